Context: an optimization exercise on an open-source flow, tuned for small area, a short achievable clock period and few clock cycles per item. The choices shown serve that exercise and are no tape-out recipe. Where RTL was checked, it was by simulation tests only, not by an equivalence proof against the original. The runs stand in the order in which they began. Some may have run side by side, so a run need not build on the results above it, and the first need not be the original design. Some runs may be left out. An edit can pass the tests and still lose a function that they never use. Function not checked in runs 2 and 3: the RTL went through the layout flow alone. Power figures rest on the tool's default switching activity, not on a simulated workload.

$ cat run.sh
#!/bin/bash
# synth_recipe.tcl (not shown) runs the flow's synth.tcl, then flattens the netlist and writes it again
# the make line also repeats each setting of config.mk as NAME=value (left out here)
make -C /OpenROAD-flow-scripts/flow DESIGN_CONFIG=/design/flow/config.mk WORK_HOME=/design/flow/orfs CLKGATE_MAP_FILE= SYNTH_SCRIPT=/design/flow/synth_recipe.tcl finish
$ cat config.mk
export PLATFORM = sky130hd
export DESIGN_NAME = frer_recovery
export DESIGN_NICKNAME = frer_recovery
export VERILOG_FILES = /design/flow/design.v
export SDC_FILE = /design/flow/constraint.sdc
export NUM_CORES = 4
export LEC_CHECK = 0
export CAP_MARGIN = 20
export CORE_MARGIN = 2
export CORE_UTILIZATION = 40
export SLEW_MARGIN = 20
$ cat constraint.sdc
create_clock -name core_clock -period 20.0 [get_ports {clk}]
set_input_delay 4.0000 -clock core_clock [delete_from_list [all_inputs] [get_ports {clk}]]
set_output_delay 4.0000 -clock core_clock [all_outputs]
set_load 0.01 [all_outputs]
$ cat design.v
module frer_recovery (
    input  wire        clk,
    input  wire        rst,
    input  wire        cmd_valid,
    output wire        cmd_ready,
    input  wire [1:0]  cmd_op,
    input  wire [2:0]  cmd_stream,
    input  wire [2:0]  cmd_sel,
    input  wire        cmd_has_seq,
    input  wire [15:0] cmd_seq,
    input  wire [31:0] cmd_data,
    output reg         rsp_valid,
    output reg  [31:0] rsp_data
);
    localparam OP_FRAME  = 2'd0;
    localparam OP_READ   = 2'd1;
    localparam OP_CONFIG = 2'd2;
    localparam OP_WRITE  = 2'd3;
    localparam [31:0] CC_PER_US = 32'd3000;
    reg        take_no_seq [0:7];
    reg [6:0]  hist_len    [0:7];
    reg [15:0] rec_timeout [0:7];
    reg [15:0] rec_seq     [0:7];
    reg [63:0] hist        [0:7];
    reg        rst_pending [0:7];
    reg [31:0] last_pass   [0:7];
    reg [31:0] c_passed    [0:7];
    reg [31:0] c_discarded [0:7];
    reg [31:0] c_rogue     [0:7];
    reg [31:0] c_ooo       [0:7];
    reg [31:0] c_lost      [0:7];
    reg [31:0] c_resets    [0:7];
    assign cmd_ready = 1'b1;
    wire accept = cmd_valid & cmd_ready;
    wire [2:0] s = cmd_stream;
    function [31:0] sat_add;
        input [31:0] a;
        input [6:0]  b;
        reg   [32:0] sum;
        begin
            sum = {1'b0, a} + {26'd0, b};
            sat_add = sum[32] ? 32'hFFFF_FFFF : sum[31:0];
        end
    endfunction
    function [63:0] low_mask;
        input [6:0] k;
        begin
            if (k >= 7'd64)
                low_mask = {64{1'b1}};
            else
                low_mask = (64'd1 << k) - 64'd1;
        end
    endfunction
    function [6:0] popcount64;
        input [63:0] v;
        integer i;
        begin
            popcount64 = 7'd0;
            for (i = 0; i < 64; i = i + 1)
                popcount64 = popcount64 + {6'd0, v[i]};
        end
    endfunction
    wire [6:0]  hl      = (hist_len[s] > 7'd64) ? 7'd64 : hist_len[s];
    wire [63:0] hl_mask = low_mask(hl);
    wire [31:0] since   = cmd_data - last_pass[s];
    wire [31:0] limit   = {16'd0, rec_timeout[s]} * CC_PER_US;
    wire        timeout = since > limit;
    wire        pending = rst_pending[s] | timeout;
    wire [15:0] delta     = cmd_seq - rec_seq[s];
    wire        delta_neg = delta[15];
    wire [15:0] delta_abs = delta_neg ? (16'd0 - delta) : delta;
    wire        delta_pos = !delta_neg && (delta != 16'd0);
    wire        rogue     = delta_abs >= {9'd0, hl};
    wire [5:0]  d         = delta_abs[5:0];
    wire        dup       = hist[s][d];
    wire [63:0] top_mask  = hl_mask & ~low_mask(hl - {1'b0, d});
    wire [6:0]  lost      = popcount64(~hist[s] & top_mask);
    wire [63:0] hist_adv  = ((hist[s] << d) | 64'd1) & hl_mask;
    wire [63:0] hist_mark = hist[s] | ({63'd0, 1'b1} << d);
    reg        f_pass;
    reg        f_reset;      
    reg        f_disc;       
    reg        f_rogue;      
    reg        f_ooo;        
    reg [6:0]  f_lost;       
    reg        f_pend;
    reg [15:0] f_seq;
    reg [63:0] f_hist;
    always @(*) begin
        f_pass  = 1'b0;
        f_reset = 1'b0;
        f_disc  = 1'b0;
        f_rogue = 1'b0;
        f_ooo   = 1'b0;
        f_lost  = 7'd0;
        f_pend  = pending;
        f_seq   = rec_seq[s];
        f_hist  = hist[s];
        if (!cmd_has_seq) begin
            if (take_no_seq[s])
                f_pass = 1'b1;
            else
                f_disc = 1'b1;
        end else if (pending) begin
            f_seq   = cmd_seq;
            f_hist  = 64'd1;
            f_pend  = 1'b0;
            f_reset = 1'b1;
            f_pass  = 1'b1;
        end else if (rogue) begin
            f_rogue = 1'b1;
        end else if (!delta_pos) begin
            if (dup) begin
                f_disc = 1'b1;
            end else begin
                f_hist = hist_mark;
                f_ooo  = 1'b1;
                f_pass = 1'b1;
            end
        end else begin
            f_lost = lost;
            f_hist = hist_adv;
            f_seq  = cmd_seq;
            f_ooo  = (delta_abs > 16'd1);
            f_pass = 1'b1;
        end
    end
    reg [31:0] rd_val;
    always @(*) begin
        case (cmd_sel)
            3'd0: rd_val = c_passed[s];
            3'd1: rd_val = c_discarded[s];
            3'd2: rd_val = c_rogue[s];
            3'd3: rd_val = c_ooo[s];
            3'd4: rd_val = c_lost[s];
            3'd5: rd_val = c_resets[s];
            3'd6: rd_val = {rec_seq[s], 15'd0, rst_pending[s]};
            default: rd_val = {2'd0, take_no_seq[s], hist_len[s], 6'd0, rec_timeout[s]};
        endcase
    end
    integer i;
    always @(posedge clk) begin
        if (rst) begin
            rsp_valid <= 1'b0;
            rsp_data  <= 32'd0;
            for (i = 0; i < 8; i = i + 1) begin
                take_no_seq[i] <= 1'b0;
                hist_len[i]    <= 7'd0;
                rec_timeout[i] <= 16'd0;
                rec_seq[i]     <= 16'd0;
                hist[i]        <= 64'd0;
                rst_pending[i] <= 1'b1;
                last_pass[i]   <= 32'd0;
                c_passed[i]    <= 32'd0;
                c_discarded[i] <= 32'd0;
                c_rogue[i]     <= 32'd0;
                c_ooo[i]       <= 32'd0;
                c_lost[i]      <= 32'd0;
                c_resets[i]    <= 32'd0;
            end
        end else begin
            rsp_valid <= accept;
            rsp_data  <= 32'd0;
            if (accept) begin
                case (cmd_op)
                    OP_FRAME: begin
                        rsp_data       <= {31'd0, f_pass};
                        rst_pending[s] <= f_pend;
                        rec_seq[s]     <= f_seq;
                        hist[s]        <= f_hist;
                        if (f_pass) begin
                            last_pass[s] <= cmd_data;
                            c_passed[s]  <= sat_add(c_passed[s], 7'd1);
                        end
                        if (f_disc)
                            c_discarded[s] <= sat_add(c_discarded[s], 7'd1);
                        if (f_rogue)
                            c_rogue[s] <= sat_add(c_rogue[s], 7'd1);
                        if (f_ooo)
                            c_ooo[s] <= sat_add(c_ooo[s], 7'd1);
                        if (f_lost != 7'd0)
                            c_lost[s] <= sat_add(c_lost[s], f_lost);
                        if (f_reset)
                            c_resets[s] <= sat_add(c_resets[s], 7'd1);
                    end
                    OP_READ: begin
                        rsp_data <= rd_val;
                    end
                    OP_CONFIG: begin
                        take_no_seq[s] <= cmd_data[29];
                        hist_len[s]    <= cmd_data[28:22];
                        rec_timeout[s] <= cmd_data[15:0];
                        if (cmd_data[29] != take_no_seq[s] ||
                            cmd_data[28:22] != hist_len[s])
                            rst_pending[s] <= 1'b1;
                    end
                    OP_WRITE: begin
                        case (cmd_sel)
                            3'd0: c_passed[s]    <= cmd_data;
                            3'd1: c_discarded[s] <= cmd_data;
                            3'd2: c_rogue[s]     <= cmd_data;
                            3'd3: c_ooo[s]       <= cmd_data;
                            3'd4: c_lost[s]      <= cmd_data;
                            3'd5: c_resets[s]    <= cmd_data;
                            default: ;
                        endcase
                    end
                endcase
            end
        end
    end
endmodule
==> flow_metrics.env, run 1 <==
export IMPL_start_kind="primary input"
export IMPL_max_stage_delay_ns=0.64
export IMPL_max_slew_margin_rel_pct=9.64
export IMPL_numClockSinks=2665
export IMPL_start_util_pct=40.1
export IMPL_ant_nets=0
export IMPL_fin_nets=12600
export IMPL_avgViaCountPerCell=6.56
export IMPL_vias=112000
export IMPL_place_gp_congestion=1.05
export IMPL_cp_max_fo=37
export IMPL_setup_viol=0
export IMPL_fin_crit_sh_pct=94.7
export IMPL_netlist_area_sq_um=139000
export IMPL_slew_viol_final=0
export IMPL_dp_cells=16500
export IMPL_worstMarginPinSlew_ns=1.36
export IMPL_cp_data_arrival_time_ns=19.67
export IMPL_drtPass1Iterations=6
export IMPL_ys_seq_area_share_pct=57.4
export IMPL_hold_end="rst_pending[0]"
export IMPL_hold_viol_final=0
export IMPL_post_drt_wl_per_cell_um=36.7
export IMPL_die_w_um=593
export IMPL_final_cell_mix="2649 x nor2_1, 2624 x edfxtp_1, 607 x buf_4, 553 x nand2_1, 483 x and2_1"
export IMPL_grt_pass1_wl_mm=859
export IMPL_overflow=0
export IMPL_rsz0062_at_grt="false"
export IMPL_r2r_cells=48
export IMPL_synthesis_nets=12400
export IMPL_cap_violations=0
export IMPL_leakage_nw=55.9
export IMPL_ir_drop_mv=0.717
export IMPL_cts_buffers=296
export IMPL_worstReg2RegStart="rec_seq[1][0]"
export IMPL_worst_hold_path_type="register to register"
export IMPL_ios=94
export IMPL_drtIter0Drc=18500
export IMPL_hold_path_depth=2
export IMPL_finClkSkew_ns=0.0920
export IMPL_synth_seq_cells=2665
export IMPL_root_buffer="clkbuf_16"
export IMPL_clk_pin_slew_ns=0.06
export IMPL_tns_ns=0
export IMPL_die_area_sq_um=352000
export IMPL_synth_distinct_cells=110
export IMPL_crit_slowest_cell="fa_1"
export IMPL_antenna_found_initial=64
export IMPL_grt_max_degree=104
export IMPL_r2r_end="c_lost[2][20]"
export IMPL_r2r_setup_slack_ns=4.49
export IMPL_cts_tree="built"
export IMPL_status="finished clean"
export IMPL_synth_edf_count=2624
export IMPL_period_minus_slack_ns=18.95
export IMPL_hold_buffers=0
export IMPL_min_delay_start="rst_pending[0]"
export IMPL_layout_commonest_cell="nor2_1"
export IMPL_area_growth_pct=13.2
export IMPL_fmax_mhz=52.8
export IMPL_dp_hpwl_mm=404
export IMPL_post_cts_buffers=0
export IMPL_insertion_delay_ns=0.96
export IMPL_core_sq_um=346000
export IMPL_rows=216
export IMPL_drcViolationCount=0
export IMPL_port_buffers=92
export IMPL_grt_usage_pct=34.9
export IMPL_grt_pass1_vias=105000
export IMPL_htree_num_levels=5
export IMPL_drive_gt1_share_pct=13.9
export IMPL_cp_common_cell="fa_1"
export IMPL_fin_cells=17100
export IMPL_powerDensity_nw_per_um2=130
export IMPL_cp_required_ns=20.72
export IMPL_synth_cells=12100
export IMPL_worstSetupEndpointType="register"
export IMPL_syn_avg_cell_area_sq_um=11.5
export IMPL_clk_path_buf_depth=4
export IMPL_cts_resized=0
export IMPL_die_y_um=593
export IMPL_async_flop_share_pct=0
export IMPL_ys_warnings_count=1
export IMPL_ys_flop_type="edfxtp_1"
export IMPL_crit_type="primary input to register"
export IMPL_drt_wl_total_mm=627
## report_power, final
group | switching (mW) | internal (mW)
combinational | 5.70 | 2.98
clock | 2.34 | 3.06
sequential | 0.0579 | 6.33
total | 8.10 | 12.4
## registers in the layout (all words and copies together) (netlist names)
signal / flops
c_discarded: 256
c_lost: 256
c_ooo: 256
c_passed: 256
c_resets: 256
c_rogue: 256
hist: 512
hist_len: 56
last_pass: 256
rec_seq: 128
rec_timeout: 128
rsp_data: 32
rsp_valid: 1
rst_pending: 8
take_no_seq: 8
## synthesized netlist by cell type (185+ instances only)
cell      number  share of area (%)
a21oi_1      389                1.4
a221oi_1     280                1.8
a22oi_1      253                1.4
and2_1       486                2.2
clkbuf_1     531                1.4
edfxtp_1    2624                 57
ha_1         185                1.7
inv_1        234               0.63
mux2i_1      456                3.3
nand2_1      561                1.5
nor2_1      2672                7.2
nor3_1       187               0.67
o21ai_0      313                1.1
o22ai_1      305                1.4
## metal layers
metal / global-route usage, % / share of wire, % / vias to the layer above / wire, um
met5: 0 / 0.037 / - / 233
met4: 22.8 / 7.8 / 34 / 48700
met3: 9.25 / 13 / 1863 / 79800
met2: 51.9 / 43 / 8652 / 271000
met1: 45.0 / 36 / 56400 / 227000
li1: - / - / 45100 / -
## layout make-up
class                   instances  area [sq um]
well taps                    4578          5730
inverters                     246           938
repair buffers                722          5830
diodes                         64           160
fillers                     31500        189000
flip-flops and latches       2665         79600
clock inverters               154          1490
multi-input cells            8271         55400
clock buffers                 377          7880
## critical path: cells and delay by family
family                   cells  cell delay, ns
adder cells (fa/ha/maj)     12            5.67
AND/OR/NAND/NOR             11            3.14
buffers and inverters        9            1.69
multiplexers                 1            0.38
XOR/XNOR                     2            0.55
AO/OA/AOI/OAI               17            4.09
## through the flow
step	hold WS, ns	worst slack [ns]	power [mW]	util [%]	cell area [sq um]
after global routing	0.538	0.316	21.3	45.4	157000
after detailed placement	0.508	0.519	14.9	42.7	147000
after global placement	0.490	0.418	15.0	42.6	147000
final	0.521	1.05	20.5	45.4	157000
after CTS	0.521	1.32	20.3	45.4	157000
after floorplan	0.474	0.0139	11.8	-	139000
## how the worst max path moves through the flow
stage                        startpoint            end  slack, ns  cells past startpoint
after floorplan           cmd_stream[1]  c_lost[0][30]       0.01                     74
after global placement    cmd_stream[2]   c_lost[7][8]       0.42                     53
after detailed placement  cmd_stream[2]   c_lost[7][2]       0.52                     53
after CTS                 cmd_stream[2]  c_lost[2][20]       1.32                     53
after global routing      cmd_stream[2]  c_lost[2][20]       0.32                     55
final                     cmd_stream[2]  c_lost[2][20]       1.05                     52
## kinds of logic after synthesis
family | synth area share (%)
other | 0.00270
and+or+nand+nor | 14.6
AOI/OAI and AO/OA | 11.8
adders and majority gates | 3.49
DFF | 57.4
buffers and inverters | 3.56
xor gates and xnor gates | 1.65
muxes | 7.49
Testbench counts, summed over its fixed seeds: cycles 24,584, items 24,576.
==> run 2: changes to the inputs <==
==> design.v (replaced) <==
module frer_recovery (
    input  wire        clk,
    input  wire        rst,
    input  wire        cmd_valid,
    output wire        cmd_ready,
    input  wire [1:0]  cmd_op,
    input  wire [2:0]  cmd_stream,
    input  wire [2:0]  cmd_sel,
    input  wire        cmd_has_seq,
    input  wire [15:0] cmd_seq,
    input  wire [31:0] cmd_data,
    output reg         rsp_valid,
    output reg  [31:0] rsp_data
);
    localparam OP_FRAME  = 2'd0;
    localparam OP_READ   = 2'd1;
    localparam OP_CONFIG = 2'd2;
    localparam OP_WRITE  = 2'd3;
    assign cmd_ready = 1'b1;
    integer i;
    reg        take_no_seq [0:7];
    reg [6:0]  hist_len    [0:7];
    reg [15:0] rec_timeout [0:7];
    reg [15:0] rec_seq     [0:7];
    reg [63:1] hist        [0:7];    
    reg        rst_pending [0:7];
    reg [31:0] last_pass   [0:7];
    reg        p1_v;
    reg [1:0]  p1_op;
    reg [2:0]  p1_s;
    reg [2:0]  p1_sel;
    reg        p1_hs;
    reg [15:0] p1_seq;
    reg [31:0] p1_d;
    always @(posedge clk) begin
        p1_v   <= cmd_valid & ~rst;
        p1_op  <= cmd_op;
        p1_s   <= cmd_stream;
        p1_sel <= cmd_sel;
        p1_hs  <= cmd_has_seq;
        p1_seq <= cmd_seq;
        p1_d   <= cmd_data;
    end
    reg        p2_v;
    reg [1:0]  p2_op;
    reg [2:0]  p2_s;
    reg [2:0]  p2_sel;
    reg        p2_hs;
    reg [15:0] p2_seq;
    reg [31:0] p2_d;
    reg [27:0] p2_limit;
    reg [6:0]  p2_hl;
    reg        p2_tns;
    reg        p2_chg;
    wire       s1_fwd = p2_v && (p2_op == OP_CONFIG) && (p2_s == p1_s);
    wire       s1_tns = s1_fwd ? p2_d[29]    : take_no_seq[p1_s];
    wire [6:0] s1_hl  = s1_fwd ? p2_d[28:22] : hist_len[p1_s];
    wire [15:0] s1_rt = s1_fwd ? p2_d[15:0]  : rec_timeout[p1_s];
    wire [27:0] s1_limit = {s1_rt, 12'd0} - {2'd0, s1_rt, 10'd0}
                         - {6'd0, s1_rt, 6'd0} - {9'd0, s1_rt, 3'd0};
    wire [31:0] s1_cfg = {2'd0, s1_tns, s1_hl, 6'd0, s1_rt};
    always @(posedge clk) begin
        p2_v     <= p1_v & ~rst;
        p2_op    <= p1_op;
        p2_s     <= p1_s;
        p2_sel   <= p1_sel;
        p2_hs    <= p1_hs;
        p2_seq   <= p1_seq;
        p2_d     <= (p1_op == OP_READ) ? s1_cfg : p1_d;
        p2_limit <= s1_limit;
        p2_hl    <= (s1_hl > 7'd64) ? 7'd64 : s1_hl;
        p2_tns   <= s1_tns;
        p2_chg   <= (p1_d[29] != s1_tns) || (p1_d[28:22] != s1_hl);
    end
    wire [2:0]  s = p2_s;
    wire [6:0]  hl = p2_hl;
    wire [63:0] H  = {hist[s], 1'b1};
    wire [15:0] rs = rec_seq[s];
    wire [31:0] since   = p2_d - last_pass[s];
    wire        timeout = since > {4'd0, p2_limit};
    wire        pending = rst_pending[s] | timeout;
    wire [15:0] delta     = p2_seq - rs;
    wire [15:0] ndelta    = rs - p2_seq;
    wire        delta_neg = delta[15];
    wire [15:0] delta_abs = delta_neg ? ndelta : delta;
    wire        delta_pos = !delta_neg && (delta != 16'd0);
    wire        rogue     = delta_abs >= {9'd0, hl};
    wire [5:0]  dp        = delta[5:0];
    wire [5:0]  dn        = ndelta[5:0];
    wire        dup       = H[dn];
    function [63:0] lowk;
        input [6:0] k;
        integer j;
        begin
            for (j = 0; j < 64; j = j + 1)
                lowk[j] = (k > j);
        end
    endfunction
    wire [6:0]  hl_m_d    = hl - {1'b0, dp};
    wire [63:0] hl_mask   = lowk(hl);
    wire [63:0] top_mask  = hl_mask & ~lowk(hl_m_d);
    wire [63:0] hist_adv  = ((H << dp) | 64'd1) & hl_mask;
    wire [63:0] hist_mark = H | (64'd1 << dn);
    reg        f_pass, f_reset, f_disc, f_rogue, f_ooo, f_adv, f_pend;
    reg [15:0] f_seq;
    reg [63:0] f_hist;
    always @(*) begin
        f_pass  = 1'b0;
        f_reset = 1'b0;
        f_disc  = 1'b0;
        f_rogue = 1'b0;
        f_ooo   = 1'b0;
        f_adv   = 1'b0;
        f_pend  = pending;
        f_seq   = rs;
        f_hist  = H;
        if (!p2_hs) begin
            if (p2_tns)
                f_pass = 1'b1;
            else
                f_disc = 1'b1;
        end else if (pending) begin
            f_seq   = p2_seq;
            f_hist  = 64'd1;
            f_pend  = 1'b0;
            f_reset = 1'b1;
            f_pass  = 1'b1;
        end else if (rogue) begin
            f_rogue = 1'b1;
        end else if (!delta_pos) begin
            if (dup) begin
                f_disc = 1'b1;
            end else begin
                f_hist = hist_mark;
                f_ooo  = 1'b1;
                f_pass = 1'b1;
            end
        end else begin
            f_adv  = 1'b1;
            f_hist = hist_adv;
            f_seq  = p2_seq;
            f_ooo  = (delta > 16'd1);
            f_pass = 1'b1;
        end
    end
    wire s2_frame = p2_v && (p2_op == OP_FRAME);
    wire s2_cfg   = p2_v && (p2_op == OP_CONFIG);
    always @(posedge clk) begin
        if (rst) begin
            for (i = 0; i < 8; i = i + 1) begin
                take_no_seq[i] <= 1'b0;
                hist_len[i]    <= 7'd0;
                rec_timeout[i] <= 16'd0;
                rec_seq[i]     <= 16'd0;
                hist[i]        <= 63'd0;
                rst_pending[i] <= 1'b1;
                last_pass[i]   <= 32'd0;
            end
        end else begin
            if (s2_frame) begin
                rst_pending[s] <= f_pend;
                rec_seq[s]     <= f_seq;
                hist[s]        <= f_hist[63:1];
                if (f_pass)
                    last_pass[s] <= p2_d;
            end
            if (s2_cfg) begin
                take_no_seq[s] <= p2_d[29];
                hist_len[s]    <= p2_d[28:22];
                rec_timeout[s] <= p2_d[15:0];
                if (p2_chg)
                    rst_pending[s] <= 1'b1;
            end
        end
    end
    reg        p3_v;
    reg [1:0]  p3_op;
    reg [2:0]  p3_s;
    reg [2:0]  p3_sel;
    reg [31:0] p3_d;
    reg [63:1] p3_lvec;
    reg [4:0]  p3_inc;    
    always @(posedge clk) begin
        p3_v    <= p2_v & ~rst;
        p3_op   <= p2_op;
        p3_s    <= p2_s;
        p3_sel  <= p2_sel;
        p3_d    <= (p2_op == OP_READ && p2_sel == 3'd6) ?
                   {rs, 15'd0, rst_pending[s]} : p2_d;
        p3_lvec <= f_adv ? (~H[63:1] & top_mask[63:1]) : 63'd0;
        p3_inc  <= {f_pass, f_disc, f_rogue, f_ooo, f_reset};
    end
    function [6:0] popcount63;
        input [63:1] v;
        integer j;
        begin
            popcount63 = 7'd0;
            for (j = 1; j < 64; j = j + 1)
                popcount63 = popcount63 + {6'd0, v[j]};
        end
    endfunction
    reg        p4_v;
    reg [1:0]  p4_op;
    reg [2:0]  p4_s;
    reg [2:0]  p4_sel;
    reg [31:0] p4_d;
    reg [6:0]  p4_lost;
    reg [4:0]  p4_inc;
    always @(posedge clk) begin
        p4_v    <= p3_v & ~rst;
        p4_op   <= p3_op;
        p4_s    <= p3_s;
        p4_sel  <= p3_sel;
        p4_d    <= p3_d;
        p4_lost <= popcount63(p3_lvec);
        p4_inc  <= p3_inc;
    end
    function [31:0] sat_add;
        input [31:0] a;
        input [6:0]  b;
        reg   [32:0] sum;
        begin
            sum = {1'b0, a} + {26'd0, b};
            sat_add = sum[32] ? 32'hFFFF_FFFF : sum[31:0];
        end
    endfunction
    wire s4_frame = p4_v && (p4_op == OP_FRAME);
    wire s4_write = p4_v && (p4_op == OP_WRITE);
    wire [6:0] amt [0:5];
    assign amt[0] = {6'd0, p4_inc[4]};
    assign amt[1] = {6'd0, p4_inc[3]};
    assign amt[2] = {6'd0, p4_inc[2]};
    assign amt[3] = {6'd0, p4_inc[1]};
    assign amt[4] = p4_lost;
    assign amt[5] = {6'd0, p4_inc[0]};
    wire [31:0] cur [0:5];
    genvar g;
    generate
        for (g = 0; g < 6; g = g + 1) begin : gcnt
            reg [31:0] cnt [0:7];
            integer k;
            assign cur[g] = cnt[p4_s];
            always @(posedge clk) begin
                if (rst) begin
                    for (k = 0; k < 8; k = k + 1)
                        cnt[k] <= 32'd0;
                end else if (s4_frame && amt[g] != 7'd0) begin
                    cnt[p4_s] <= sat_add(cur[g], amt[g]);
                end else if (s4_write && p4_sel == g) begin
                    cnt[p4_s] <= p4_d;
                end
            end
        end
    endgenerate
    reg [31:0] rd_val;
    always @(*) begin
        case (p4_sel)
            3'd0: rd_val = cur[0];
            3'd1: rd_val = cur[1];
            3'd2: rd_val = cur[2];
            3'd3: rd_val = cur[3];
            3'd4: rd_val = cur[4];
            3'd5: rd_val = cur[5];
            default: rd_val = p4_d;
        endcase
    end
    always @(posedge clk) begin
        rsp_valid <= p4_v & ~rst;
        case (p4_op)
            OP_FRAME: rsp_data <= {31'd0, p4_inc[4]};
            OP_READ:  rsp_data <= rd_val;
            default:  rsp_data <= 32'd0;
        endcase
    end
endmodule
==> run 2 against run 1 <==
Compared with the run above:
- core utilization down 0.61 points
- synthesized cell count up 2.6%
- via count about the same
- largest power group is now sequential cells
- highest routed layer unchanged
==> flow_metrics.env, run 2 <==
export IMPL_syn_avg_cell_area_sq_um=12.1
export IMPL_cp_required_ns=20.63
export IMPL_synthTopCellsByArea="edfxtp_1 53%, mux4_2 7.1%, nor2_1 4.8%, dfxtp_1 4.7%, mux2i_1 2.4%"
export IMPL_insertion_delay_ns=0.99
export IMPL_post_drt_wl_per_cell_um=32.0
export IMPL_avgViaCountPerCell=6.40
export IMPL_ys_warnings_count=1
export IMPL_worstMarginPinSlew_ns=1.22
export IMPL_die_y_um=615
export IMPL_dp_hpwl_mm=350
export IMPL_leakage_nw=58.3
export IMPL_utilization_pct=44.8
export IMPL_worst_slack_ns=9.16
export IMPL_total_power_mw=16.3
export IMPL_cap_violations=0
export IMPL_synth_top_cell_area_share_pct=52.6
export IMPL_crit_start="p2_s[0]"
export IMPL_rows=224
export IMPL_cp_common_cell="buf_4"
export IMPL_ir_drop_mv=0.0707
export IMPL_synth_cells=12400
export IMPL_tns_ns=0
export IMPL_start_util_pct=40.2
export IMPL_final_cell_mix="2616 x edfxtp_1, 1912 x nor2_1, 689 x nand2_1, 587 x a21oi_1, 569 x nor3_1"
export IMPL_cp_max_fo=101
export IMPL_min_delay_start="p3_d[1]"
export IMPL_htree_num_levels=5
export IMPL_whs_ns=0.316
export IMPL_ys_flop_type="edfxtp_1"
export IMPL_post_cts_buffers=0
export IMPL_setup_viol=0
export IMPL_place_gp_congestion=1.00
export IMPL_port_buffers=92
export IMPL_worstSetupEndpointType="register"
export IMPL_max_stage_delay_ns=0.95
export IMPL_slew_viol_final=0
export IMPL_rsz0062_at_grt="false"
export IMPL_max_slew_margin_rel_pct=18.7
export IMPL_grt_max_degree=110
export IMPL_fin_nets=12500
export IMPL_clk_pin_slew_ns=0.06
export IMPL_root_buffer="clkbuf_16"
export IMPL_core_sq_um=372000
export IMPL_post_synth_top_area_cell="edfxtp_1"
export IMPL_combPwrFrac_pct=19.0
export IMPL_drt_wl_total_mm=559
export IMPL_finClkSkew_ns=0.0724
export IMPL_switchingPower_mw=4.88
export IMPL_worst_path_buf_inv=5
export IMPL_drtPass1Iterations=8
export IMPL_period_minus_slack_ns=10.84
export IMPL_layout_commonest_cell="edfxtp_1"
export IMPL_powerDensity_nw_per_um2=97.6
export IMPL_die_w_um=615
export IMPL_hold_buffers=0
export IMPL_synth_most_common_cell="edfxtp_1"
export IMPL_drive_gt1_share_pct=15.0
export IMPL_synthesis_nets=12700
export IMPL_die_area_sq_um=378000
export IMPL_largestRegisters="gcnt.cnt (1536), hist (504), last_pass (256)"
export IMPL_grt_pass1_wl_mm=793
export IMPL_synth_common_cells="2616 x edfxtp_1, 1927 x nor2_1, 754 x nand2_1"
export IMPL_crit_type="register to register"
export IMPL_crit_slowest_cell="o311a_4"
export IMPL_place_area_sq_um=156000
export IMPL_antenna_found_initial=23
export IMPL_cts_resized=0
export IMPL_grt_usage_pct=28.6
export IMPL_synth_edf_count=2616
export IMPL_final_area_sq_um=167000
export IMPL_place_ws_ns=9.40
export IMPL_cts_buffers=326
export IMPL_p_int_mw=11.4
export IMPL_overflow=0
export IMPL_status="finished clean"
export IMPL_cts_tree="built"
export IMPL_p_seq_share_pct=43.6
export IMPL_crit_family="buffers and inverters"
export IMPL_fmax_mhz=92.3
export IMPL_ant_nets=0
export IMPL_fin_cells=17500
export IMPL_netlist_area_sq_um=149000
export IMPL_synth_seq_cells=2969
export IMPL_async_flop_share_pct=0
export IMPL_grt_pass1_vias=107000
export IMPL_swShare_pct=30.0
export IMPL_vias=112000
export IMPL_synth_distinct_cells=127
export IMPL_largest_reg_flops=1536
export IMPL_ys_seq_area_share_pct=57.3
export IMPL_dp_cells=16900
export IMPL_r2r_setup_slack_ns=9.16
export IMPL_top_register="gcnt.cnt"
export IMPL_worst_hold_path_type="register to register"
export IMPL_fin_crit_sh_pct=54.2
export IMPL_start_kind="register"
export IMPL_numClockSinks=2969
export IMPL_hold_viol_final=0
export IMPL_drtIter0Drc=16800
export IMPL_clk_path_buf_depth=4
export IMPL_cp_data_arrival_time_ns=11.47
export IMPL_nFillCells=34200
export IMPL_ios=94
export IMPL_area_growth_pct=11.6
export IMPL_pwr_share_clk_pct=37.4
export IMPL_worstReg2RegStart="p2_s[0]"
export IMPL_drcViolationCount=0
-- run 2: power by group through the flow --
| stage | Sequential, mW | Combinational, mW | Clock [mW] |
|---|---|---|---|
| final | 7.10 | 3.09 | 6.08 |
| after global routing | 7.12 | 3.22 | 6.36 |
| after CTS | 7.10 | 2.98 | 6.12 |
| after detailed placement | 7.23 | 2.96 | 0 |
| after global placement | 7.22 | 2.97 | 0 |
| after floorplan | 7.17 | 1.86 | 0 |
-- run 2: worst paths after layout --
check,cells after the start,to
hold reg to reg,0,p4_d[1]
setup / recovery,29,last_pass[7][15]
setup reg to reg,29,last_pass[7][15]
hold / removal,0,p4_d[1]
-- run 2: layout make-up --
| class | count | area, sq um | share of cell area, % |
|---|---|---|---|
| clock inverter | 174 | 1620 | 0.969 |
| inverter | 245 | 933 | 0.560 |
| multi-input combinational | 8182 | 59000 | 35.4 |
| sequential | 2969 | 85700 | 51.4 |
| antenna | 29 | 72.6 | 0.0435 |
| clock buffer | 424 | 9040 | 5.42 |
| timing repair buffer | 499 | 4140 | 2.48 |
| tap | 4972 | 6220 | 3.73 |
-- run 2: cell families (layout without fill, tap and decap cells) --
kind of cell               after synthesis  after routing  synth area share [%]
DFF                                   2969           2969                  57.3
xor gates and xnor gates               239            239                  1.40
buffers and inverters                 1218           1342                  3.73
other                                    1             30               0.00251
muxes                                  997            997                  10.8
adders and majority gates              250            250                  2.49
and+or+nand+nor                       4290           4290                  13.2
AOI/OAI and AO/OA                     2405           2405                  11.1
-- run 2: routing by layer --
metal	routed length [um]	track usage [%]	share of wire (%)	up-vias
met3	66700	7.17	12	1526
met1	213000	38.0	38	56300
met4	33500	14.8	6.0	20
met5	164	0.0505	0.029	-
met2	246000	43.2	44	7509
li1	-	-	-	46600
==> run 3: changes to the inputs <==
==> design.v (replaced) <==
module frer_recovery (
    input  wire        clk,
    input  wire        rst,
    input  wire        cmd_valid,
    output wire        cmd_ready,
    input  wire [1:0]  cmd_op,
    input  wire [2:0]  cmd_stream,
    input  wire [2:0]  cmd_sel,
    input  wire        cmd_has_seq,
    input  wire [15:0] cmd_seq,
    input  wire [31:0] cmd_data,
    output reg         rsp_valid,
    output reg  [31:0] rsp_data
);
    localparam OP_FRAME  = 2'd0;
    localparam OP_READ   = 2'd1;
    localparam OP_CONFIG = 2'd2;
    localparam OP_WRITE  = 2'd3;
    assign cmd_ready = 1'b1;
    integer i;
    reg rst_q;
    always @(posedge clk) rst_q <= rst;
    reg [23:0] cfg         [0:7];    
    reg [15:0] rec_seq     [0:7];
    reg [63:1] hist        [0:7];    
    reg        rst_pending [0:7];
    reg [31:0] last_pass   [0:7];    
    reg        p1_v;
    reg [1:0]  p1_op;
    reg [7:0]  p1_oh;
    reg [2:0]  p1_sel;
    reg        p1_hs;
    reg [15:0] p1_seq;
    reg [31:0] p1_d;
    always @(posedge clk) begin
        p1_v   <= cmd_valid & ~rst;
        p1_op  <= cmd_op;
        p1_oh  <= 8'd1 << cmd_stream;
        p1_sel <= cmd_sel;
        p1_hs  <= cmd_has_seq;
        p1_seq <= cmd_seq;
        p1_d   <= cmd_data;
    end
    reg        p2_v;
    reg [1:0]  p2_op;
    reg [7:0]  p2_oh;
    reg [2:0]  p2_sel;
    reg        p2_hs;
    reg [15:0] p2_seq;
    reg [31:0] p2_d;
    reg [6:0]  p2_hl;
    reg        p2_tns;
    reg        p2_chg;
    reg [23:0] s1_rd;
    reg [15:0] s1_rs;
    reg [31:0] s1_lp;
    always @(*) begin
        s1_rd = 24'd0;
        s1_rs = 16'd0;
        s1_lp = 32'd0;
        for (i = 0; i < 8; i = i + 1) begin
            s1_rd = s1_rd | (cfg[i]       & {24{p1_oh[i]}});
            s1_rs = s1_rs | (rec_seq[i]   & {16{p1_oh[i]}});
            s1_lp = s1_lp | (last_pass[i] & {32{p1_oh[i]}});
        end
    end
    wire        s1_same = p2_v && (p2_oh == p1_oh);
    wire        s1_fwd  = s1_same && (p2_op == OP_CONFIG);
    wire [23:0] s1_cfgv = s1_fwd ? {p2_d[29:22], p2_d[15:0]} : s1_rd;
    wire        s1_tns = s1_cfgv[23];
    wire [6:0]  s1_hl  = s1_cfgv[22:16];
    wire [15:0] s1_rt  = s1_cfgv[15:0];
    wire [6:0]  s1_hlc = (s1_hl > 7'd64) ? 7'd64 : s1_hl;
    wire [31:0] s1_limit = {4'd0, s1_rt, 12'd0} - {6'd0, s1_rt, 10'd0}
                         - {10'd0, s1_rt, 6'd0} - {13'd0, s1_rt, 3'd0};
    wire [31:0] s1_cfg = {2'd0, s1_tns, s1_hl, 6'd0, s1_rt};
    wire        s1_to_r = (p1_d - s1_lp) > s1_limit;
    wire        s1_to_f = (p1_d - p2_d)  > s1_limit;
    function [14:0] dinfo;    
        input [15:0] seq;
        input [15:0] rsq;
        input [6:0]  hlc;
        reg   [15:0] dl, nd, ab;
        begin
            dl = seq - rsq;
            nd = rsq - seq;
            ab = dl[15] ? nd : dl;
            dinfo = {ab >= {9'd0, hlc}, !dl[15] && (dl != 16'd0),
                     ab > 16'd1, dl[5:0], nd[5:0]};
        end
    endfunction
    reg [14:0] p2_di_r, p2_di_f;
    reg        p2_to_r, p2_to_f, p2_same;
    always @(posedge clk) begin
        p2_v     <= p1_v & ~rst;
        p2_op    <= p1_op;
        p2_oh    <= p1_oh;
        p2_sel   <= p1_sel;
        p2_hs    <= p1_hs;
        p2_seq   <= p1_seq;
        p2_d     <= (p1_op == OP_READ) ? s1_cfg : p1_d;
        p2_hl    <= s1_hlc;
        p2_tns   <= s1_tns;
        p2_chg   <= (p1_d[29] != s1_tns) || (p1_d[28:22] != s1_hl);
        p2_di_r  <= dinfo(p1_seq, s1_rs, s1_hlc);
        p2_di_f  <= dinfo(p1_seq, p2_seq, s1_hlc);
        p2_to_r  <= s1_to_r;
        p2_to_f  <= s1_to_f;
        p2_same  <= s1_same;
    end
    reg [63:1] H_rd;
    reg [15:0] rs;
    reg        pend_rd;
    always @(*) begin
        H_rd    = 63'd0;
        rs      = 16'd0;
        pend_rd = 1'b0;
        for (i = 0; i < 8; i = i + 1) begin
            H_rd    = H_rd    | (hist[i]        & {63{p2_oh[i]}});
            rs      = rs      | (rec_seq[i]     & {16{p2_oh[i]}});
            pend_rd = pend_rd | (rst_pending[i] & p2_oh[i]);
        end
    end
    reg         p3_setseq, p3_pass;
    wire        use_f   = p2_same && p3_setseq;
    wire [14:0] di      = use_f ? p2_di_f : p2_di_r;
    wire        timeout = (p2_same && p3_pass) ? p2_to_f : p2_to_r;
    wire [6:0]  hl = p2_hl;
    wire [63:0] H  = {H_rd, 1'b1};
    wire        pending   = pend_rd | timeout;
    wire        rogue     = di[14];
    wire        delta_pos = di[13];
    wire        delta_gt1 = di[12];
    wire [5:0]  dp        = di[11:6];
    wire [5:0]  dn        = di[5:0];
    wire        dup       = H[dn];
    function [63:0] lowk;
        input [6:0] k;
        integer j;
        begin
            for (j = 0; j < 64; j = j + 1)
                lowk[j] = (k > j);
        end
    endfunction
    wire [6:0]  hl_m_d    = hl - {1'b0, dp};
    wire [63:0] hl_mask   = lowk(hl);
    wire [63:0] top_mask  = hl_mask & ~lowk(hl_m_d);
    wire [63:0] hist_adv  = ((H << dp) | 64'd1) & hl_mask;
    wire [63:0] hist_mark = H | (64'd1 << dn);
    reg        f_pass, f_reset, f_disc, f_rogue, f_ooo, f_adv, f_pend;
    reg [63:0] f_hist;
    always @(*) begin
        f_pass  = 1'b0;
        f_reset = 1'b0;
        f_disc  = 1'b0;
        f_rogue = 1'b0;
        f_ooo   = 1'b0;
        f_adv   = 1'b0;
        f_pend  = pending;
        f_hist  = H;
        if (!p2_hs) begin
            if (p2_tns)
                f_pass = 1'b1;
            else
                f_disc = 1'b1;
        end else if (pending) begin
            f_hist  = 64'd1;
            f_pend  = 1'b0;
            f_reset = 1'b1;
            f_pass  = 1'b1;
        end else if (rogue) begin
            f_rogue = 1'b1;
        end else if (!delta_pos) begin
            if (dup) begin
                f_disc = 1'b1;
            end else begin
                f_hist = hist_mark;
                f_ooo  = 1'b1;
                f_pass = 1'b1;
            end
        end else begin
            f_adv  = 1'b1;
            f_hist = hist_adv;
            f_ooo  = delta_gt1;
            f_pass = 1'b1;
        end
    end
    wire s2_frame = p2_v && (p2_op == OP_FRAME);
    wire s2_cfg   = p2_v && (p2_op == OP_CONFIG);
    wire [23:0] wd_cfg  = rst_q ? 24'd0 : {p2_d[29:22], p2_d[15:0]};
    wire [15:0] wd_seq  = rst_q ? 16'd0 : p2_seq;
    wire        wd_pend = rst_q | (s2_frame ? f_pend : (pend_rd | p2_chg));
    always @(posedge clk) begin
        for (i = 0; i < 8; i = i + 1) begin
            if (rst_q || (s2_cfg && p2_oh[i]))
                cfg[i] <= wd_cfg;
            if (rst_q || (s2_frame && (f_reset || f_adv) && p2_oh[i]))
                rec_seq[i] <= wd_seq;
            if (rst_q || ((s2_frame || s2_cfg) && p2_oh[i]))
                rst_pending[i] <= wd_pend;
            if (s2_frame && p2_oh[i])
                hist[i] <= f_hist[63:1];
            if (s2_frame && f_pass && p2_oh[i])
                last_pass[i] <= p2_d;
        end
    end
    reg        p3_v;
    reg [1:0]  p3_op;
    reg [7:0]  p3_oh;
    reg [2:0]  p3_sel;
    reg [31:0] p3_d;
    reg [63:1] p3_lvec;
    reg [5:0]  p3_inc;    
    always @(posedge clk) begin
        p3_v    <= p2_v & ~rst;
        p3_op   <= p2_op;
        p3_oh   <= p2_oh;
        p3_sel  <= p2_sel;
        p3_d    <= (p2_op == OP_READ && p2_sel == 3'd6) ?
                   {rs, 15'd0, pend_rd} : p2_d;
        p3_lvec <= f_adv ? (~H[63:1] & top_mask[63:1]) : 63'd0;
        p3_inc  <= {f_pass, f_disc, f_rogue, f_ooo, f_adv, f_reset};
        p3_setseq <= s2_frame && (f_reset || f_adv);
        p3_pass   <= s2_frame && f_pass;
    end
    wire [1:0] pc1 [0:31];
    wire [2:0] pc2 [0:15];
    wire [3:0] pc3 [0:7];
    wire [4:0] pc4 [0:3];
    wire [5:0] pc5 [0:1];
    wire [64:0] lv = {1'b0, p3_lvec, 1'b0};
    genvar g;
    generate
        for (g = 0; g < 32; g = g + 1) begin : gpc1
            assign pc1[g] = {1'b0, lv[2*g]} + {1'b0, lv[2*g+1]};
        end
        for (g = 0; g < 16; g = g + 1) begin : gpc2
            assign pc2[g] = {1'b0, pc1[2*g]} + {1'b0, pc1[2*g+1]};
        end
        for (g = 0; g < 8; g = g + 1) begin : gpc3
            assign pc3[g] = {1'b0, pc2[2*g]} + {1'b0, pc2[2*g+1]};
        end
        for (g = 0; g < 4; g = g + 1) begin : gpc4
            assign pc4[g] = {1'b0, pc3[2*g]} + {1'b0, pc3[2*g+1]};
        end
        for (g = 0; g < 2; g = g + 1) begin : gpc5
            assign pc5[g] = {1'b0, pc4[2*g]} + {1'b0, pc4[2*g+1]};
        end
    endgenerate
    wire [6:0] lost = {1'b0, pc5[0]} + {1'b0, pc5[1]};
    reg        p4_v;
    reg [1:0]  p4_op;
    reg [7:0]  p4_oh;
    reg [2:0]  p4_sel;
    reg [31:0] p4_d;
    reg [6:0]  p4_lost;
    reg [5:0]  p4_inc;
    always @(posedge clk) begin
        p4_v    <= p3_v & ~rst;
        p4_op   <= p3_op;
        p4_oh   <= p3_oh;
        p4_sel  <= p3_sel;
        p4_d    <= p3_d;
        p4_lost <= lost;
        p4_inc  <= p3_inc;
    end
    wire s4_frame = p4_v && (p4_op == OP_FRAME);
    wire s4_write = p4_v && (p4_op == OP_WRITE);
    wire [6:0] amt [0:5];
    assign amt[0] = {6'd0, p4_inc[5]};
    assign amt[1] = {6'd0, p4_inc[4]};
    assign amt[2] = {6'd0, p4_inc[3]};
    assign amt[3] = {6'd0, p4_inc[2]};
    assign amt[4] = p4_lost;
    assign amt[5] = {6'd0, p4_inc[0]};
    wire [31:0] cur [0:5];
    generate
        for (g = 0; g < 6; g = g + 1) begin : gcnt
            reg [31:0] cnt [0:7];
            reg [31:0] rdv;
            integer k;
            always @(*) begin
                rdv = 32'd0;
                for (k = 0; k < 8; k = k + 1)
                    rdv = rdv | (cnt[k] & {32{p4_oh[k]}});
            end
            assign cur[g] = rdv;
            wire [32:0] sum = {1'b0, rdv} + {26'd0, amt[g]};
            wire [31:0] wd  = rst_q ? 32'd0 :
                              (s4_write ? p4_d : (sum[32] ? 32'hFFFF_FFFF : sum[31:0]));
            wire        upd = (s4_frame && p4_inc[5 - g]) || (s4_write && p4_sel == g);
            always @(posedge clk) begin
                for (k = 0; k < 8; k = k + 1)
                    if (rst_q || (upd && p4_oh[k]))
                        cnt[k] <= wd;
            end
        end
    endgenerate
    reg [31:0] rd_val;
    always @(*) begin
        case (p4_sel)
            3'd0: rd_val = cur[0];
            3'd1: rd_val = cur[1];
            3'd2: rd_val = cur[2];
            3'd3: rd_val = cur[3];
            3'd4: rd_val = cur[4];
            3'd5: rd_val = cur[5];
            default: rd_val = p4_d;
        endcase
    end
    always @(posedge clk) begin
        rsp_valid <= p4_v & ~rst;
        case (p4_op)
            OP_FRAME: rsp_data <= {31'd0, p4_inc[5]};
            OP_READ:  rsp_data <= rd_val;
            default:  rsp_data <= 32'd0;
        endcase
    end
endmodule
==> run 3 against run 2 <==
Compared with the run above:
- area after synthesis down 13%
- die area fell by 13%
- synthesized cell count down 23%
- worst hold slack worse by 0.017 ns
- via count decreased by 21%
- wire length fell by 21%
- clock power shrank 5.9%
- sequential share of layout area up 8.0 points
==> flow_metrics.env, run 3 <==
export IMPL_synth_top_cell_area_share_pct=60.9
export IMPL_top_register="gcnt.cnt"
export IMPL_antenna_found_initial=23
export IMPL_insertion_delay_ns=0.97
export IMPL_synth_cells=9520
export IMPL_root_buffer="clkbuf_16"
export IMPL_clk_path_buf_depth=4
export IMPL_port_buffers=92
export IMPL_start_kind="register"
export IMPL_synth_distinct_cells=102
export IMPL_r2r_end="p2_to_r"
export IMPL_m1WireLength_mm=181
export IMPL_status="finished clean"
export IMPL_synth_seq_cells=3000
export IMPL_ant_nets=0
export IMPL_clk_pin_slew_ns=0.06
export IMPL_worst_slack_ns=11.54
export IMPL_cp_data_arrival_time_ns=9.26
export IMPL_avgViaCountPerCell=6.22
export IMPL_ys_seq_area_share_pct=66.7
export IMPL_hold_buffers=0
export IMPL_place_gp_congestion=1.01
export IMPL_crit_type="register to register"
export IMPL_ir_drop_mv=0.0910
export IMPL_post_synth_top_area_cell="edfxtp_1"
export IMPL_synthesis_nets=9917
export IMPL_largestRegisters="gcnt.cnt (1536), hist (504), last_pass (256)"
export IMPL_vias=88100
export IMPL_grt_max_degree=83
export IMPL_cap_violations=0
export IMPL_synth_most_common_cell="edfxtp_1"
export IMPL_die_w_um=573
export IMPL_dp_hpwl_mm=288
export IMPL_drcViolationCount=0
export IMPL_area_growth_pct=12.4
export IMPL_grt_pass1_wl_mm=625
export IMPL_crit_slowest_cell="dfxtp_4"
export IMPL_rsz0062_at_grt="false"
export IMPL_ys_flop_type="edfxtp_1"
export IMPL_synthTopCellsByArea="edfxtp_1 61%, a22oi_1 8.0%, dfxtp_1 5.8%, ha_1 2.6%, a21oi_1 2.1%"
export IMPL_worst_path_stages=29
export IMPL_drt_wl_total_mm=441
export IMPL_r2r_setup_slack_ns=11.54
export IMPL_post_drt_wl_per_cell_um=31.1
export IMPL_overflow=0
export IMPL_ios=94
export IMPL_hold_viol_final=0
export IMPL_synth_edf_count=2624
export IMPL_fmax_mhz=118
export IMPL_leakage_nw=50.2
export IMPL_drive_gt1_share_pct=9.48
export IMPL_drtPass1Iterations=7
export IMPL_powerDensity_nw_per_um2=114
export IMPL_slew_viol_final=0
export IMPL_ys_warnings_count=12
export IMPL_numClockSinks=3000
export IMPL_worst_hold_path_type="register to register"
export IMPL_synth_common_cells="2624 x edfxtp_1, 1374 x a22oi_1, 558 x nor2_1"
export IMPL_finClkSkew_ns=0.105
export IMPL_cts_resized=0
export IMPL_worst_path_buf_inv=2
export IMPL_top_layer_used="met5"
export IMPL_grt_usage_pct=25.9
export IMPL_crit_family="compound AO/OA/AOI/OAI gates"
export IMPL_fin_cells=14200
export IMPL_place_ws_ns=11.61
export IMPL_async_flop_share_pct=0
export IMPL_route_met2_wl_mm=198
export IMPL_final_cell_mix="2624 x edfxtp_1, 1374 x a22oi_1, 555 x nor2_1, 543 x a21oi_1, 365 x nand2_1"
export IMPL_rows=208
export IMPL_drtIter0Drc=11300
export IMPL_post_cts_buffers=0
export IMPL_die_area_sq_um=328000
export IMPL_utilization_pct=45.3
export IMPL_max_stage_delay_ns=0.89
export IMPL_cts_tree="built"
export IMPL_largest_reg_flops=1536
export IMPL_r2r_cells=29
export IMPL_hold_path_depth=0
export IMPL_setup_viol=0
export IMPL_dp_cells=13600
export IMPL_period_minus_slack_ns=8.46
export IMPL_grt_pass1_vias=84900
export IMPL_cts_buffers=317
export IMPL_start_util_pct=40.3
export IMPL_core_sq_um=321000
export IMPL_tns_ns=0
export IMPL_cp_max_fo=46
export IMPL_worstSetupEndpointType="register"
export IMPL_netlist_area_sq_um=129000
export IMPL_hold_end="p4_d[27]"
export IMPL_met3WireLength_mm=42.5
export IMPL_fin_nets=9990
export IMPL_fin_crit_sh_pct=42.3
export IMPL_die_y_um=573
export IMPL_syn_avg_cell_area_sq_um=13.6
export IMPL_cp_required_ns=20.80
export IMPL_layout_commonest_cell="edfxtp_1"
export IMPL_worstReg2RegStart="p2_oh[6]"
export IMPL_max_slew_margin_rel_pct=18.5
export IMPL_worstMarginPinSlew_ns=1.21
export IMPL_min_delay_start="p3_d[27]"
export IMPL_htree_num_levels=5
run 3: metal layers:
metal	global-route usage [%]	up-vias
met3	5.11	813
li1	-	37500
met4	10.1	10
met1	36.0	44600
met5	0	-
met2	39.8	5119
run 3: power breakdown:
part           switching [mW]  total, mW  internal, mW
combinational            2.31       3.37          1.06
sequential              0.194       7.48          7.29
clock                    2.47       5.72          3.25
run 3: worst max path at each step:
stage / to / slack (ns) / startpoint
floorplan: p2_to_f / 12.84 / p1_oh[2]
global placement: p2_to_r / 11.41 / p2_oh[6]
detailed placement: p2_to_r / 11.61 / p2_oh[6]
CTS: p2_to_r / 11.62 / p2_oh[6]
global route: p2_to_r / 11.04 / p2_oh[6]
finish: p2_to_r / 11.54 / p2_oh[6]
run 3: logic make-up after synthesis:
group,Yosys count,share of synthesized area [%]
other,1,0.00290
AO/OA/AOI/OAI,2902,15.4
buffers and inverters,854,2.73
XOR/XNOR,328,2.26
multiplexers,221,1.86
adder cells (fa/ha/maj),346,3.73
AND/OR/NAND/NOR,1868,7.35
flip-flops,3000,66.7
run 3: through the flow:
| step | cell area [sq um] | power, mW | hold WS (ns) |
|---|---|---|---|
| after CTS | 145000 | 16.6 | 0.304 |
| after global placement | 135000 | 10.9 | 0.312 |
| after global routing | 145000 | 17.2 | 0.306 |
| after floorplan | 129000 | 9.62 | 0.310 |
| final | 145000 | 16.6 | 0.298 |
| after detailed placement | 135000 | 10.9 | 0.312 |
run 3: cell type report:
class / count / area, sq um
Inverter: 298 / 1120
Tap cell: 4305 / 5390
Multi-Input combinational cell: 5666 / 39800
Fill cell: 28300 / 176000
Antenna cell: 10 / 25.0
Clock inverter: 158 / 1440
Sequential cell: 3000 / 86400
Timing Repair Buffer: 310 / 2610
Clock buffer: 412 / 8660
==> run 4: changes to the inputs <==
--- a/design.v
+++ b/design.v
@@ -29,4 +29,8 @@
     reg [1:0]  p1_op;
     reg [7:0]  p1_oh;
+    reg [7:0]  p1_ohL;      
+    reg        p1_samep;    
+    reg        p1_fwdp;     
+    reg        p1_fwdt;     
     reg [2:0]  p1_sel;
     reg        p1_hs;
@@ -37,4 +41,10 @@
         p1_op  <= cmd_op;
         p1_oh  <= 8'd1 << cmd_stream;
+        p1_ohL <= (8'd1 << cmd_stream) & {8{cmd_op == OP_FRAME}};
+        p1_samep <= p1_v && !rst && ((p1_oh & (8'd1 << cmd_stream)) != 8'd0);
+        p1_fwdp  <= p1_v && !rst && ((p1_oh & (8'd1 << cmd_stream)) != 8'd0) &&
+                    (p1_op == OP_CONFIG);
+        p1_fwdt  <= p1_v && !rst && ((p1_oh & (8'd1 << cmd_stream)) != 8'd0) &&
+                    (p1_op == OP_CONFIG) && (cmd_op == OP_FRAME);
         p1_sel <= cmd_sel;
         p1_hs  <= cmd_has_seq;
@@ -45,4 +55,5 @@
     reg [1:0]  p2_op;
     reg [7:0]  p2_oh;
+    reg [7:0]  p2_ohH;    
     reg [2:0]  p2_sel;
     reg        p2_hs;
@@ -62,9 +73,9 @@
             s1_rd = s1_rd | (cfg[i]       & {24{p1_oh[i]}});
             s1_rs = s1_rs | (rec_seq[i]   & {16{p1_oh[i]}});
-            s1_lp = s1_lp | (last_pass[i] & {32{p1_oh[i]}});
+            s1_lp = s1_lp | (last_pass[i] & {32{p1_ohL[i]}});
         end
     end
-    wire        s1_same = p2_v && (p2_oh == p1_oh);
-    wire        s1_fwd  = s1_same && (p2_op == OP_CONFIG);
+    wire        s1_same = p1_samep;
+    wire        s1_fwd  = p1_fwdp;
     wire [23:0] s1_cfgv = s1_fwd ? {p2_d[29:22], p2_d[15:0]} : s1_rd;
     wire        s1_tns = s1_cfgv[23];
@@ -72,28 +83,75 @@
     wire [15:0] s1_rt  = s1_cfgv[15:0];
     wire [6:0]  s1_hlc = (s1_hl > 7'd64) ? 7'd64 : s1_hl;
-    wire [31:0] s1_limit = {4'd0, s1_rt, 12'd0} - {6'd0, s1_rt, 10'd0}
-                         - {10'd0, s1_rt, 6'd0} - {13'd0, s1_rt, 3'd0};
     wire [31:0] s1_cfg = {2'd0, s1_tns, s1_hl, 6'd0, s1_rt};
-    wire        s1_to_r = (p1_d - s1_lp) > s1_limit;
-    wire        s1_to_f = (p1_d - p2_d)  > s1_limit;
+    function [35:0] ks36;
+        input [35:0] a;
+        input [35:0] b;
+        input        cin;
+        reg   [35:0] p, G, P;
+        integer j, d;
+        begin
+            p = a ^ b;
+            G = a & b;
+            G[0] = G[0] | (p[0] & cin);
+            P = p;
+            for (d = 1; d < 36; d = d * 2)
+                for (j = 35; j >= d; j = j - 1) begin
+                    G[j] = G[j] | (P[j] & G[j - d]);
+                    P[j] = P[j] & P[j - d];
+                end
+            ks36 = p ^ {G[34:0], cin};
+        end
+    endfunction
+    function [71:0] rtrows;
+        input [15:0] rt;
+        reg   [35:0] r1, r2, r3, r4, s, c;
+        begin
+            r1 = ~{8'd0, rt, 12'd0};
+            r2 = {10'd0, rt, 10'd0};
+            r3 = {14'd0, rt, 6'd0};
+            r4 = {17'd0, rt, 3'd0};
+            s  = r1 ^ r2 ^ r3;
+            c  = ((r1 & r2) | (r1 & r3) | (r2 & r3)) << 1;
+            rtrows = {s ^ c ^ r4, ((s & c) | (s & r4) | (c & r4)) << 1};
+        end
+    endfunction
+    function [35:0] vcalc;      
+        input [31:0] n;
+        input [71:0] rows;
+        reg   [35:0] r0, a, b;
+        begin
+            r0 = {4'd0, n};
+            a  = rows[71:36];
+            b  = rows[35:0];
+            vcalc = ks36(r0 ^ a ^ b, ((r0 & a) | (r0 & b) | (a & b)) << 1, 1'b0);
+        end
+    endfunction
+    wire [71:0] s1_rows = p1_fwdt ? rtrows(p2_d[15:0]) : rtrows(s1_rd[15:0]);
     function [14:0] dinfo;    
         input [15:0] seq;
         input [15:0] rsq;
         input [6:0]  hlc;
-        reg   [15:0] dl, nd, ab;
+        reg   [35:0] dl, nd;
+        reg          rg;
         begin
-            dl = seq - rsq;
-            nd = rsq - seq;
-            ab = dl[15] ? nd : dl;
-            dinfo = {ab >= {9'd0, hlc}, !dl[15] && (dl != 16'd0),
-                     ab > 16'd1, dl[5:0], nd[5:0]};
+            dl = {20'd0, seq - rsq};
+            nd = {20'd0, rsq - seq};
+            if (dl[15])
+                rg = (nd[15:7] != 9'd0) || (nd[6:0] >= hlc);
+            else
+                rg = (dl[14:7] != 8'd0) || (dl[6:0] >= hlc);
+            dinfo = {rg, !dl[15] && (dl[15:0] != 16'd0),
+                     dl[15:1] != 15'd0, dl[5:0], nd[5:0]};
         end
     endfunction
     reg [14:0] p2_di_r, p2_di_f;
-    reg        p2_to_r, p2_to_f, p2_same;
+    reg        p2_same;
+    reg [35:0] p2_v36;
+    reg [31:0] p2_lpr;
     always @(posedge clk) begin
         p2_v     <= p1_v & ~rst;
         p2_op    <= p1_op;
         p2_oh    <= p1_oh;
+        p2_ohH   <= p1_oh & {8{p1_op == OP_FRAME}};
         p2_sel   <= p1_sel;
         p2_hs    <= p1_hs;
@@ -105,6 +163,6 @@
         p2_di_r  <= dinfo(p1_seq, s1_rs, s1_hlc);
         p2_di_f  <= dinfo(p1_seq, p2_seq, s1_hlc);
-        p2_to_r  <= s1_to_r;
-        p2_to_f  <= s1_to_f;
+        p2_v36   <= vcalc(p1_d, s1_rows);
+        p2_lpr   <= s1_lp;
         p2_same  <= s1_same;
     end
@@ -117,5 +175,5 @@
         pend_rd = 1'b0;
         for (i = 0; i < 8; i = i + 1) begin
-            H_rd    = H_rd    | (hist[i]        & {63{p2_oh[i]}});
+            H_rd    = H_rd    | (hist[i]        & {63{p2_ohH[i]}});
             rs      = rs      | (rec_seq[i]     & {16{p2_oh[i]}});
             pend_rd = pend_rd | (rst_pending[i] & p2_oh[i]);
@@ -123,7 +181,20 @@
     end
     reg         p3_setseq, p3_pass;
+    reg  [31:0] p3_d;
     wire        use_f   = p2_same && p3_setseq;
     wire [14:0] di      = use_f ? p2_di_f : p2_di_r;
-    wire        timeout = (p2_same && p3_pass) ? p2_to_f : p2_to_r;
+    function tcmp;
+        input [35:0] v;
+        input [31:0] n;
+        input [31:0] lpv;
+        reg          ge, lt;
+        begin
+            ge   = v[31:0] >= lpv;
+            lt   = n < lpv;
+            tcmp = (!v[35] && ge) || (lt && (!v[35] || ge));
+        end
+    endfunction
+    wire        timeout = (p2_same && p3_pass) ? tcmp(p2_v36, p2_d, p3_d)
+                                               : tcmp(p2_v36, p2_d, p2_lpr);
     wire [6:0]  hl = p2_hl;
     wire [63:0] H  = {H_rd, 1'b1};
@@ -199,5 +270,5 @@
             if (rst_q || ((s2_frame || s2_cfg) && p2_oh[i]))
                 rst_pending[i] <= wd_pend;
-            if (s2_frame && p2_oh[i])
+            if (p2_v && p2_ohH[i])
                 hist[i] <= f_hist[63:1];
             if (s2_frame && f_pass && p2_oh[i])
@@ -209,5 +280,4 @@
     reg [7:0]  p3_oh;
     reg [2:0]  p3_sel;
-    reg [31:0] p3_d;
     reg [63:1] p3_lvec;
     reg [5:0]  p3_inc;    
@@ -219,52 +289,38 @@
         p3_d    <= (p2_op == OP_READ && p2_sel == 3'd6) ?
                    {rs, 15'd0, pend_rd} : p2_d;
-        p3_lvec <= f_adv ? (~H[63:1] & top_mask[63:1]) : 63'd0;
-        p3_inc  <= {f_pass, f_disc, f_rogue, f_ooo, f_adv, f_reset};
+        p3_lvec <= (s2_frame && f_adv) ? (~H[63:1] & top_mask[63:1]) : 63'd0;
+        p3_inc  <= s2_frame ? {f_pass, f_disc, f_rogue, f_ooo, f_adv, f_reset} : 6'd0;
         p3_setseq <= s2_frame && (f_reset || f_adv);
         p3_pass   <= s2_frame && f_pass;
     end
-    wire [1:0] pc1 [0:31];
-    wire [2:0] pc2 [0:15];
-    wire [3:0] pc3 [0:7];
-    wire [4:0] pc4 [0:3];
-    wire [5:0] pc5 [0:1];
-    wire [64:0] lv = {1'b0, p3_lvec, 1'b0};
-    genvar g;
-    generate
-        for (g = 0; g < 32; g = g + 1) begin : gpc1
-            assign pc1[g] = {1'b0, lv[2*g]} + {1'b0, lv[2*g+1]};
-        end
-        for (g = 0; g < 16; g = g + 1) begin : gpc2
-            assign pc2[g] = {1'b0, pc1[2*g]} + {1'b0, pc1[2*g+1]};
-        end
-        for (g = 0; g < 8; g = g + 1) begin : gpc3
-            assign pc3[g] = {1'b0, pc2[2*g]} + {1'b0, pc2[2*g+1]};
-        end
-        for (g = 0; g < 4; g = g + 1) begin : gpc4
-            assign pc4[g] = {1'b0, pc3[2*g]} + {1'b0, pc3[2*g+1]};
-        end
-        for (g = 0; g < 2; g = g + 1) begin : gpc5
-            assign pc5[g] = {1'b0, pc4[2*g]} + {1'b0, pc4[2*g+1]};
-        end
-    endgenerate
-    wire [6:0] lost = {1'b0, pc5[0]} + {1'b0, pc5[1]};
+    reg [4:0] pcg [0:3];
+    always @(*) begin
+        for (i = 0; i < 4; i = i + 1)
+            pcg[i] = 5'd0;
+        for (i = 1; i < 64; i = i + 1)
+            pcg[i / 16] = pcg[i / 16] + {4'd0, p3_lvec[i]};
+    end
     reg        p4_v;
     reg [1:0]  p4_op;
-    reg [7:0]  p4_oh;
+    reg [47:0] p4_m;      
     reg [2:0]  p4_sel;
     reg [31:0] p4_d;
-    reg [6:0]  p4_lost;
+    reg [19:0] p4_pcg;
     reg [5:0]  p4_inc;
     always @(posedge clk) begin
         p4_v    <= p3_v & ~rst;
         p4_op   <= p3_op;
-        p4_oh   <= p3_oh;
+        for (i = 0; i < 6; i = i + 1)
+            p4_m[8 * i +: 8] <= p3_oh & {8{(p3_v && p3_op == OP_FRAME && p3_inc[5 - i]) ||
+                                            (p3_v && p3_op[0] && p3_sel == i)}};
         p4_sel  <= p3_sel;
         p4_d    <= p3_d;
-        p4_lost <= lost;
+        p4_pcg  <= {pcg[3], pcg[2], pcg[1], pcg[0]};
         p4_inc  <= p3_inc;
     end
     wire s4_frame = p4_v && (p4_op == OP_FRAME);
     wire s4_write = p4_v && (p4_op == OP_WRITE);
+    wire [6:0] p4_lost = {2'd0, p4_pcg[4:0]} + {2'd0, p4_pcg[9:5]}
+                       + {2'd0, p4_pcg[14:10]} + {2'd0, p4_pcg[19:15]};
     wire [6:0] amt [0:5];
     assign amt[0] = {6'd0, p4_inc[5]};
@@ -275,4 +331,5 @@
     assign amt[5] = {6'd0, p4_inc[0]};
     wire [31:0] cur [0:5];
+    genvar g;
     generate
         for (g = 0; g < 6; g = g + 1) begin : gcnt
@@ -283,14 +340,13 @@
                 rdv = 32'd0;
                 for (k = 0; k < 8; k = k + 1)
-                    rdv = rdv | (cnt[k] & {32{p4_oh[k]}});
+                    rdv = rdv | (cnt[k] & {32{p4_m[8 * g + k]}});
             end
             assign cur[g] = rdv;
-            wire [32:0] sum = {1'b0, rdv} + {26'd0, amt[g]};
+            wire [35:0] sum = ks36({4'd0, rdv}, {29'd0, amt[g]}, 1'b0);
             wire [31:0] wd  = rst_q ? 32'd0 :
                               (s4_write ? p4_d : (sum[32] ? 32'hFFFF_FFFF : sum[31:0]));
-            wire        upd = (s4_frame && p4_inc[5 - g]) || (s4_write && p4_sel == g);
             always @(posedge clk) begin
                 for (k = 0; k < 8; k = k + 1)
-                    if (rst_q || (upd && p4_oh[k]))
+                    if (rst_q || p4_m[8 * g + k])
                         cnt[k] <= wd;
             end
--- a/config.mk
+++ b/config.mk
@@ -9,3 +9,5 @@
 export CORE_MARGIN = 2
 export CORE_UTILIZATION = 40
+export CTS_CLUSTER_DIAMETER = 100
+export CTS_CLUSTER_SIZE = 20
 export SLEW_MARGIN = 20
==> run 4 against run 3 <==
Compared with the run above:
- worst hold slack better by 0.033 ns
- largest power group unchanged
- clock power shrank 33%
- highest routed layer unchanged
- largest cell class unchanged
- maximum frequency increased by 37%
==> flow_metrics.env, run 4 <==
export IMPL_status="finished clean"
export IMPL_p_seq_share_pct=53.7
export IMPL_die_area_sq_um=336000
export IMPL_cp_data_arrival_time_ns=6.91
export IMPL_top_register="gcnt.cnt"
export IMPL_die_w_um=580
export IMPL_grt_max_degree=92
export IMPL_clk_pin_slew_ns=0.09
export IMPL_crit_slowest_cell="xnor2_1"
export IMPL_die_y_um=580
export IMPL_syn_avg_cell_area_sq_um=14.0
export IMPL_grt_pass1_vias=83700
export IMPL_synth_distinct_cells=104
export IMPL_worstSetupEndpointType="register"
export IMPL_ir_drop_mv=0.0788
export IMPL_numClockSinks=3133
export IMPL_synth_cells=9484
export IMPL_worstMarginPinSlew_ns=1.28
export IMPL_final_cell_mix="2640 x edfxtp_1, 1365 x a22oi_1, 472 x dfxtp_1, 422 x a21oi_1, 386 x inv_1"
export IMPL_place_gp_congestion=0.993
export IMPL_p_int_mw=9.90
export IMPL_grt_pass1_wl_mm=610
export IMPL_synthesis_nets=9985
export IMPL_synth_seq_cells=3133
export IMPL_insertion_delay_ns=0.93
export IMPL_grt_util_met3_pct=4.63
export IMPL_core_sq_um=330000
export IMPL_antenna_found_initial=26
export IMPL_crit_family="simple AND/OR/NAND/NOR gates"
export IMPL_synthTopCellsByArea="edfxtp_1 60%, a22oi_1 7.7%, dfxtp_1 7.4%, ha_1 3.1%, nand4_1 1.8%"
export IMPL_rows=211
export IMPL_ant_nets=0
export IMPL_ys_warnings_count=13
export IMPL_hold_buffers=0
export IMPL_synth_edf_count=2640
export IMPL_worst_path_buf_inv=2
export IMPL_largest_reg_flops=1536
export IMPL_clk_path_buf_depth=4
export IMPL_swShare_pct=29.1
export IMPL_rsz0062_at_grt="false"
export IMPL_async_flop_share_pct=0
export IMPL_cts_resized=0
export IMPL_combPwrFrac_pct=18.8
export IMPL_area_growth_pct=8.90
export IMPL_crit_type="register to register"
export IMPL_worstReg2RegStart="p2_same"
export IMPL_cp_cell_sequence="nand2_1, mux2_2, buf_4, inv_1, ha_1, a21oi_1, o21bai_1, a21oi_1, xnor2_1, and2_1, nand4_1, nand2b_1, a2111oi_0"
export IMPL_cts_tree="built"
export IMPL_port_buffers=92
export IMPL_netlist_area_sq_um=133000
export IMPL_overflow=0
export IMPL_drtPass1Iterations=8
export IMPL_switchingPower_mw=4.06
export IMPL_multi_input_area_sq_um=40100
export IMPL_finClkSkew_ns=0.104
export IMPL_largestRegisters="gcnt.cnt (1536), hist (504), last_pass (256)"
export IMPL_place_area_sq_um=139000
export IMPL_vias=86300
export IMPL_max_slew_margin_rel_pct=13.8
export IMPL_layout_commonest_cell="edfxtp_1"
export IMPL_post_synth_top_area_cell="edfxtp_1"
export IMPL_tns_ns=0
export IMPL_drtIter0Drc=9872
export IMPL_leakage_nw=49.2
export IMPL_ys_flop_type="edfxtp_1"
export IMPL_grt_usage_pct=24.6
export IMPL_drt_wl_total_mm=429
export IMPL_synth_most_common_cell="edfxtp_1"
export IMPL_post_cts_buffers=0
export IMPL_synth_common_cells="2640 x edfxtp_1, 1365 x a22oi_1, 493 x dfxtp_1"
export IMPL_cp_max_fo=59
export IMPL_pwr_share_clk_pct=27.5
export IMPL_slew_viol_final=0
export IMPL_grt_util_met1_pct=33.1
export IMPL_crit_start="p2_same"
export IMPL_drive_gt1_share_pct=7.11
export IMPL_htree_num_levels=4
export IMPL_powerDensity_nw_per_um2=96.7
export IMPL_final_area_sq_um=144000
export IMPL_ios=94
export IMPL_total_power_mw=14.0
export IMPL_fmax_mhz=161
export IMPL_grt_util_met2_pct=39.5
export IMPL_ys_seq_area_share_pct=67.2
export IMPL_max_stage_delay_ns=0.77
export IMPL_hold_viol_final=0
export IMPL_period_minus_slack_ns=6.19
export IMPL_min_delay_start="p1_sel[2]"
export IMPL_cts_buffers=181
export IMPL_nFillCells=29500
export IMPL_fin_crit_sh_pct=31.0
export IMPL_grt_busiest_layer="met2"
export IMPL_synth_top_cell_area_share_pct=59.8
export IMPL_start_util_pct=40.2
export IMPL_worst_hold_path_type="register to register"
export IMPL_fin_nets=9998
export IMPL_drcViolationCount=0
export IMPL_avgViaCountPerCell=6.17
export IMPL_start_kind="register"
export IMPL_dp_hpwl_mm=278
export IMPL_cap_violations=0
export IMPL_regArea_sq_um=89200
export IMPL_cp_common_cell="a21oi_1"
export IMPL_root_buffer="clkbuf_16"
export IMPL_cp_required_ns=20.72
export IMPL_setup_viol=0
export IMPL_post_drt_wl_per_cell_um=30.6
-- run 4: changes by cell type in the layout (fill, tap and decap cells not counted), moves of 52 or more --
cell | previous run | this run
a21oi_1 | 543 | 422
and4_1 | 84 | 23
clkbuf_16 | 326 | 182
clkinv_2 | 60 | 2
dfxtp_1 | 348 | 472
ha_1 | 269 | 328
inv_1 | 294 | 386
mux2_2 | 91 | 35
nand4_1 | 324 | 376
nor2_1 | 555 | 375
o21ai_0 | 325 | 222
o22ai_1 | 21 | 85
xnor2_1 | 221 | 158
-- run 4: cells by family (layout without fill, tap and decap cells) --
kind of cell,Yosys count,count (layout),synth area share (%)
adders and majority gates,443,443,4.82
DFF,3133,3133,67.2
buffers and inverters,902,1041,2.64
other,1,4,0.00283
xor gates and xnor gates,272,272,1.80
and+or+nand+nor,1741,1741,6.86
muxes,208,208,1.89
AOI/OAI and AO/OA,2784,2784,14.7
-- run 4: final cells by class --
class                           count  share of cell area, %
Antenna cell                        3                0.00520
Sequential cell                  3133                   61.8
Timing Repair Buffer              344                   2.00
Tap cell                         4366                   3.78
Multi-Input combinational cell   5449                   27.8
Inverter                          388                   1.01
Clock buffer                      289                   3.43
Clock inverter                     20                  0.202
-- run 4: path summary, 6_finish.rpt --
check,slack [ns],end,cells after the start
worst max-delay path,13.81,p3_lvec[13],13
worst min-delay path,0.33,p2_sel[2],0
worst max register to register,13.81,p3_lvec[13],13
worst min register to register,0.33,p2_sel[2],0
-- run 4: per-layer routing --
metal  part of all wire, %  wire (um)
met1                    40     172000
met2                    46     199000
met3                   8.8      37900
met4                   4.5      19300
met5                 0.022         95
-- run 4: power by group through the flow --
stage | sequential [mW] | clock (mW) | combinational (mW)
2_1_floorplan | 7.55 | 0 | 1.65
3_3_place_gp | 7.63 | 0 | 2.51
3_5_place_dp | 7.64 | 0 | 2.53
4_1_cts | 7.49 | 3.91 | 2.54
5_1_grt | 7.52 | 4.12 | 2.81
6_report | 7.50 | 3.85 | 2.62
-- run 4: stage by stage --
stage	utilization [%]	std cells	worst slack, ns	hold slack [ns]
5_1_grt	43.7	14000	13.35	0.352
4_1_cts	43.7	14000	13.86	0.335
6_report	43.7	14000	13.81	0.331
3_5_place_dp	42.1	13700	13.90	0.321
3_3_place_gp	42.1	13700	13.91	0.315
2_1_floorplan	-	9484	14.55	0.310
Testbench counts for the RTL of run 4, summed over its fixed seeds: cycles 24,616, items 24,576.
==> run 5: changes to the inputs <==
--- a/design.v
+++ b/design.v
@@ -37,4 +37,17 @@
     reg [15:0] p1_seq;
     reg [31:0] p1_d;
+    reg [23:0] p1_cfg;      
+    reg        p1_fwdA;     
+    reg [7:0]  p2_oh;
+    reg        p2_v;
+    reg [1:0]  p2_op;
+    reg [31:0] p2_d;
+    reg [31:0] p3_d;
+    reg [23:0] in_cfg;
+    always @(*) begin
+        in_cfg = 24'd0;
+        for (i = 0; i < 8; i = i + 1)
+            in_cfg = in_cfg | (cfg[i] & {24{cmd_stream == i}});
+    end
     always @(posedge clk) begin
         p1_v   <= cmd_valid & ~rst;
@@ -51,25 +64,21 @@
         p1_seq <= cmd_seq;
         p1_d   <= cmd_data;
+        p1_cfg <= rst_q ? 24'd0 : in_cfg;    
+        p1_fwdA <= p2_v && !rst && ((p2_oh & (8'd1 << cmd_stream)) != 8'd0) &&
+                   (p2_op == OP_CONFIG);
     end
-    reg        p2_v;
-    reg [1:0]  p2_op;
-    reg [7:0]  p2_oh;
     reg [7:0]  p2_ohH;    
     reg [2:0]  p2_sel;
     reg        p2_hs;
     reg [15:0] p2_seq;
-    reg [31:0] p2_d;
     reg [6:0]  p2_hl;
     reg        p2_tns;
     reg        p2_chg;
-    reg [23:0] s1_rd;
     reg [15:0] s1_rs;
     reg [31:0] s1_lp;
     always @(*) begin
-        s1_rd = 24'd0;
         s1_rs = 16'd0;
         s1_lp = 32'd0;
         for (i = 0; i < 8; i = i + 1) begin
-            s1_rd = s1_rd | (cfg[i]       & {24{p1_oh[i]}});
             s1_rs = s1_rs | (rec_seq[i]   & {16{p1_oh[i]}});
             s1_lp = s1_lp | (last_pass[i] & {32{p1_ohL[i]}});
@@ -78,5 +87,6 @@
     wire        s1_same = p1_samep;
     wire        s1_fwd  = p1_fwdp;
-    wire [23:0] s1_cfgv = s1_fwd ? {p2_d[29:22], p2_d[15:0]} : s1_rd;
+    wire [23:0] s1_cfgv = s1_fwd  ? {p2_d[29:22], p2_d[15:0]} :
+                          p1_fwdA ? {p3_d[29:22], p3_d[15:0]} : p1_cfg;
     wire        s1_tns = s1_cfgv[23];
     wire [6:0]  s1_hl  = s1_cfgv[22:16];
@@ -127,5 +137,6 @@
         end
     endfunction
-    wire [71:0] s1_rows = p1_fwdt ? rtrows(p2_d[15:0]) : rtrows(s1_rd[15:0]);
+    wire [71:0] s1_rows = s1_fwd  ? rtrows(p2_d[15:0]) :
+                          p1_fwdA ? rtrows(p3_d[15:0]) : rtrows(p1_cfg[15:0]);
     function [14:0] dinfo;    
         input [15:0] seq;
@@ -181,5 +192,4 @@
     end
     reg         p3_setseq, p3_pass;
-    reg  [31:0] p3_d;
     wire        use_f   = p2_same && p3_setseq;
     wire [14:0] di      = use_f ? p2_di_f : p2_di_r;
@@ -289,5 +299,5 @@
         p3_d    <= (p2_op == OP_READ && p2_sel == 3'd6) ?
                    {rs, 15'd0, pend_rd} : p2_d;
-        p3_lvec <= (s2_frame && f_adv) ? (~H[63:1] & top_mask[63:1]) : 63'd0;
+        p3_lvec <= ~H[63:1] & top_mask[63:1];    
         p3_inc  <= s2_frame ? {f_pass, f_disc, f_rogue, f_ooo, f_adv, f_reset} : 6'd0;
         p3_setseq <= s2_frame && (f_reset || f_adv);
@@ -328,5 +338,5 @@
     assign amt[2] = {6'd0, p4_inc[3]};
     assign amt[3] = {6'd0, p4_inc[2]};
-    assign amt[4] = p4_lost;
+    assign amt[4] = p4_inc[1] ? p4_lost : 7'd0;
     assign amt[5] = {6'd0, p4_inc[0]};
     wire [31:0] cur [0:5];
==> run 5 against run 4 <==
Compared with the run above:
- still clean
- worst hold slack improved by 0.0043 ns
- final cell count increased by 3.6%
- setup slack improved by 0.13 ns
- non-clock buffer count increased by 19
- via count increased by 5.4%
- critical path depth increased by 4
- register-to-register slack improved by 0.13 ns
- clock power increased by 2%
- critical endpoint is now gcnt[4].cnt[2][20]
- highest routed layer unchanged
==> flow_metrics.env, run 5 <==
export IMPL_status="finished clean"
export IMPL_whs_ns=0.335
export IMPL_r2r_setup_slack_ns=13.94
export IMPL_ys_seq_area_share_pct=66.0
export IMPL_worstMarginPinSlew_ns=1.31
export IMPL_core_sq_um=337000
export IMPL_total_power_mw=14.0
export IMPL_synth_comb_area_leader="compound AO/OA/AOI/OAI gates"
export IMPL_root_buffer="clkbuf_16"
export IMPL_ant_nets=0
export IMPL_cts_resized=0
export IMPL_place_ws_ns=13.95
export IMPL_dp_cells=14200
export IMPL_cts_buffers=185
export IMPL_vias=91000
export IMPL_syn_avg_cell_area_sq_um=13.8
export IMPL_die_w_um=587
export IMPL_antenna_found_initial=34
export IMPL_synthesis_nets=10400
export IMPL_layout_commonest_cell="edfxtp_1"
export IMPL_dp_hpwl_mm=301
export IMPL_drive_gt1_share_pct=7.55
export IMPL_r2r_cells=17
export IMPL_powerDensity_nw_per_um2=94.8
export IMPL_utilization_pct=43.8
export IMPL_synth_cells=9838
export IMPL_cp_required_ns=20.56
export IMPL_drcViolationCount=0
export IMPL_hold_end="p2_sel[1]"
export IMPL_area_growth_pct=8.69
export IMPL_fmax_mhz=165
export IMPL_synth_top_cell_area_share_pct=58.4
export IMPL_synth_xor_area_share_pct=1.62
export IMPL_rsz0062_at_grt="false"
export IMPL_post_drt_wl_per_cell_um=32.0
export IMPL_setup_viol=0
export IMPL_worst_hold_path_type="register to register"
export IMPL_place_gp_congestion=1.05
export IMPL_worst_slack_ns=13.94
export IMPL_hold_viol_final=0
export IMPL_place_area_sq_um=142000
export IMPL_post_cts_buffers=0
export IMPL_ir_drop_mv=0.0700
export IMPL_netlist_area_sq_um=136000
export IMPL_grt_usage_pct=25.9
export IMPL_avgViaCountPerCell=6.28
export IMPL_crit_type="register to register"
export IMPL_synthSimpleGateAreaFrac_pct=6.93
export IMPL_final_area_sq_um=148000
export IMPL_async_flop_share_pct=0
export IMPL_min_delay_start="p1_sel[1]"
export IMPL_fin_cells=14500
export IMPL_fin_nets=10400
export IMPL_final_cell_mix="2640 x edfxtp_1, 1320 x a22oi_1, 505 x dfxtp_1, 448 x inv_1, 440 x a21oi_1"
export IMPL_overflow=0
export IMPL_synthAdderAreaFrac_pct=5.26
export IMPL_start_kind="register"
export IMPL_worstSetupEndpointType="register"
export IMPL_die_y_um=587
export IMPL_drtIter0Drc=12300
export IMPL_insertion_delay_ns=0.95
export IMPL_fin_crit_sh_pct=30.3
export IMPL_synthTopCellsByArea="edfxtp_1 58%, dfxtp_1 7.6%, a22oi_1 7.3%, ha_1 3.1%, fa_1 2.2%"
export IMPL_worstReg2RegStart="p4_pcg[1]"
export IMPL_die_area_sq_um=344000
export IMPL_synth_distinct_cells=114
export IMPL_drt_wl_total_mm=463
export IMPL_max_slew_margin_rel_pct=12.5
export IMPL_period_minus_slack_ns=6.06
export IMPL_post_synth_top_area_cell="edfxtp_1"
export IMPL_synth_compound_area_share_pct=15.5
export IMPL_ys_warnings_count=13
export IMPL_hold_buffers=0
export IMPL_cts_tree="built"
export IMPL_numClockSinks=3158
export IMPL_largestRegisters="gcnt.cnt (1536), hist (504), last_pass (256)"
export IMPL_slew_viol_final=0
export IMPL_cp_data_arrival_time_ns=6.63
export IMPL_grt_pass1_wl_mm=653
export IMPL_synth_most_common_cell="edfxtp_1"
export IMPL_tns_ns=0
export IMPL_clk_path_buf_depth=4
export IMPL_synth_edf_count=2640
export IMPL_top_register="gcnt.cnt"
export IMPL_cap_violations=0
export IMPL_htree_num_levels=4
export IMPL_synth_common_cells="2640 x edfxtp_1, 1320 x a22oi_1, 518 x dfxtp_1"
export IMPL_port_buffers=92
export IMPL_largest_reg_flops=1536
export IMPL_grt_max_degree=79
export IMPL_finClkSkew_ns=0.118
export IMPL_clk_pin_slew_ns=0.08
export IMPL_ys_flop_type="edfxtp_1"
export IMPL_grt_pass1_vias=87100
export IMPL_r2r_end="gcnt[4].cnt[2][20]"
export IMPL_hold_path_depth=0
export IMPL_drtPass1Iterations=9
export IMPL_cp_max_fo=30
export IMPL_start_util_pct=40.3
export IMPL_rows=213
export IMPL_synth_seq_cells=3158
export IMPL_ios=94
export IMPL_synth_mux_area_share_pct=1.55
export IMPL_leakage_nw=50.3
[run 5: changes by cell type after synthesis, moves of 43 or more]
cell	previous run	this run
o21ai_0	225	268
inv_1	386	449
buf_2	73	121
buf_4	4	48
clkbuf_1	360	285
a221oi_1	27	106
a22oi_1	1365	1320
[run 5: where the power goes]
part	internal (mW)	switching [mW]
sequential	7.38	0.198
clock	1.78	2.15
combinational	0.774	1.72
[run 5: worst max path at each step]
stage	end	start	slack [ns]	cells after the start
floorplan	p1_cfg[17]	cmd_stream[1]	14.22	6
global placement	p1_fwdp	cmd_stream[2]	14.09	7
detailed placement	gcnt[4].cnt[0][19]	p4_pcg[1]	13.95	17
CTS	rsp_valid	rsp_valid	13.86	1
global route	gcnt[4].cnt[7][27]	p4_pcg[1]	13.50	17
finish	gcnt[4].cnt[2][20]	p4_pcg[1]	13.94	17
[run 5: cell families after synthesis]
group	count (synthesis)
xor gates and xnor gates	251
other	1
buffers and inverters	999
adders and majority gates	483
AOI/OAI and AO/OA	2967
muxes	195
and+or+nand+nor	1784
DFF	3158
[run 5: cell type report]
type                            count  area (sq um)
Antenna cell                       15          37.5
Timing Repair Buffer              363          3000
Multi-Input combinational cell   5681         42200
Tap cell                         4515          5650
Sequential cell                  3158         89700
Clock buffer                      294          5100
Clock inverter                     20           269
Fill cell                       30300        190000
Inverter                          455          1710
[run 5: worst max-delay path: stages, from the launching register on]
cell	delay, ns
dfxtp_1	0.32
inv_1	0.06
fa_1	0.49
fa_1	0.49
inv_1	0.05
ha_1	0.21
fa_1	0.47
a21o_1	0.17
a21oi_1	0.17
xnor2_1	0.08
and2_1	0.15
ha_1	0.36
a31oi_1	0.18
nor3_1	0.89
nand3_1	0.29
nor3b_1	0.54
nor2_4	0.31
a21oi_1	0.50
[run 5: per-layer routing]
metal	global-route usage, %	up-vias	share of wire, %	routed length [um]
met5	0	-	0.029	135
li1	-	38600	-	-
met2	39.6	5207	44	206000
met3	5.16	1029	9.9	46000
met1	35.5	46200	40	187000
met4	12.1	20	5.4	25000
Testbench counts for the RTL of run 5, summed over its fixed seeds: cycles 24,616, items 24,576.
==> run 6: changes to the inputs <==
==> flow/run.sh (new file) <==
#!/bin/bash
# Own flow: the standard layout (standard.sh, unchanged synthesis and
# steps), except that the port buffers that global placement inserts on every
# input and output are sky130_fd_sc_hd__buf_4 cells instead of the default
# choice (a clkdlybuf4s50 delay cell). Each tool's output goes to the ORFS
# logs under orfs/logs; make's own output goes to standard.log here.
set -euo pipefail
export BUFFER_PORTS_ARGS="-buffer_cell sky130_fd_sc_hd__buf_4"
bash standard.sh > standard.log 2>&1
==> standard.sh (new file) <==
#!/bin/bash
# synth_recipe.tcl (not shown) runs the flow's synth.tcl, then flattens the netlist and writes it again
# the make line also repeats each setting of config.mk as NAME=value (left out here)
make -C /OpenROAD-flow-scripts/flow DESIGN_CONFIG=/design/flow/config.mk WORK_HOME=/design/flow/orfs CLKGATE_MAP_FILE= SYNTH_SCRIPT=/design/flow/synth_recipe.tcl "${@:-finish}"
removed: run.sh
==> run 6 against run 5 <==
Compared with the run above:
- synthesized cell count unchanged
- sequential cell count stayed put
- critical path depth shrank 3
- critical path type unchanged
==> flow_metrics.env, run 6 <==
export IMPL_status="finished clean"
export IMPL_cts_tree="built"
export IMPL_fin_crit_sh_pct=31.0
export IMPL_tns_ns=0
export IMPL_rsz0062_at_grt="false"
export IMPL_worst_hold_path_type="register to register"
export IMPL_synth_edf_count=2640
export IMPL_ys_flop_type="edfxtp_1"
export IMPL_powerDensity_nw_per_um2=95.1
export IMPL_drtPass1Iterations=9
export IMPL_top_register="gcnt.cnt"
export IMPL_clk_path_buf_depth=4
export IMPL_ios=94
export IMPL_dp_cells=14200
export IMPL_avgViaCountPerCell=6.30
export IMPL_leakage_nw=50.4
export IMPL_drive_gt1_share_pct=8.65
export IMPL_largestRegisters="gcnt.cnt (1536), hist (504), last_pass (256)"
export IMPL_grt_pass1_vias=87800
export IMPL_ir_drop_mv=0.0661
export IMPL_die_y_um=587
export IMPL_synth_cells=9838
export IMPL_vias=91400
export IMPL_cp_data_arrival_time_ns=6.91
export IMPL_crit_type="register to register"
export IMPL_clk_pin_slew_ns=0.08
export IMPL_start_kind="register"
export IMPL_start_util_pct=40.3
export IMPL_post_cts_buffers=0
export IMPL_final_cell_mix="2640 x edfxtp_1, 1320 x a22oi_1, 505 x dfxtp_1, 447 x inv_1, 439 x a21oi_1"
export IMPL_area_growth_pct=8.51
export IMPL_netlist_area_sq_um=136000
export IMPL_layout_commonest_cell="edfxtp_1"
export IMPL_synthesis_nets=10400
export IMPL_synth_distinct_cells=114
export IMPL_cp_required_ns=20.71
export IMPL_worstSetupEndpointType="register"
export IMPL_overflow=0
export IMPL_insertion_delay_ns=0.97
export IMPL_fin_nets=10400
export IMPL_drt_wl_total_mm=468
export IMPL_cts_buffers=183
export IMPL_synth_top_cell_area_share_pct=58.4
export IMPL_async_flop_share_pct=0
export IMPL_fin_cells=14500
export IMPL_ys_warnings_count=13
export IMPL_place_gp_congestion=1.05
export IMPL_ys_seq_area_share_pct=66.0
export IMPL_ant_nets=0
export IMPL_grt_max_degree=96
export IMPL_post_drt_wl_per_cell_um=32.3
export IMPL_cts_resized=0
export IMPL_synth_seq_cells=3158
export IMPL_cp_max_fo=39
export IMPL_synth_common_cells="2640 x edfxtp_1, 1320 x a22oi_1, 518 x dfxtp_1"
export IMPL_port_buffers=92
export IMPL_dp_hpwl_mm=307
export IMPL_post_synth_top_area_cell="edfxtp_1"
export IMPL_rows=213
export IMPL_synth_most_common_cell="edfxtp_1"
export IMPL_largest_reg_flops=1536
export IMPL_core_sq_um=337000
export IMPL_setup_viol=0
export IMPL_grt_pass1_wl_mm=659
export IMPL_grt_usage_pct=26.2
export IMPL_worstMarginPinSlew_ns=1.27
export IMPL_htree_num_levels=4
export IMPL_antenna_found_initial=28
export IMPL_slew_viol_final=0
export IMPL_root_buffer="clkbuf_16"
export IMPL_die_area_sq_um=344000
export IMPL_hold_buffers=0
export IMPL_max_slew_margin_rel_pct=15.5
export IMPL_drcViolationCount=0
export IMPL_syn_avg_cell_area_sq_um=13.8
export IMPL_synthTopCellsByArea="edfxtp_1 58%, dfxtp_1 7.6%, a22oi_1 7.3%, ha_1 3.1%, fa_1 2.2%"
export IMPL_hold_viol_final=0
export IMPL_cap_violations=0
export IMPL_finClkSkew_ns=0.119
export IMPL_fmax_mhz=161
export IMPL_die_w_um=587
export IMPL_drtIter0Drc=12100
export IMPL_period_minus_slack_ns=6.21
export IMPL_numClockSinks=3158
## run 6: critical path, cell delays in order (launching register included)
cell	delay, ns
dfxtp_1	0.87
nand2_4	0.33
mux2_2	0.32
buf_4	0.50
inv_2	0.40
buf_4	0.35
ha_1	0.39
a21o_1	0.21
a21oi_1	0.30
o21bai_1	0.11
a21oi_1	0.39
xor2_1	0.30
nor2_1	0.60
nor2_1	0.21
a2111oi_0	0.63
## run 6: cell families (layout without fill, tap and decap cells)
family	Yosys count	in the layout	synth area share (%)
DFF	3158	3158	66.0
AOI/OAI and AO/OA	2967	2967	15.5
and+or+nand+nor	1784	1784	6.93
buffers and inverters	999	1147	3.17
adders and majority gates	483	483	5.26
xor gates and xnor gates	251	251	1.62
muxes	195	195	1.55
other	1	8	0.00276
## run 6: final cells by class
type                       instances  area (sq um)
inverter                         455          1710
tap                             4515          5650
clock buffer                     292          5050
sequential                      3158         89700
timing repair buffer             381          2870
clock inverter                    19           226
antenna                            7          17.5
multi-input combinational       5681         42200
fill                           30400        190000
## run 6: path summary, 6_finish.rpt
path	startpoint	end	slack [ns]	depth (start not counted)
max	p2_same	p3_lvec[35]	13.79	14
min	p1_sel[2]	p2_sel[2]	0.30	0
max reg2reg	p2_same	p3_lvec[35]	13.79	14
min reg2reg	p1_sel[2]	p2_sel[2]	0.30	0
## run 6: through the flow
stage	setup WS (ns)	total power [mW]	utilization, %	hold WS (ns)	instance area, sq um
5_1_grt	13.60	14.5	43.7	0.330	147000
4_1_cts	14.09	14.0	43.7	0.308	147000
6_report	13.79	14.0	43.7	0.297	147000
3_3_place_gp	14.35	10.2	42.1	0.311	142000
3_5_place_dp	14.12	10.2	42.1	0.314	142000
2_1_floorplan	14.22	9.15	-	0.310	136000
## run 6: per-layer routing
layer | up-vias | wire length, um | share of wire, % | global-route usage, %
met1 | 46800 | 190000 | 41 | 36.0
met4 | 12 | 23700 | 5.1 | 11.5
li1 | 38600 | - | - | -
met5 | - | 82 | 0.018 | 0
met3 | 962 | 44700 | 9.6 | 5.15
met2 | 4995 | 209000 | 45 | 40.3
## run 6: power breakdown
part           leakage [nW]  switching, mW  total (mW)  internal [mW]
sequential             30.6          0.200        7.58           7.38
clock                  2.51           2.15        3.91           1.75
combinational          17.3           1.75        2.52          0.773
total                  50.4           4.10        14.0           9.91
==> run 7: changes to the inputs <==
--- a/design.v
+++ b/design.v
@@ -139,5 +139,5 @@
     wire [71:0] s1_rows = s1_fwd  ? rtrows(p2_d[15:0]) :
                           p1_fwdA ? rtrows(p3_d[15:0]) : rtrows(p1_cfg[15:0]);
-    function [14:0] dinfo;    
+    function [21:0] dinfo;    
         input [15:0] seq;
         input [15:0] rsq;
@@ -152,9 +152,9 @@
             else
                 rg = (dl[14:7] != 8'd0) || (dl[6:0] >= hlc);
-            dinfo = {rg, !dl[15] && (dl[15:0] != 16'd0),
+            dinfo = {hlc - {1'b0, dl[5:0]}, rg, !dl[15] && (dl[15:0] != 16'd0),
                      dl[15:1] != 15'd0, dl[5:0], nd[5:0]};
         end
     endfunction
-    reg [14:0] p2_di_r, p2_di_f;
+    reg [21:0] p2_di_r, p2_di_f;
     reg        p2_same;
     reg [35:0] p2_v36;
@@ -193,5 +193,5 @@
     reg         p3_setseq, p3_pass;
     wire        use_f   = p2_same && p3_setseq;
-    wire [14:0] di      = use_f ? p2_di_f : p2_di_r;
+    wire [21:0] di      = use_f ? p2_di_f : p2_di_r;
     function tcmp;
         input [35:0] v;
@@ -224,5 +224,5 @@
         end
     endfunction
-    wire [6:0]  hl_m_d    = hl - {1'b0, dp};
+    wire [6:0]  hl_m_d    = di[21:15];    
     wire [63:0] hl_mask   = lowk(hl);
     wire [63:0] top_mask  = hl_mask & ~lowk(hl_m_d);
==> run 7 against run 6 <==
Compared with the run above:
- still clean
- via count shrank 3.1%
- sequential power grew 0.7%
- final area shrank 0.24%
- combinational power shrank 8%
- wire length shrank 2.3%
- first-iteration DRC count shrank 4.7%
- largest power group unchanged
- highest routed layer unchanged
==> flow_metrics.env, run 7 <==
export IMPL_clk_path_buf_depth=4
export IMPL_fin_nets=10300
export IMPL_die_w_um=586
export IMPL_die_y_um=586
export IMPL_crit_type="register to register"
export IMPL_largest_reg_flops=1536
export IMPL_dp_hpwl_mm=297
export IMPL_r2r_setup_slack_ns=13.36
export IMPL_root_buffer="clkbuf_16"
export IMPL_worst_hold_path_type="register to register"
export IMPL_worst_path_buf_inv=1
export IMPL_worstSetupEndpointType="register"
export IMPL_grt_usage_pct=25.9
export IMPL_synth_edf_count=2640
export IMPL_switchingPower_mw=4.00
export IMPL_fin_crit_sh_pct=33.2
export IMPL_ys_flop_type="edfxtp_1"
export IMPL_post_cts_buffers=0
export IMPL_synth_most_common_cell="edfxtp_1"
export IMPL_final_cell_mix="2640 x edfxtp_1, 1319 x a22oi_1, 518 x dfxtp_1, 490 x a21oi_1, 428 x inv_1"
export IMPL_synth_top_cell_area_share_pct=58.6
export IMPL_overflow=0
export IMPL_clk_pin_slew_ns=0.08
export IMPL_crit_slowest_cell="a2111oi_1"
export IMPL_top_register="gcnt.cnt"
export IMPL_antenna_found_initial=21
export IMPL_cts_tree="built"
export IMPL_cap_violations=0
export IMPL_rsz0062_at_grt="false"
export IMPL_p_int_mw=9.95
export IMPL_syn_avg_cell_area_sq_um=13.9
export IMPL_ys_seq_area_share_pct=66.5
export IMPL_cts_resized=0
export IMPL_drtIter0Drc=11600
export IMPL_start_util_pct=40.2
export IMPL_grt_pass1_vias=85300
export IMPL_finClkSkew_ns=0.147
export IMPL_fmax_mhz=151
export IMPL_ios=94
export IMPL_largestRegisters="gcnt.cnt (1536), hist (504), last_pass (256)"
export IMPL_cp_cell_sequence="ha_1, nand4_1, nor4_1, nand2_1, a2111oi_2, nor4_1, o211ai_2, o2111ai_4, buf_4, nand2b_1, a2111oi_1, a21o_1"
export IMPL_crit_family="compound AO/OA/AOI/OAI gates"
export IMPL_post_drt_wl_per_cell_um=31.8
export IMPL_avgViaCountPerCell=6.15
export IMPL_drive_gt1_share_pct=8.10
export IMPL_hold_viol_final=0
export IMPL_synth_cells=9729
export IMPL_start_kind="register"
export IMPL_netlist_area_sq_um=135000
export IMPL_cp_required_ns=20.69
export IMPL_synth_common_cells="2640 x edfxtp_1, 1319 x a22oi_1, 532 x dfxtp_1"
export IMPL_powerDensity_nw_per_um2=94.9
export IMPL_post_synth_top_area_cell="edfxtp_1"
export IMPL_final_area_sq_um=147000
export IMPL_grt_max_degree=62
export IMPL_cp_data_arrival_time_ns=7.33
export IMPL_place_area_sq_um=141000
export IMPL_pwr_share_clk_pct=28.6
export IMPL_drt_wl_total_mm=458
export IMPL_vias=88600
export IMPL_ys_warnings_count=13
export IMPL_die_area_sq_um=343000
export IMPL_rows=213
export IMPL_cp_max_fo=38
export IMPL_synth_seq_cells=3172
export IMPL_p_seq_share_pct=54.7
export IMPL_numClockSinks=3172
export IMPL_layout_commonest_cell="edfxtp_1"
export IMPL_slew_viol_final=0
export IMPL_port_buffers=92
export IMPL_synth_distinct_cells=103
export IMPL_drcViolationCount=0
export IMPL_max_slew_margin_rel_pct=18.2
export IMPL_leakage_nw=50.6
export IMPL_setup_viol=0
export IMPL_htree_num_levels=4
export IMPL_period_minus_slack_ns=6.64
export IMPL_tns_ns=0
export IMPL_worstMarginPinSlew_ns=1.23
export IMPL_ir_drop_mv=0.0828
export IMPL_insertion_delay_ns=0.98
export IMPL_ant_nets=0
export IMPL_cp_common_cell="nor4_1"
export IMPL_area_growth_pct=8.72
export IMPL_synthTopCellsByArea="edfxtp_1 59%, dfxtp_1 7.9%, a22oi_1 7.3%, ha_1 3.2%, fa_1 2.2%"
export IMPL_status="finished clean"
export IMPL_swShare_pct=28.7
export IMPL_async_flop_share_pct=0
export IMPL_place_gp_congestion=1.01
export IMPL_hold_buffers=0
export IMPL_max_stage_delay_ns=1.23
export IMPL_combPwrFrac_pct=16.7
export IMPL_synthesis_nets=10300
export IMPL_cts_buffers=186
export IMPL_grt_pass1_wl_mm=642
export IMPL_core_sq_um=337000
export IMPL_drtPass1Iterations=8
[run 7: stage by stage]
step	power, mW	hold WS, ns	instances	setup WS, ns	util (%)
after global placement	10.0	0.316	14000	13.49	42.0
after CTS	13.9	0.332	14400	13.59	43.7
after detailed placement	10.0	0.313	14000	13.71	42.0
after global routing	14.4	0.332	14400	13.51	43.7
final	14.0	0.330	14400	13.36	43.7
after floorplan	9.08	0.310	9729	14.22	-
[run 7: cells by family after synthesis]
| logic type | after synthesis | synth area share [%] |
|---|---|---|
| buf+inv | 949 | 2.86 |
| mux | 340 | 2.91 |
| simple gates | 1823 | 6.97 |
| flops | 3172 | 66.5 |
| other cells | 1 | 0.00277 |
| compound gates | 2696 | 13.8 |
| fa+ha+maj | 491 | 5.36 |
| xor+xnor | 257 | 1.66 |
[run 7: final cells by class]
cell class | count | area [sq um]
Inverter | 429 | 1610
Timing Repair Buffer | 321 | 2430
Sequential cell | 3172 | 90000
Clock buffer | 311 | 5130
Multi-Input combinational cell | 5608 | 41900
Fill cell | 30100 | 190000
Tap cell | 4515 | 5650
Clock inverter | 27 | 382
Antenna cell | 16 | 40.0
[run 7: routing by layer]
layer / wire [um] / share of wire (%) / vias to the layer above / global-route usage (%)
li1: - / - / 37800 / -
met1: 183000 / 40 / 45000 / 35.1
met2: 208000 / 45 / 4841 / 40.6
met3: 44100 / 9.6 / 906 / 5.22
met4: 22600 / 4.9 / 8 / 11.1
met5: 57 / 0.012 / - / 0
[run 7: path summary, 6_finish.rpt]
| path | start | endpoint | cells after the start |
|---|---|---|---|
| worst min register to register | p1_sel[1] | p2_sel[1] | 0 |
| worst max register to register | p2_d[27] | hist[3][18] | 12 |
| worst min-delay path | p1_sel[1] | p2_sel[1] | 0 |
| worst max-delay path | p2_d[27] | hist[3][18] | 12 |
[run 7: power by group through the flow]
stage	combinational (mW)	sequential (mW)	clock (mW)
2_1_floorplan	1.41	7.66	0
3_3_place_gp	2.25	7.77	0
3_5_place_dp	2.25	7.78	0
4_1_cts	2.27	7.63	4.05
5_1_grt	2.48	7.65	4.27
6_report	2.33	7.63	3.99
Testbench counts for the RTL of run 7, summed over its fixed seeds: cycles 24,616, items 24,576.
==> run 8: changes to the inputs <==
--- a/design.v
+++ b/design.v
@@ -316,5 +316,5 @@
     reg [2:0]  p4_sel;
     reg [31:0] p4_d;
-    reg [19:0] p4_pcg;
+    reg [11:0] p4_pcg;    
     reg [5:0]  p4_inc;
     always @(posedge clk) begin
@@ -326,11 +326,10 @@
         p4_sel  <= p3_sel;
         p4_d    <= p3_d;
-        p4_pcg  <= {pcg[3], pcg[2], pcg[1], pcg[0]};
+        p4_pcg  <= {{1'b0, pcg[3]} + {1'b0, pcg[2]}, {1'b0, pcg[1]} + {1'b0, pcg[0]}};
         p4_inc  <= p3_inc;
     end
     wire s4_frame = p4_v && (p4_op == OP_FRAME);
     wire s4_write = p4_v && (p4_op == OP_WRITE);
-    wire [6:0] p4_lost = {2'd0, p4_pcg[4:0]} + {2'd0, p4_pcg[9:5]}
-                       + {2'd0, p4_pcg[14:10]} + {2'd0, p4_pcg[19:15]};
+    wire [6:0] p4_lost = {1'b0, p4_pcg[11:6]} + {1'b0, p4_pcg[5:0]};
     wire [6:0] amt [0:5];
     assign amt[0] = {6'd0, p4_inc[5]};
==> run.sh (new file) <==
#!/bin/bash
# synth_recipe.tcl (not shown) runs the flow's synth.tcl, then flattens the netlist and writes it again
# the make line also repeats each setting of config.mk as NAME=value (left out here)
make -C /OpenROAD-flow-scripts/flow DESIGN_CONFIG=/design/flow/config.mk WORK_HOME=/design/flow/orfs CLKGATE_MAP_FILE= SYNTH_SCRIPT=/design/flow/synth_recipe.tcl finish
removed: flow/run.sh
removed: standard.sh
==> run 8 against run 7 <==
Compared with the run above:
- worst hold slack gained 0.0053 ns
- non-clock buffer count up 33
- sequential power is essentially flat
- combinational power increased by 4%
- via count up 2.5%
- still clean on timing, DRC and antenna
- first-iteration DRC count grew 7.4%
- synthesized cell count grew 0.66%
- wire length fell by 0.54%
- core utilization is 0.078 points higher
==> flow_metrics.env, run 8 <==
export IMPL_status="finished clean"
export IMPL_synth_cells=9793
export IMPL_multi_input_area_sq_um=42000
export IMPL_min_delay_start="p1_hs"
export IMPL_core_sq_um=337000
export IMPL_drive_gt1_share_pct=7.39
export IMPL_ys_warnings_count=13
export IMPL_synthesis_nets=10300
export IMPL_start_util_pct=40.2
export IMPL_hold_path_depth=0
export IMPL_cp_data_arrival_time_ns=1.87
export IMPL_netlist_area_sq_um=135000
export IMPL_top_register="gcnt.cnt"
export IMPL_port_buffers=92
export IMPL_ir_drop_mv=0.0732
export IMPL_drtPass1Iterations=9
export IMPL_avgViaCountPerCell=6.29
export IMPL_cts_tree="built"
export IMPL_die_y_um=586
export IMPL_worst_hold_path_type="register to register"
export IMPL_crit_type="register to output pin"
export IMPL_cts_resized=0
export IMPL_cp_cell_sequence="clkdlybuf4s50_1"
export IMPL_r2r_setup_slack_ns=14.32
export IMPL_drt_wl_total_mm=455
export IMPL_regArea_sq_um=89800
export IMPL_post_cts_buffers=0
export IMPL_clk_path_buf_depth=4
export IMPL_total_power_mw=14.0
export IMPL_start_kind="register"
export IMPL_cp_max_fo=1
export IMPL_place_gp_congestion=1.01
export IMPL_ys_flop_type="edfxtp_1"
export IMPL_drcViolationCount=0
export IMPL_leakage_nw=50.3
export IMPL_synth_distinct_cells=121
export IMPL_hold_end="p2_hs"
export IMPL_utilization_pct=43.8
export IMPL_syn_avg_cell_area_sq_um=13.8
export IMPL_fmax_mhz=170
export IMPL_clk_pin_slew_ns=0.08
export IMPL_ant_nets=0
export IMPL_crit_slowest_cell="clkdlybuf4s50_1"
export IMPL_cap_violations=0
export IMPL_grt_max_degree=73
export IMPL_crit_family="buffers and inverters"
export IMPL_synth_seq_cells=3165
export IMPL_grt_pass1_wl_mm=641
export IMPL_max_slew_margin_rel_pct=12.0
export IMPL_rows=213
export IMPL_insertion_delay_ns=0.95
export IMPL_root_buffer="clkbuf_16"
export IMPL_synth_top_cell_area_share_pct=58.5
export IMPL_tns_ns=0
export IMPL_post_drt_wl_per_cell_um=31.5
export IMPL_slew_viol_final=0
export IMPL_crit_start="rsp_data[13]"
export IMPL_nFillCells=30200
export IMPL_post_synth_top_area_cell="edfxtp_1"
export IMPL_antenna_found_initial=30
export IMPL_die_w_um=586
export IMPL_vias=90800
export IMPL_cp_required_ns=16.00
export IMPL_fin_crit_sh_pct=29.3
export IMPL_numClockSinks=3165
export IMPL_worstReg2RegStart="p3_d[8]"
export IMPL_worst_path_buf_inv=1
export IMPL_fin_nets=10300
export IMPL_final_cell_mix="2640 x edfxtp_1, 1316 x a22oi_1, 512 x dfxtp_1, 494 x a21oi_1, 396 x nor2_1"
export IMPL_overflow=0
export IMPL_period_minus_slack_ns=5.87
export IMPL_layout_commonest_cell="edfxtp_1"
export IMPL_die_area_sq_um=343000
export IMPL_async_flop_share_pct=0
export IMPL_synth_most_common_cell="edfxtp_1"
export IMPL_largest_reg_flops=1536
export IMPL_drtIter0Drc=12400
export IMPL_ys_seq_area_share_pct=66.3
export IMPL_finClkSkew_ns=0.123
export IMPL_cts_buffers=189
export IMPL_powerDensity_nw_per_um2=95.3
export IMPL_r2r_end="p2_v36[30]"
export IMPL_r2r_cells=16
export IMPL_area_growth_pct=8.89
export IMPL_synth_edf_count=2640
export IMPL_worstMarginPinSlew_ns=1.32
export IMPL_hold_buffers=0
export IMPL_worstSetupEndpointType="output pin"
export IMPL_htree_num_levels=4
export IMPL_grt_usage_pct=25.7
export IMPL_dp_hpwl_mm=291
export IMPL_grt_pass1_vias=86500
export IMPL_rsz0062_at_grt="false"
export IMPL_hold_viol_final=0
export IMPL_ios=94
export IMPL_setup_viol=0
export IMPL_synthTopCellsByArea="edfxtp_1 59%, dfxtp_1 7.8%, a22oi_1 7.3%, ha_1 3.1%, fa_1 2.2%"
export IMPL_largestRegisters="gcnt.cnt (1536), hist (504), last_pass (256)"
export IMPL_max_stage_delay_ns=0.55
export IMPL_synth_common_cells="2640 x edfxtp_1, 1316 x a22oi_1, 525 x dfxtp_1"
[run 8: layout make-up]
class	instances	area share (%)
flip-flops and latches	3165	60.9
multi-input cells	5693	28.5
well taps	4515	3.83
clock buffers	286	3.48
repair buffers	354	1.99
inverters	382	0.972
clock inverters	30	0.309
diodes	17	0.0289
[run 8: how the worst max path moves through the flow]
| stage | cells after the start | endpoint |
|---|---|---|
| floorplan | 6 | p1_cfg[3] |
| global placement | 6 | p1_fwdA |
| detailed placement | 6 | p1_fwdA |
| CTS | 1 | rsp_valid |
| global route | 16 | p2_v36[30] |
| finish | 1 | rsp_data[13] |
[run 8: cell families after synthesis]
family,synth area share [%]
buffers and inverters,2.87
multiplexers,1.11
XOR/XNOR,1.60
AO/OA/AOI/OAI,15.7
other,0.00277
flip-flops,66.3
AND/OR/NAND/NOR,7.15
adder cells (fa/ha/maj),5.29
[run 8: per-stage QoR]
stage	cells	setup WS, ns	hold slack, ns	area (sq um)
final	14400	14.13	0.335	147000
after global routing	14400	13.93	0.343	147000
after CTS	14400	14.05	0.335	147000
after detailed placement	14100	13.93	0.316	142000
after global placement	14100	14.01	0.316	142000
after floorplan	9793	14.19	0.310	135000
[run 8: power breakdown]
part	leakage (nW)	internal (mW)	switching (mW)
logic	17.0	0.764	1.65
clock network	2.67	1.84	2.18
registers	30.7	7.41	0.207
total	50.3	10.0	4.04
[run 8: layer usage]
layer	share of wire, %	global-route usage [%]
met5	0.018	0
met4	4.8	10.6
met3	10	5.84
met2	44	38.9
met1	41	35.7
Testbench counts for the RTL of run 8, summed over its fixed seeds: cycles 24,616, items 24,576.

==> separate check: timing with driven ports <==
No port has a modelled driver above. Below, the same layouts with a new extraction and two added sets of constraints. Step 1: set_driving_cell puts a clkbuf_16 on clk and a buf_2 on each other input, an assumption about the parent block. Step 2 times the ports against the registers' clock, not the clock port: input delays grow and output delays shrink by t, the midpoint of the rising clock arrivals with the driver on. Slacks: ideal / step 1 / step 2; pairs: ideal / step 1.
run | shift t [ns] | setup slack, ns | worst data-port slew with drivers (ns)
run 1 | 1.028 | 1.052 / 1.057 / 0.030 | 0.12
run 2 | 1.063 | 9.160 / 9.160 / 9.160 | 0.05
run 3 | 1.019 | 11.539 / 11.539 / 11.539 | 0.19
run 4 | 0.985 | 13.808 / 13.808 / 13.808 | 0.07
run 5 | 0.987 | 13.936 / 13.858 / 13.936 | 0.05
run 6 | 1.005 | 13.793 / 13.793 / 13.793 | 0.17
run 7 | 1.012 | 13.365 / 13.365 / 13.365 | 0.05
run 8 | 0.986 | 14.134 / 14.038 / 13.940 | 0.08
After both steps every run listed still meets setup and hold. For run 1, which loses most, drivers alone change the setup slack by +0.005 ns; drivers and shift together by -1.022 ns.
